From an optimization exercise on the open Yosys and OpenROAD flow, aimed at small area, a short achievable clock period and few clock cycles per item; shortcuts taken in it are not production practice. The RTL was checked by simulation tests, not by an equivalence proof against the original design. The runs stand in the order in which they began. Some may have run side by side, so a run need not build on the results above it, and the first need not be the original design. Some runs may be left out. An edit can pass the tests and still lose a function that they never use. Power and IR drop assume default switching activity.

==> design/flow/design.v <==
module pkt_parser (
    input  wire         clk,
    input  wire         rst,             
    input  wire         in_valid,
    output wire         in_ready,
    input  wire [511:0] in_data,         
    input  wire [6:0]   in_len,          
    input  wire [9:0]   in_port,
    input  wire         in_pass,
    input  wire         in_dpi_hit,
    input  wire [15:0]  in_dpi_tag,
    input  wire         in_from_host,
    input  wire         in_key_mode,
    input  wire [1:0]   in_tunnel,
    input  wire         in_mpls_en,
    input  wire [7:0]   in_port_label,
    input  wire [15:0]  in_tpid_alt,
    input  wire [15:0]  in_vxlan_port,
    input  wire [15:0]  in_geneve_port,
    output wire         out_valid,
    input  wire         out_ready,
    output wire [479:0] out_key,
    output wire [1:0]   out_verdict,     
    output wire [11:0]  out_payload,
    output wire         out_l3v,
    output wire         out_l4v,
    output wire         out_ptp_in,
    output wire [6:0]   out_ptp_off
);
    localparam [3:0] H_ETH    = 4'd0;
    localparam [3:0] H_TAG    = 4'd1;
    localparam [3:0] H_MPLS   = 4'd2;
    localparam [3:0] H_IP4    = 4'd3;
    localparam [3:0] H_IP6    = 4'd4;
    localparam [3:0] H_EXT    = 4'd5;
    localparam [3:0] H_UDP    = 4'd6;
    localparam [3:0] H_TCP    = 4'd7;
    localparam [3:0] H_VXLAN  = 4'd8;
    localparam [3:0] H_GENEVE = 4'd9;
    localparam [3:0] H_INNER  = 4'd10;
    localparam [3:0] H_NONE   = 4'd15;   
    localparam [1:0] S_IDLE = 2'd0;
    localparam [1:0] S_HDR  = 2'd1;
    localparam [1:0] S_PAY  = 2'd2;
    localparam [1:0] S_DONE = 2'd3;
    reg [1:0]   state;
    reg [3:0]   hdr;
    reg [511:0] win;
    reg [6:0]   n;
    reg [9:0]   port;
    reg         pass2;
    reg         dpi_hit;
    reg [15:0]  dpi_tag;
    reg         from_host;
    reg         key_mode;
    reg [1:0]   tunnel;
    reg         mpls_en;
    reg [7:0]   port_label;
    reg [15:0]  tpid_alt;
    reg [15:0]  vxlan_port;
    reg [15:0]  geneve_port;
    reg [11:0]  o;               
    reg         deep;
    reg         length;
    reg [11:0]  payload;
    reg         l3v;
    reg signed [17:0] ip_len;    
    reg [15:0]  pl6;
    reg [16:0]  ext_total;
    reg [7:0]   nh;
    reg [15:0]  ul;
    reg         ul_v;
    reg [47:0]  f_da, f_sa, f_inner_da;
    reg [15:0]  f_etype, f_inner_etype;
    reg [11:0]  f_ovid, f_ivid;
    reg [2:0]   f_opcp, f_ipcp;
    reg         f_odei;
    reg [1:0]   f_tags;
    reg [19:0]  f_label0, f_label1;
    reg [2:0]   f_mpls_tc;
    reg [2:0]   f_mpls_n;
    reg [1:0]   f_l3type;
    reg [5:0]   f_dscp;
    reg [1:0]   f_ecn;
    reg [7:0]   f_ttl;
    reg [7:0]   f_proto;
    reg [127:0] f_sip, f_dip;
    reg [19:0]  f_flow;
    reg [1:0]   f_frag;
    reg [15:0]  f_sport, f_dport;
    reg         f_l4v;
    reg [7:0]   f_tcpf;
    reg         f_tcpf_v;
    reg [1:0]   f_tun;
    reg [23:0]  f_vni;
    reg [127:0] f_payload;
    reg         f_ptp;
    reg [3:0]   f_ptp_type;
    reg         ptp_in;
    reg [6:0]   ptp_off;
    wire [11:0]  sel = (state == S_PAY) ? payload : o;
    wire [831:0] winp = {win, 320'd0};
    wire [319:0] sh   = (sel >= 12'd64) ? 320'd0 : winp[831 - 8*sel[5:0] -: 320];
    wire [7:0] b [0:39];
    genvar gi;
    generate
        for (gi = 0; gi < 40; gi = gi + 1) begin : g_byte
            assign b[gi] = sh[319 - 8*gi -: 8];
        end
    endgenerate
    wire [12:0] o13 = {1'b0, o};
    wire [12:0] n13 = {6'd0, n};
    wire fits2  = (o13 + 13'd2)  <= n13;
    wire fits4  = (o13 + 13'd4)  <= n13;
    wire fits6  = (o13 + 13'd6)  <= n13;
    wire fits8  = (o13 + 13'd8)  <= n13;
    wire fits13 = (o13 + 13'd13) <= n13;
    wire fits14 = (o13 + 13'd14) <= n13;
    wire fits20 = (o13 + 13'd20) <= n13;
    wire fits40 = (o13 + 13'd40) <= n13;
    wire fits12 = (o13 + 13'd12) <= n13;     
    wire        et_eth   = (hdr == H_ETH);
    wire [15:0] et       = et_eth ? {b[12], b[13]} : {b[2], b[3]};
    wire [11:0] et_o     = et_eth ? 12'd14 : (o + 12'd4);
    wire [3:0]  et_nib   = et_eth ? b[14][7:4] : b[4][7:4];
    wire        et_out   = {1'b0, et_o} >= n13;
    reg  [3:0]  et_next;
    always @(*) begin
        if (et == 16'h8100 || et == 16'h88A8 || (tpid_alt != 16'h0000 && et == tpid_alt))
            et_next = H_TAG;
        else if ((et == 16'h8847 || et == 16'h8848) && mpls_en)
            et_next = H_MPLS;
        else if (et == 16'h0800 && (et_out || et_nib == 4'd4))
            et_next = H_IP4;
        else if (et == 16'h86DD && (et_out || et_nib == 4'd6))
            et_next = H_IP6;
        else
            et_next = H_NONE;
    end
    reg [3:0] nh_next;
    reg [7:0] nh_sel;
    always @(*) begin
        nh_sel = (hdr == H_IP6) ? b[6] : b[0];      
        if (nh_sel == 8'd0 || nh_sel == 8'd43 || nh_sel == 8'd44 || nh_sel == 8'd60)
            nh_next = H_EXT;
        else if (nh_sel == 8'd17)
            nh_next = H_UDP;
        else if (nh_sel == 8'd6)
            nh_next = H_TCP;
        else
            nh_next = H_NONE;
    end
    reg [2:0]  m_n;          
    reg        m_bottom;
    reg        m_stop;
    reg [31:0] m_lab;
    reg [12:0] m_q;
    integer    mk;
    always @(*) begin
        m_n = 3'd0;
        m_bottom = 1'b0;
        m_stop = 1'b0;
        for (mk = 0; mk < 6; mk = mk + 1) begin
            m_q   = o13 + 13'd4 * mk[12:0];
            m_lab = {b[4*mk], b[4*mk+1], b[4*mk+2], b[4*mk+3]};
            if (!m_stop) begin
                if (m_q + 13'd4 > n13) begin
                    m_stop = 1'b1;
                end else begin
                    m_n = m_n + 3'd1;
                    if (m_lab[8]) begin
                        m_bottom = 1'b1;
                        m_stop = 1'b1;
                    end
                end
            end
        end
    end
    wire [11:0] m_o_after = o + {7'd0, m_n, 2'b00};
    wire [3:0]  m_nib     = b[4*m_n][7:4];   
    wire [3:0]  ip4_ihl   = b[0][3:0];
    wire [15:0] ip4_tl    = {b[2], b[3]};
    wire [15:0] ip4_fr    = {b[6], b[7]};
    wire [12:0] ip4_fo    = ip4_fr[12:0];
    wire [11:0] ip4_hlen  = {6'd0, ip4_ihl, 2'b00};
    wire        ip4_bad   = (ip4_ihl < 4'd5) || (ip4_tl < {10'd0, ip4_ihl, 2'b00});
    wire [15:0] ip6_pl    = {b[4], b[5]};
    wire [7:0]  ip6_tc    = {b[0][3:0], b[1][7:4]};
    wire [11:0] ext_len   = (nh == 8'd44) ? 12'd8 : ({4'd0, b[1]} + 12'd1) << 3;
    wire [16:0] ext_tot_n = ext_total + {5'd0, ext_len};
    wire [15:0] ext_frag  = {b[2], b[3]};
    wire        ext_later = (nh == 8'd44) && fits4 && (ext_frag[15:3] != 13'd0);
    wire [15:0] udp_dport = {b[2], b[3]};
    wire [15:0] udp_len   = {b[4], b[5]};
    wire [12:0] udp_t     = o13 + 13'd8;
    wire        udp_vx    = (udp_dport == vxlan_port);
    wire        udp_tun   = (tunnel != 2'b00) && (udp_vx || udp_dport == geneve_port);
    wire        udp_rec   = udp_vx ? ((udp_t >= n13) || b[8][3])
                                   : (!fits12 || (b[8][7:6] == 2'b00 && {b[10], b[11]} == 16'h6558));
    wire        udp_ptp   = (udp_dport == 16'd319) || (udp_dport == 16'd320);
    wire [3:0]  tcp_doff  = b[12][7:4];
    wire [7:0]  gen_opt   = {b[0][5:0], 2'b00};
    wire accept = (state == S_IDLE) && in_valid;
    integer bi;
    reg [511:0] in_masked;
    always @(*) begin
        for (bi = 0; bi < 64; bi = bi + 1)
            in_masked[511 - 8*bi -: 8] = (bi < in_len) ? in_data[511 - 8*bi -: 8] : 8'h00;
    end
    always @(posedge clk) begin
        if (rst) begin
            state <= S_IDLE;
        end else begin
            case (state)
                S_IDLE: if (accept) state <= S_HDR;
                S_HDR:  if (hdr == H_NONE) state <= S_PAY;
                S_PAY:  state <= S_DONE;
                S_DONE: if (out_ready) state <= S_IDLE;
            endcase
        end
    end
    always @(posedge clk) begin
        if (accept) begin
            win         <= in_masked;
            n           <= (in_len > 7'd64) ? 7'd64 : in_len;
            port        <= in_port;
            pass2       <= in_pass;
            dpi_hit     <= in_dpi_hit;
            dpi_tag     <= in_dpi_tag;
            from_host   <= in_from_host;
            key_mode    <= in_key_mode;
            tunnel      <= in_tunnel;
            mpls_en     <= in_mpls_en;
            port_label  <= in_port_label;
            tpid_alt    <= in_tpid_alt;
            vxlan_port  <= in_vxlan_port;
            geneve_port <= in_geneve_port;
            hdr       <= H_ETH;
            o         <= 12'd0;
            deep      <= 1'b0;
            length    <= 1'b0;
            payload   <= 12'd0;
            l3v       <= 1'b0;
            ip_len    <= 18'sd0;
            pl6       <= 16'd0;
            ext_total <= 17'd0;
            nh        <= 8'd0;
            ul        <= 16'd0;
            ul_v      <= 1'b0;
            f_da <= 48'd0; f_sa <= 48'd0; f_inner_da <= 48'd0;
            f_etype <= 16'd0; f_inner_etype <= 16'd0;
            f_ovid <= 12'd0; f_ivid <= 12'd0; f_opcp <= 3'd0; f_ipcp <= 3'd0; f_odei <= 1'b0;
            f_tags <= 2'd0;
            f_label0 <= 20'd0; f_label1 <= 20'd0; f_mpls_tc <= 3'd0; f_mpls_n <= 3'd0;
            f_l3type <= 2'd0; f_dscp <= 6'd0; f_ecn <= 2'd0; f_ttl <= 8'd0; f_proto <= 8'd0;
            f_sip <= 128'd0; f_dip <= 128'd0; f_flow <= 20'd0; f_frag <= 2'd0;
            f_sport <= 16'd0; f_dport <= 16'd0; f_l4v <= 1'b0; f_tcpf <= 8'd0; f_tcpf_v <= 1'b0;
            f_tun <= 2'd0; f_vni <= 24'd0; f_payload <= 128'd0;
            f_ptp <= 1'b0; f_ptp_type <= 4'd0; ptp_in <= 1'b0; ptp_off <= 7'd0;
        end else if (state == S_PAY) begin
            f_payload <= sh[319:192];
        end else if (state == S_HDR && hdr != H_NONE) begin
            begin
                case (hdr)
                    H_ETH: begin
                        if (n < 7'd14) begin
                            deep <= 1'b1;
                            hdr  <= H_NONE;
                        end else begin
                            f_da    <= {b[0], b[1], b[2], b[3], b[4], b[5]};
                            f_sa    <= {b[6], b[7], b[8], b[9], b[10], b[11]};
                            f_etype <= et;
                            payload <= 12'd14;
                            if (et == 16'h88F7) begin
                                f_ptp <= 1'b1;
                                ptp_in <= (n > 7'd14);
                                ptp_off <= (n > 7'd14) ? 7'd14 : 7'd0;
                                f_ptp_type <= (n > 7'd14) ? b[14][3:0] : 4'd0;
                            end
                            o   <= 12'd14;
                            hdr <= et_next;
                        end
                    end
                    H_TAG: begin
                        if (f_tags == 2'd2 || !fits4) begin
                            deep <= 1'b1;
                            hdr  <= H_NONE;
                        end else begin
                            if (f_tags == 2'd0) begin
                                f_ovid <= {b[0][3:0], b[1]};
                                f_opcp <= b[0][7:5];
                                f_odei <= b[0][4];
                            end else begin
                                f_ivid <= {b[0][3:0], b[1]};
                                f_ipcp <= b[0][7:5];
                            end
                            f_tags  <= f_tags + 2'd1;
                            f_etype <= et;
                            payload <= o + 12'd4;
                            if (et == 16'h88F7) begin
                                f_ptp <= 1'b1;
                                ptp_in <= (o13 + 13'd4 < n13);
                                ptp_off <= (o13 + 13'd4 < n13) ? o[6:0] + 7'd4 : 7'd0;
                                f_ptp_type <= (o13 + 13'd4 < n13) ? b[4][3:0] : 4'd0;
                            end else begin
                                f_ptp <= 1'b0;
                                ptp_in <= 1'b0;
                                ptp_off <= 7'd0;
                                f_ptp_type <= 4'd0;
                            end
                            o   <= o + 12'd4;
                            hdr <= et_next;
                        end
                    end
                    H_MPLS: begin
                        if (m_n != 3'd0) begin
                            f_label0  <= {b[0], b[1], b[2][7:4]};
                            f_mpls_tc <= b[2][3:1];
                        end
                        if (m_n > 3'd1)
                            f_label1  <= {b[4], b[5], b[6][7:4]};
                        f_mpls_n <= m_n;
                        if (!m_bottom) begin
                            deep <= 1'b1;
                            hdr  <= H_NONE;
                        end else begin
                            o       <= m_o_after;
                            payload <= m_o_after;
                            if ({1'b0, m_o_after} >= n13) begin
                                deep <= 1'b1;
                                hdr  <= H_NONE;
                            end else if (m_nib == 4'd4) begin
                                hdr <= H_IP4;
                            end else if (m_nib == 4'd6) begin
                                hdr <= H_IP6;
                            end else begin
                                hdr <= H_NONE;
                            end
                        end
                    end
                    H_IP4: begin
                        if (!fits20) begin
                            deep <= 1'b1;
                            hdr  <= H_NONE;
                        end else begin
                            f_l3type <= 2'b01;
                            f_dscp   <= b[1][7:2];
                            f_ecn    <= b[1][1:0];
                            f_ttl    <= b[8];
                            f_proto  <= b[9];
                            f_sip    <= {96'd0, b[12], b[13], b[14], b[15]};
                            f_dip    <= {96'd0, b[16], b[17], b[18], b[19]};
                            f_frag   <= (ip4_fo != 13'd0) ? 2'b10 : (ip4_fr[13] ? 2'b01 : 2'b00);
                            if (ip4_bad) length <= 1'b1;
                            l3v      <= !(length || ip4_bad);
                            payload  <= o + ip4_hlen;
                            ip_len   <= $signed({2'b00, ip4_tl}) - $signed({6'd0, ip4_hlen});
                            o        <= o + ip4_hlen;
                            if (ip4_ihl < 4'd5 || ip4_fo != 13'd0)
                                hdr <= H_NONE;
                            else if (b[9] == 8'd17)
                                hdr <= H_UDP;
                            else if (b[9] == 8'd6)
                                hdr <= H_TCP;
                            else
                                hdr <= H_NONE;
                        end
                    end
                    H_IP6: begin
                        if (!fits40) begin
                            deep <= 1'b1;
                            hdr  <= H_NONE;
                        end else begin
                            f_l3type <= 2'b10;
                            f_dscp   <= ip6_tc[7:2];
                            f_ecn    <= ip6_tc[1:0];
                            f_flow   <= {b[1][3:0], b[2], b[3]};
                            f_ttl    <= b[7];
                            f_proto  <= b[6];
                            f_sip    <= {b[8],  b[9],  b[10], b[11], b[12], b[13], b[14], b[15],
                                         b[16], b[17], b[18], b[19], b[20], b[21], b[22], b[23]};
                            f_dip    <= {b[24], b[25], b[26], b[27], b[28], b[29], b[30], b[31],
                                         b[32], b[33], b[34], b[35], b[36], b[37], b[38], b[39]};
                            if (ip6_pl == 16'd0 && b[6] != 8'd59) length <= 1'b1;
                            l3v      <= !(length || (ip6_pl == 16'd0 && b[6] != 8'd59));
                            pl6      <= ip6_pl;
                            ip_len   <= $signed({2'b00, ip6_pl});
                            nh       <= b[6];
                            o        <= o + 12'd40;
                            payload  <= o + 12'd40;
                            hdr      <= nh_next;
                        end
                    end
                    H_EXT: begin
                        if (!fits2) begin
                            deep <= 1'b1;
                            hdr  <= H_NONE;
                        end else begin
                            ext_total <= ext_tot_n;
                            if (ext_tot_n > {1'b0, pl6}) length <= 1'b1;
                            ip_len  <= $signed({2'b00, pl6}) - $signed({1'b0, ext_tot_n});
                            f_proto <= b[0];
                            payload <= o + ext_len;
                            if (nh == 8'd44 && fits4)
                                f_frag <= ext_later ? 2'b10 : (ext_frag[0] ? 2'b01 : 2'b00);
                            nh <= b[0];
                            o  <= o + ext_len;
                            hdr <= ext_later ? H_NONE : nh_next;
                        end
                    end
                    H_UDP: begin
                        if (!fits4) begin
                            deep <= 1'b1;
                            hdr  <= H_NONE;
                        end else begin
                            f_sport <= {b[0], b[1]};
                            f_dport <= udp_dport;
                            f_l4v   <= 1'b1;
                            if (udp_ptp) begin
                                f_ptp <= 1'b1;
                                ptp_in <= (udp_t < n13);
                                ptp_off <= (udp_t < n13) ? o[6:0] + 7'd8 : 7'd0;
                                f_ptp_type <= (udp_t < n13) ? b[8][3:0] : 4'd0;
                            end
                            ul   <= udp_len;
                            ul_v <= fits6;
                            if (fits6 && (udp_len < 16'd8 || $signed({2'b00, udp_len}) > ip_len))
                                length <= 1'b1;
                            payload <= o + 12'd8;
                            if (udp_tun && udp_rec) begin
                                if (udp_t > n13) begin
                                    deep <= 1'b1;
                                    hdr  <= H_NONE;
                                end else begin
                                    o   <= o + 12'd8;
                                    hdr <= udp_vx ? H_VXLAN : H_GENEVE;
                                end
                            end else begin
                                hdr <= H_NONE;
                            end
                        end
                    end
                    H_TCP: begin
                        hdr <= H_NONE;
                        if (!fits4) begin
                            deep <= 1'b1;
                        end else begin
                            f_sport <= {b[0], b[1]};
                            f_dport <= {b[2], b[3]};
                            f_l4v   <= 1'b1;
                            if (fits13) begin
                                if (tcp_doff < 4'd5 || $signed({12'd0, tcp_doff, 2'b00}) > ip_len)
                                    length <= 1'b1;
                                payload <= o + {6'd0, tcp_doff, 2'b00};
                            end else begin
                                payload <= o + 12'd20;
                            end
                            if (fits14) begin
                                f_tcpf   <= b[13];
                                f_tcpf_v <= 1'b1;
                            end
                        end
                    end
                    H_VXLAN: begin
                        if (!fits8) begin
                            deep <= 1'b1;
                            hdr  <= H_NONE;
                        end else begin
                            f_tun   <= 2'b01;
                            f_vni   <= {b[4], b[5], b[6]};
                            o       <= o + 12'd8;
                            payload <= o + 12'd8;
                            hdr     <= (tunnel == 2'b10) ? H_INNER : H_NONE;
                        end
                    end
                    H_GENEVE: begin
                        if (!fits8) begin
                            deep <= 1'b1;
                            hdr  <= H_NONE;
                        end else begin
                            f_tun <= 2'b10;
                            f_vni <= {b[4], b[5], b[6]};
                            if (ul_v && ($signed({10'd0, gen_opt}) + 18'sd8 > $signed({2'b00, ul}) - 18'sd8))
                                length <= 1'b1;
                            o       <= o + 12'd8 + {4'd0, gen_opt};
                            payload <= o + 12'd8 + {4'd0, gen_opt};
                            hdr     <= (tunnel == 2'b10) ? H_INNER : H_NONE;
                        end
                    end
                    H_INNER: begin
                        hdr <= H_NONE;
                        if (!fits14) begin
                            deep <= 1'b1;
                        end else begin
                            f_inner_da    <= {b[0], b[1], b[2], b[3], b[4], b[5]};
                            f_inner_etype <= {b[12], b[13]};
                            payload       <= o + 12'd14;
                        end
                    end
                    default: hdr <= H_NONE;
                endcase
            end
        end
    end
    wire profile = key_mode || (f_l3type == 2'b00);
    wire [95:0] common = {
        profile, pass2, port, port_label, dpi_hit, dpi_tag,
        f_tun, f_vni, f_tags, f_ovid, f_opcp, f_mpls_n,
        f_ptp, f_ptp_type, f_l3type, f_frag, f_l4v, f_tcpf_v, from_host, 1'b0
    };
    wire [383:0] ip_key = {
        f_sip, f_dip, f_proto, f_dscp, f_ecn, f_ttl, f_flow,
        f_sport, f_dport, f_tcpf, f_label0, f_ivid, f_mpls_tc, 9'd0
    };
    wire [383:0] l2_key = {
        f_da, f_sa, f_etype, f_ivid, f_ipcp, f_odei, f_label0, f_label1, f_mpls_tc,
        f_inner_da, f_inner_etype, f_payload, 21'd0
    };
    wire [1:0] verdict = length ? 2'd2 : (deep ? 2'd1 : 2'd0);
    assign in_ready    = (state == S_IDLE);
    assign out_valid   = (state == S_DONE);
    assign out_key     = {common, profile ? l2_key : ip_key};
    assign out_verdict = verdict;
    assign out_payload = payload;
    assign out_l3v     = l3v;
    assign out_l4v     = f_l4v;
    assign out_ptp_in  = ptp_in;
    assign out_ptp_off = ptp_off;
endmodule
==> design/flow/run.sh <==
#!/bin/bash
# synth_recipe.tcl (not shown) runs the flow's synth.tcl, then flattens the netlist and writes it again
# the make line also repeats each setting of config.mk as NAME=value (left out here)
make -C /OpenROAD-flow-scripts/flow DESIGN_CONFIG=/design/flow/config.mk WORK_HOME=/design/flow/orfs CLKGATE_MAP_FILE= SYNTH_SCRIPT=/design/flow/synth_recipe.tcl finish
==> design/flow/config.mk <==
export PLATFORM = sky130hd
export DESIGN_NAME = pkt_parser
export DESIGN_NICKNAME = pkt_parser
export VERILOG_FILES = /design/flow/design.v
export SDC_FILE = /design/flow/constraint.sdc
export NUM_CORES = 4
export LEC_CHECK = 0
export CAP_MARGIN = 40
export CORE_MARGIN = 2
export CORE_UTILIZATION = 20
export GPL_ROUTABILITY_DRIVEN = 1
export PLACE_DENSITY = 0.24
export SLEW_MARGIN = 40
==> design/flow/constraint.sdc <==
create_clock -name core_clock -period 12.0 [get_ports {clk}]
set_input_delay 2.4000 -clock core_clock [delete_from_list [all_inputs] [get_ports {clk}]]
set_output_delay 2.4000 -clock core_clock [all_outputs]
set_load 0.01 [all_outputs]
==> reports/summary.txt, run 1 <==
run status: complete, no violations
share of layout cells above drive strength 1: 13.2%
sequential area share after synthesis: 34.3%
Vias: 111k
grt ovf: 0
RSZ-0062 raised after global routing: false
FF-to-FF path depth: 41
antenna viol nets, final: 0
Final period util: 86.8%
CP Data Arrival Time: 11.22 ns
Crit path buffers/inverters: 6
Primary FF master, synth: dfxtp_1
Yosys warnings: 1
Cell Area, Synth: 104000 um^2
core area: 520000 um^2
fin worst setup slack: 1.59 ns
CP max stage cell: or4bb_1
Gate Count Post-Synth: 12.5k
Post-CTS Resized: 0
setup bufs post-CTS: 0
Post-synth EDFFs: 608
Yosys top cell area share: 17.5%
worst-path fanout max: 17
async set-reset flop share out of synthesis: 0%
worst hold stages: 2
Clock Path Buffers: 4
Tot GR Track Use: 33.4%
slowest stage delay, CP: 0.51 ns
detailed placement HPWL: 719000 um
depth of the CTS H-tree: 4
clk root buf: clkbuf_16
CTS tree: built
Std-Cell Rows: 265
Max Clk Rate: 0.0960 GHz
cts-stage hold buffer count: 0
drt first-iter violations: 13.2k
Synth Register Bits: 1479
first-pass iteration count of the detailed router: 8
vias in the first global route: 106k
initial antenna violation count: 134
Worst path top cell family by delay: simple AND/OR/NAND/NOR gates
min-delay worst type: reg2reg
final clock skew: 0.147 ns
Worst path depth: 41
synth unique cells: 118
global-route wire length before repair: 1170000 um
setup violators final: 0
largest area contributor in the netlist: edfxtp_1
drt total wl: 915000 um
vias per std cell: 5.37
Cells after DPL: 20.2k
Mean Syn Cell Area: 8.31 um^2
Worst setup EP type: flip-flop
CTS clk-pin slew, worst paths: 0.07 ns
fin util: 25.8%
DRC: 0
slew margin rel.: 28.7%
pin slew with the least headroom to its limit: 1.07 ns
CP Class: reg2reg
Placement Setup Slack: 1.62 ns
Die ar.: 527000 um^2
gpl congestion: 0.956
largest net degree at the start of global routing: 146
post-route insts no fill: 20.7k
post-layout minimum cycle time: 10.41 ns
CTS buffer count: 202
Synth-to-Final Area Change: 28.7%
clock sinks: 1479
I/O pin cnt: 1118
Layout Nets: 14.3k
die width: 726 um
CP Data Required Time: 12.81 ns
Initial Util: 20.0%
clock latency on the worst-skew pair: 1.04 ns
wire per inst: 44.3 um
Slew Viols, Final: 0
Critical Path Most Common Cell: ha_1
die height: 726 um
TNS Setup: 0 ns
crit start category: flip-flop
number of I/O port buffers: 1105
dominant cells by area after synthesis: edfxtp_1 (18%), dfxtp_1 (17%), mux2i_1 (10%)
Max Cap Viol: 0
Hold Violations, Final: 0
[layout make-up]
type | instances | area (um^2)
inverters | 135 | 546
clock buffers | 288 | 5750
diodes | 75 | 188
flip-flops and latches | 1479 | 35700
clock inverters | 87 | 1140
multi-input cells | 9898 | 65300
well taps | 6942 | 8690
fillers | 56563 | 386000
repair buffers | 1766 | 16800
[cell usage in the layout (no fill, tap or decap), drive strengths merged, types with 290 or more instances in the layout]
cell           netlist  routed
nand2             2675    2675
nor2              1154    1154
a21oi             1153    1153
clkdlybuf4s50        0    1103
mux2i             1070    1070
dfxtp              871     871
buf                408     661
edfxtp             608     608
and2               405     405
nand3              374     374
mux4               344     344
o21ai              339     339
clkbuf             635     290
[routing by layer]
metal  share of wire (%)  vias up  GRT usage (%)  wire length (um)
li1                    -    46772              -                 -
met4                 5.4       38           15.7             49400
met5               0.029        -              0               268
met1                  44    57605           44.6            401000
met2                  44     5597           51.8            404000
met3                 6.7     1082           6.15             60900
[state kept, by name (all words and copies together), names as in the netlist, 14 cells and up]
register,cells
f_da,48
f_etype,16
tpid_alt,16
win,512
f_sip,128
f_vni,24
ip_len,18
f_dip,128
pl6,16
f_dport,16
f_label0,20
f_sa,48
ext_total,14
f_inner_etype,16
geneve_port,16
f_payload,128
f_label1,20
f_flow,20
f_inner_da,48
f_sport,16
vxlan_port,16
dpi_tag,16
ul,16
[synthesized netlist by cell type, drive strengths merged (18+ instances only)]
cell type,count
mux4,344
buf,408
nand2b,103
o31ai,24
and3,86
a211oi,176
xor2,45
o32ai,20
nand4,54
nor2b,191
o22ai,88
a211o,22
a21o,65
o221ai,31
clkbuf,635
a32oi,19
o21bai,18
a22oi,104
a311oi,42
mux2i,1070
nand3,374
o21ai,339
and2,405
ha,166
dfxtp,871
nor2,1154
or2,24
xnor2,128
a21oi,1153
a221oi,73
a31o,20
a31oi,124
nor4,34
nor3,256
edfxtp,608
nand2,2675
inv,131
or3,36
mux2,58
o211ai,80
o21a,39
[through the flow]
step	hold slack, ns	cell area (um^2)
final	0.450	134000
after global routing	0.464	134000
after CTS	0.451	134000
after detailed placement	0.445	127000
after global placement	0.439	126000
after floorplan	0.429	104000
[logic make-up after synthesis]
kind of cell,synth area share [%]
compound gates,15.6
other cells,0.00360
xor+xnor,1.52
buf+inv,5.09
simple gates,23.0
flops,34.3
fa+ha+maj,2.16
mux,18.3
[worst reg2reg max path: cells and delay by family, from the launching register on]
kind                     cells  cell delay, ns
AO/OA/AOI/OAI               12            2.43
XOR/XNOR                     4            1.00
adder cells (fa/ha/maj)      7            2.04
buffers and inverters        6            1.23
flip-flops                   1            0.48
AND/OR/NAND/NOR             12            3.12
[path summary, 6_finish.rpt]
| path | start | end | slack, ns |
|---|---|---|---|
| setup / recovery | o[3]$_SDFFE_PP0P_ | hdr[0]$_SDFFE_PP0P_ | 1.59 |
| hold / removal | f_etype[2]$_SDFFE_PP0P_ | f_etype[2]$_SDFFE_PP0P_ | 0.45 |
| setup reg to reg | o[3]$_SDFFE_PP0P_ | hdr[0]$_SDFFE_PP0P_ | 1.59 |
| hold reg to reg | f_etype[2]$_SDFFE_PP0P_ | f_etype[2]$_SDFFE_PP0P_ | 0.45 |
Testbench counts, summed over its fixed seeds: cycles 25,851, items 4,000.
Power of run 1 is not shown: default switching activity piles up to over one toggle a cycle in this logic, so the estimate is an artifact.
==> run 2, diff against run 1 <==
==> design/flow/design.v (replaced) <==
module pkt_parser (
    input  wire         clk,
    input  wire         rst,             
    input  wire         in_valid,
    output wire         in_ready,
    input  wire [511:0] in_data,         
    input  wire [6:0]   in_len,          
    input  wire [9:0]   in_port,
    input  wire         in_pass,
    input  wire         in_dpi_hit,
    input  wire [15:0]  in_dpi_tag,
    input  wire         in_from_host,
    input  wire         in_key_mode,
    input  wire [1:0]   in_tunnel,
    input  wire         in_mpls_en,
    input  wire [7:0]   in_port_label,
    input  wire [15:0]  in_tpid_alt,
    input  wire [15:0]  in_vxlan_port,
    input  wire [15:0]  in_geneve_port,
    output wire         out_valid,
    input  wire         out_ready,
    output wire [479:0] out_key,
    output wire [1:0]   out_verdict,     
    output wire [11:0]  out_payload,
    output wire         out_l3v,
    output wire         out_l4v,
    output wire         out_ptp_in,
    output wire [6:0]   out_ptp_off
);
    reg         s_valid;
    assign in_ready  = ~s_valid | out_ready;
    assign out_valid = s_valid;
    always @(posedge clk) begin
        if (rst)
            s_valid <= 1'b0;
        else if (in_ready)
            s_valid <= in_valid;
    end
    wire [7:0] R [0:127];
    wire       ge [0:127];
    genvar gi;
    generate
        for (gi = 0; gi < 128; gi = gi + 1) begin : g_byte
            if (gi < 64) begin : g_in
                assign R[gi] = in_data[511 - 8*gi -: 8];
            end else begin : g_out
                assign R[gi] = 8'd0;
            end
            if (gi == 0) begin : g_ge0
                assign ge[gi] = 1'b1;
            end else if (gi <= 64) begin : g_gein
                assign ge[gi] = (in_len >= gi);
            end else begin : g_geout
                assign ge[gi] = 1'b0;
            end
        end
    endgenerate
    function is_tag;
        input [15:0] x;
        input [15:0] alt;
        is_tag = (x == 16'h8100) || (x == 16'h88A8) || (alt != 16'h0000 && x == alt);
    endfunction
    function is_ext;
        input [7:0] p;
        is_ext = (p == 8'd0) || (p == 8'd43) || (p == 8'd44) || (p == 8'd60);
    endfunction
    integer i, j, k, w, b;
    wire        eth_ok = ge[14];
    wire [15:0] et [0:2];
    assign et[0] = {R[12], R[13]};
    assign et[1] = {R[16], R[17]};
    assign et[2] = {R[20], R[21]};
    wire        tg0 = is_tag(et[0], in_tpid_alt);
    wire        tg1 = is_tag(et[1], in_tpid_alt);
    wire        tg2 = is_tag(et[2], in_tpid_alt);
    wire        t1 = eth_ok & tg0 & ge[18];          
    wire        t2 = t1 & tg1 & ge[22];              
    wire [2:0]  th = {t2, t1 & ~t2, ~t1};            
    wire [1:0]  tags = {t2, t1 & ~t2};
    wire [2:0]  cth = {t2 & ~tg2, t1 & ~t2 & ~tg1, eth_ok & ~tg0};
    wire        tag_deep = eth_ok & tg0 & ~cth[1] & ~cth[2];
    reg  [2:0]  mp, d4, d6, ep;
    always @(*) begin
        for (i = 0; i < 3; i = i + 1) begin
            mp[i] = cth[i] & in_mpls_en & (et[i] == 16'h8847 || et[i] == 16'h8848);
            d4[i] = cth[i] & (et[i] == 16'h0800) & (~ge[15 + 4*i] | R[14 + 4*i][7:4] == 4'd4);
            d6[i] = cth[i] & (et[i] == 16'h86DD) & (~ge[15 + 4*i] | R[14 + 4*i][7:4] == 4'd6);
            ep[i] = th[i] & eth_ok & (et[i] == 16'h88F7);
        end
    end
    wire [15:0] f_etype_w = ({16{th[0]}} & et[0]) | ({16{th[1]}} & et[1]) | ({16{th[2]}} & et[2]);
    reg  [7:0]  fb;
    reg         m_any, m_stop;
    reg  [2:0]  m_n;
    always @(*) begin
        fb = 8'd0;
        m_n = 3'd0;
        for (i = 0; i < 3; i = i + 1) begin
            m_stop = 1'b0;
            for (j = i; j < i + 6; j = j + 1) begin
                if (mp[i] & ~m_stop & ge[18 + 4*j]) begin
                    m_n = j - i + 1;
                    if (R[16 + 4*j][0]) fb[j] = 1'b1;
                end
                m_stop = m_stop | R[16 + 4*j][0];
            end
        end
    end
    wire        is_mpls = |mp;
    wire        m_ok = |fb;                          
    reg  [8:0]  mk4, mk6;
    reg         m_in;
    always @(*) begin
        mk4 = 9'd0; mk6 = 9'd0; m_in = 1'b0;
        for (j = 0; j < 8; j = j + 1) begin
            m_in       = m_in | (fb[j] & ge[19 + 4*j]);
            mk4[j + 1] = fb[j] & ge[19 + 4*j] & (R[18 + 4*j][7:4] == 4'd4);
            mk6[j + 1] = fb[j] & ge[19 + 4*j] & (R[18 + 4*j][7:4] == 4'd6);
        end
    end
    wire        m_deep = is_mpls & ~m_in;
    wire [19:0] lab0 = ({20{mp[0]}} & {R[14], R[15], R[16][7:4]}) |
                       ({20{mp[1]}} & {R[18], R[19], R[20][7:4]}) |
                       ({20{mp[2]}} & {R[22], R[23], R[24][7:4]});
    wire [2:0]  lab0_tc = ({3{mp[0]}} & R[16][3:1]) | ({3{mp[1]}} & R[20][3:1]) | ({3{mp[2]}} & R[24][3:1]);
    wire [19:0] lab1 = ({20{mp[0]}} & {R[18], R[19], R[20][7:4]}) |
                       ({20{mp[1]}} & {R[22], R[23], R[24][7:4]}) |
                       ({20{mp[2]}} & {R[26], R[27], R[28][7:4]});
    wire [8:0]  kh4 = {6'd0, d4} | mk4;
    wire [8:0]  kh6 = {6'd0, d6} | mk6;
    wire        ip4 = |kh4;
    wire        ip6 = |kh6;
    reg  [7:0]  v4k;                 
    reg  [7:0]  v4u, v4t;
    reg  [3:0]  ihl_k [0:7];
    reg  [15:0] tl_k  [0:7];
    always @(*) begin
        for (k = 0; k < 8; k = k + 1) begin
            ihl_k[k] = R[14 + 4*k][3:0];
            tl_k[k]  = {R[16 + 4*k], R[17 + 4*k]};
            v4k[k]   = kh4[k] & ge[34 + 4*k];
            v4u[k]   = v4k[k] & (ihl_k[k] >= 4'd5) & ({R[20 + 4*k][4:0], R[21 + 4*k]} == 13'd0) &
                       (R[23 + 4*k] == 8'd17);
            v4t[k]   = v4k[k] & (ihl_k[k] >= 4'd5) & ({R[20 + 4*k][4:0], R[21 + 4*k]} == 13'd0) &
                       (R[23 + 4*k] == 8'd6);
        end
    end
    wire        v4_ok = |v4k;
    reg  [2:0]  v6k, v6u, v6t, v6x;
    always @(*) begin
        for (k = 0; k < 3; k = k + 1) begin
            v6k[k]   = kh6[k] & ge[54 + 4*k];
            v6u[k]   = v6k[k] & (R[20 + 4*k] == 8'd17);
            v6t[k]   = v6k[k] & (R[20 + 4*k] == 8'd6);
            v6x[k]   = v6k[k] & is_ext(R[20 + 4*k]);
        end
    end
    wire        v6_ok = |v6k;
    reg  [7:0]   s_b1, s_ttl, s_proto;
    reg  [15:0]  s_fr;
    reg  [31:0]  s4_dip;
    reg  [127:0] s6_dip;
    reg  [15:0]  s_tl;               
    reg  [3:0]   s_ihl;
    reg  [19:0]  s6_flow;
    reg  [15:0]  s6_pl;
    reg  [16:0]  s_ipl;              
    always @(*) begin
        s_b1 = 8'd0; s_ttl = 8'd0; s_proto = 8'd0; s_fr = 16'd0;
        s4_dip = 32'd0; s6_dip = 128'd0; s_tl = 16'd0; s_ihl = 4'd0;
        s6_flow = 20'd0; s6_pl = 16'd0;
        for (k = 0; k < 8; k = k + 1) begin
            s_b1    = s_b1    | ({8{v4k[k]}} & R[15 + 4*k]);
            s_ttl   = s_ttl   | ({8{v4k[k]}} & R[22 + 4*k]);
            s_proto = s_proto | ({8{v4k[k]}} & R[23 + 4*k]);
            s_fr    = s_fr    | ({16{v4k[k]}} & {R[20 + 4*k], R[21 + 4*k]});
            s4_dip  = s4_dip  | ({32{v4k[k]}} & {R[30 + 4*k], R[31 + 4*k], R[32 + 4*k], R[33 + 4*k]});
            s_tl    = s_tl    | ({16{v4k[k]}} & tl_k[k]);
            s_ihl   = s_ihl   | ({4{v4k[k]}} & ihl_k[k]);
        end
        for (k = 0; k < 3; k = k + 1) begin
            s_b1    = s_b1    | ({8{v6k[k]}} & {R[14 + 4*k][3:0], R[15 + 4*k][7:4]});
            s_ttl   = s_ttl   | ({8{v6k[k]}} & R[21 + 4*k]);
            s_proto = s_proto | ({8{v6k[k]}} & R[20 + 4*k]);
            s6_flow = s6_flow | ({20{v6k[k]}} & {R[15 + 4*k][3:0], R[16 + 4*k], R[17 + 4*k]});
            s6_pl   = s6_pl   | ({16{v6k[k]}} & {R[18 + 4*k], R[19 + 4*k]});
            s_tl    = s_tl    | ({16{v6k[k]}} & {R[18 + 4*k], R[19 + 4*k]});
            for (b = 0; b < 16; b = b + 1) begin
                s6_dip[127 - 8*b -: 8] = s6_dip[127 - 8*b -: 8] | ({8{v6k[k]}} & R[38 + 4*k + b]);
            end
        end
    end
    always @(*) s_ipl = {1'b0, s_tl} - {11'd0, s_ihl, 2'b00};
    wire        v4_bad  = (s_ihl < 4'd5) || (s_tl < {10'd0, s_ihl, 2'b00});
    wire        v6_bad  = (s6_pl == 16'd0) && (s_proto != 8'd59);
    wire        v4_fo   = (s_fr[12:0] != 13'd0);
    wire [1:0]  v4_frag = v4_fo ? 2'b10 : (s_fr[13] ? 2'b01 : 2'b00);
    reg  [7:0]  x_b0, x_b1, x_b2, x_b3;
    reg         x_fit2, x_fit4, x_44;
    always @(*) begin
        x_b0 = 8'd0; x_b1 = 8'd0; x_b2 = 8'd0; x_b3 = 8'd0;
        x_fit2 = 1'b0; x_fit4 = 1'b0; x_44 = 1'b0;
        for (k = 0; k < 3; k = k + 1) begin
            x_b0   = x_b0 | ({8{v6x[k]}} & R[54 + 4*k]);
            x_b1   = x_b1 | ({8{v6x[k]}} & R[55 + 4*k]);
            x_b2   = x_b2 | ({8{v6x[k]}} & R[56 + 4*k]);
            x_b3   = x_b3 | ({8{v6x[k]}} & R[57 + 4*k]);
            x_fit2 = x_fit2 | (v6x[k] & ge[56 + 4*k]);
            x_fit4 = x_fit4 | (v6x[k] & ge[58 + 4*k]);
            x_44   = x_44 | (v6x[k] & (R[20 + 4*k] == 8'd44));
        end
    end
    wire        x1      = |v6x;
    wire        x1_ok   = x_fit2;
    wire [11:0] x1_len  = x_44 ? 12'd8 : {1'b0, x_b1, 3'b000} + 12'd8;
    wire        x1_fr   = x_44 & x_fit4;
    wire        x1_late = x1_fr & ({x_b2, x_b3[7:3]} != 13'd0);
    wire [1:0]  x1_frag = x1_late ? 2'b10 : (x_b3[0] ? 2'b01 : 2'b00);
    wire        x1_big  = {4'd0, x1_len} > {1'b0, s6_pl};
    wire        x1_nx   = x1_ok & ~x1_late & is_ext(x_b0);
    wire        x1_l4   = x1_ok & ~x1_late & (x_b0 == 8'd17 || x_b0 == 8'd6);
    wire        x1_8    = x_44 | (x_b1 == 8'd0);
    wire        x2_ok   = x1_nx & v6x[0] & x1_8 & ge[64];
    wire [11:0] x2_len  = (R[54] == 8'd44) ? 12'd8 : {1'b0, R[63], 3'b000} + 12'd8;
    wire        x2_big  = {4'd0, x2_len} + 16'd8 > {1'b0, s6_pl};
    wire        x2_nx   = is_ext(R[62]) || R[62] == 8'd17 || R[62] == 8'd6;
    wire        x_deep  = (x1 & ~x1_ok) | x1_l4 | (x1_nx & ~x2_ok) | (x2_ok & x2_nx);
    reg  [15:0] uw, tw;
    always @(*) begin
        uw = 16'd0; tw = 16'd0;
        for (k = 0; k < 8; k = k + 1)
            for (w = 8; w < 16; w = w + 1)
                if (w - 3 - k >= 5 && w - 3 - k <= 15) begin
                    uw[w] = uw[w] | (v4u[k] & (ihl_k[k] == w - 3 - k));
                    tw[w] = tw[w] | (v4t[k] & (ihl_k[k] == w - 3 - k));
                end
        for (k = 0; k < 3; k = k + 1) begin
            uw[13 + k] = uw[13 + k] | v6u[k];
            tw[13 + k] = tw[13 + k] | v6t[k];
        end
    end
    wire        l4_reach = (|v4u) | (|v4t) | (|v6u) | (|v6t);
    reg  [15:0] uf, tf;              
    reg  [15:0] u_ptp, u_rec, u_vx, u_tge, u_fit8, t_dv, t_fv;
    wire        tun_en = (in_tunnel != 2'b00);
    reg  [15:0] dp;
    always @(*) begin
        uf = 16'd0; tf = 16'd0; u_ptp = 16'd0; u_rec = 16'd0; u_vx = 16'd0;
        u_tge = 16'd0; u_fit8 = 16'd0; t_dv = 16'd0; t_fv = 16'd0;
        for (w = 8; w < 15; w = w + 1) begin
            dp        = {R[4*w + 4], R[4*w + 5]};
            uf[w]     = uw[w] & ge[4*w + 6];
            tf[w]     = tw[w] & ge[4*w + 6];
            u_ptp[w]  = (dp == 16'd319) || (dp == 16'd320);
            u_vx[w]   = (dp == in_vxlan_port);
            u_rec[w]  = tun_en & (u_vx[w] ? (~ge[4*w + 11] | R[4*w + 10][3])
                                          : ((dp == in_geneve_port) &
                                             (~ge[4*w + 14] | (R[4*w + 10][7:6] == 2'b00 &&
                                                               {R[4*w + 12], R[4*w + 13]} == 16'h6558))));
            u_tge[w]  = ge[4*w + 10];
            u_fit8[w] = ge[4*w + 18];
            t_dv[w]   = ge[4*w + 15];
            t_fv[w]   = ge[4*w + 16];
        end
    end
    wire [15:0] vg   = uf & u_rec & u_tge;           
    wire [15:0] vgf  = vg & u_fit8;                  
    wire [15:0] vxf  = vgf & u_vx;
    wire [15:0] gnf  = vgf & ~u_vx;
    wire        u_ok = |uf;
    wire        t_ok = |tf;
    wire        l4_ok = u_ok | t_ok;
    wire        vg_ok = |vgf;
    wire        l4_deep = l4_reach & ~l4_ok;
    wire        u_deep  = |(uf & u_rec & ~u_tge);
    wire        vg_deep = |(vg & ~u_fit8);
    wire        inner    = vg_ok & (in_tunnel == 2'b10);
    wire        in_ok    = inner & vgf[8] & ge[64] & (u_vx[8] | R[42][5:0] == 6'd0);
    wire        in_deep  = inner & ~in_ok;
    wire [15:0] l4w = uf | tf;
    reg  [31:0] l4_ports;
    reg  [15:0] u_len;
    reg         u_lv, u_ptp_in, u_ptp_s;
    reg  [6:0]  u_ptp_off;
    reg  [3:0]  u_ptp_type;
    reg  [7:0]  t_b12, t_b13, g_b0;
    reg         t_dvs;
    reg  [23:0] g_vni;
    always @(*) begin
        l4_ports = 32'd0; u_len = 16'd0; u_lv = 1'b0; u_ptp_in = 1'b0; u_ptp_s = 1'b0;
        u_ptp_off = 7'd0; u_ptp_type = 4'd0; t_b12 = 8'd0; t_b13 = 8'd0; g_b0 = 8'd0;
        t_dvs = 1'b0; g_vni = 24'd0;
        for (w = 8; w < 15; w = w + 1) begin
            l4_ports   = l4_ports | ({32{l4w[w]}} & {R[4*w + 2], R[4*w + 3], R[4*w + 4], R[4*w + 5]});
            u_len      = u_len | ({16{uf[w]}} & {R[4*w + 6], R[4*w + 7]});
            u_lv       = u_lv | (uf[w] & ge[4*w + 8]);
            u_ptp_s    = u_ptp_s | (uf[w] & u_ptp[w]);
            u_ptp_in   = u_ptp_in | (uf[w] & u_ptp[w] & ge[4*w + 11]);
            u_ptp_off  = u_ptp_off | ({7{uf[w] & u_ptp[w] & ge[4*w + 11]}} & (4*w + 10));
            u_ptp_type = u_ptp_type | ({4{uf[w] & u_ptp[w] & ge[4*w + 11]}} & R[4*w + 10][3:0]);
            t_b12      = t_b12 | ({8{tf[w]}} & R[4*w + 14]);
            t_b13      = t_b13 | ({8{tf[w] & t_fv[w]}} & R[4*w + 15]);
            t_dvs      = t_dvs | (tf[w] & t_dv[w]);
            g_b0       = g_b0 | ({8{vgf[w]}} & R[4*w + 10]);
            g_vni      = g_vni | ({24{vgf[w]}} & {R[4*w + 14], R[4*w + 15], R[4*w + 16]});
        end
    end
    wire        t_fvs = |(tf & t_fv);
    wire [3:0]  t_d   = t_b12[7:4];
    wire        u_bad = u_ok & u_lv & ((u_len < 16'd8) || ($signed({1'b0, u_len}) > $signed(s_ipl)));
    wire        t_bad = t_dvs & ((t_d < 4'd5) || ($signed({11'd0, t_d, 2'b00}) > $signed(s_ipl)));
    wire [7:0]  g_opt = {g_b0[5:0], 2'b00};
    wire        g_bad = (|gnf) & u_lv & ({9'd0, g_opt} + 17'd16 > {1'b0, u_len});
    wire deep = ~eth_ok | tag_deep | m_deep | (ip4 & ~v4_ok) | (ip6 & ~v6_ok) | x_deep |
                l4_deep | u_deep | vg_deep | in_deep;
    wire length = (v4_ok & v4_bad) | (v6_ok & v6_bad) | (x1_ok & x1_big) | (x2_ok & x2_big) |
                  u_bad | t_bad | g_bad;
    wire        s_eth = eth_ok & ~m_ok & ~v4_ok & ~v6_ok;
    wire        s_m   = m_ok & ~v4_ok & ~v6_ok;
    wire        s_x1  = x1_ok & ~x2_ok;
    reg  [11:0] pay;
    reg  [15:0] pw;                  
    reg  [11:0] gsum;
    reg  [11:0] x1_pay;
    always @(*) begin
        pay = 12'd0;
        pw  = 16'd0;
        for (i = 0; i < 3; i = i + 1)
            if (s_eth & th[i]) begin
                pay = pay | (14 + 4*i);
                pw[3 + i] = 1'b1;
            end
        for (j = 0; j < 8; j = j + 1)
            if (s_m & fb[j]) begin
                pay = pay | (18 + 4*j);
                pw[4 + j] = 1'b1;
            end
        for (k = 0; k < 8; k = k + 1) begin
            if (v4k[k] & ~l4_ok) begin
                pay = pay | ({8'd0, ihl_k[k]} * 4 + 14 + 4*k);
                for (w = 3; w < 16; w = w + 1)
                    if (w - 3 - k >= 0 && w - 3 - k <= 15 && ihl_k[k] == w - 3 - k) pw[w] = 1'b1;
            end
        end
        for (k = 0; k < 3; k = k + 1) begin
            if (v6k[k] & ~l4_ok & ~x1_ok) begin
                pay = pay | (54 + 4*k);
                pw[13 + k] = 1'b1;
            end
        end
        x1_pay = ({12{v6x[0]}} & 12'd54) | ({12{v6x[1]}} & 12'd58) | ({12{v6x[2]}} & 12'd62);
        if (s_x1) begin
            pay = pay | (x1_pay + x1_len);
            if (v6x[0] & x1_8) pw[15] = 1'b1;
        end
        if (x2_ok) pay = pay | (12'd62 + x2_len);
        for (w = 8; w < 15; w = w + 1) begin
            if (uf[w] & ~vgf[w]) begin
                pay = pay | (4*w + 10);
                pw[w + 2] = 1'b1;
            end
            if (tf[w]) begin
                if (t_dv[w]) begin
                    pay = pay | ({8'd0, R[4*w + 14][7:4]} * 4 + 4*w + 2);
                    for (k = 0; k < 16; k = k + 1)
                        if (w + k < 16 && R[4*w + 14][7:4] == k) pw[w + k] = 1'b1;
                end else begin
                    pay = pay | (4*w + 22);
                    if (w + 5 < 16) pw[w + 5] = 1'b1;
                end
            end
            if (vxf[w] & ~in_ok) begin
                pay = pay | (4*w + 18);
                if (w + 4 < 16) pw[w + 4] = 1'b1;
            end
            if (gnf[w] & ~in_ok) begin
                gsum = {4'd0, R[4*w + 10][5:0], 2'b00} + 4*w + 18;
                pay = pay | gsum;
                for (k = 0; k < 64; k = k + 1)
                    if (w + 4 + k < 16 && R[4*w + 10][5:0] == k) pw[w + 4 + k] = 1'b1;
            end
        end
        if (in_ok) pay = pay | 12'd64;
    end
    wire        profile = in_key_mode | ~(v4_ok | v6_ok);
    wire [15:0] ip_sw = {5'd0, v4k, 3'd0} | {8'd0, v6k, 5'd0};
    wire [15:0] sw = profile ? pw : ip_sw;
    wire        sw0 = profile & ~eth_ok;
    reg         l2_ptp, l2_in;
    reg  [6:0]  l2_off;
    reg  [3:0]  l2_type;
    always @(*) begin
        l2_ptp = 1'b0; l2_in = 1'b0; l2_off = 7'd0; l2_type = 4'd0;
        for (i = 0; i < 3; i = i + 1) begin
            l2_ptp  = l2_ptp | ep[i];
            l2_in   = l2_in | (ep[i] & ge[15 + 4*i]);
            l2_off  = l2_off | ({7{ep[i] & ge[15 + 4*i]}} & (14 + 4*i));
            l2_type = l2_type | ({4{ep[i] & ge[15 + 4*i]}} & R[14 + 4*i][3:0]);
        end
    end
    reg [511:0] q_data;
    reg [6:0]   q_len;
    reg         q_pass, q_dpi_hit, q_from_host;
    reg [9:0]   q_port;
    reg [7:0]   q_port_label;
    reg [15:0]  q_dpi_tag;
    reg         q_eth_ok, q_t1, q_t2, q_profile, q_sw0;
    reg [2:0]   q_mp, q_m_n, q_v6k, q_v6x;
    reg [7:0]   q_v4k;
    reg         q_x1_ok, q_x2_ok, q_x1_fr;
    reg [14:8]  q_uf, q_tf, q_vgf, q_tfv;
    reg         q_gn, q_vx, q_in_ok, q_deep, q_len_ip, q_l3v;
    reg [16:0]  q_ipl;
    reg [11:0]  q_pay;
    reg [15:0]  q_sw;
    reg         q_ptp, q_ptp_in;
    reg [6:0]   q_ptp_off;
    reg [3:0]   q_ptp_type;
    always @(posedge clk) begin
        if (in_ready) begin
            q_data <= in_data;
            q_len <= in_len;
            q_pass <= in_pass; q_dpi_hit <= in_dpi_hit; q_from_host <= in_from_host;
            q_port <= in_port; q_port_label <= in_port_label; q_dpi_tag <= in_dpi_tag;
            q_eth_ok <= eth_ok; q_t1 <= t1; q_t2 <= t2; q_profile <= profile; q_sw0 <= sw0;
            q_mp <= mp; q_m_n <= m_n; q_v6k <= v6k; q_v6x <= v6x; q_v4k <= v4k;
            q_x1_ok <= x1_ok; q_x2_ok <= x2_ok; q_x1_fr <= x1_fr;
            q_uf <= uf[14:8]; q_tf <= tf[14:8]; q_vgf <= vgf[14:8]; q_tfv <= tf[14:8] & t_fv[14:8];
            q_gn <= |gnf; q_vx <= |vxf; q_in_ok <= in_ok; q_deep <= deep;
            q_len_ip <= (v4_ok & v4_bad) | (v6_ok & v6_bad) | (x1_ok & x1_big) | (x2_ok & x2_big);
            q_l3v <= (v4_ok & ~v4_bad) | (v6_ok & ~v6_bad);
            q_ipl <= s_ipl; q_pay <= pay; q_sw <= sw;
            q_ptp <= l2_ptp | u_ptp_s; q_ptp_in <= l2_in | u_ptp_in;
            q_ptp_off <= l2_off | u_ptp_off; q_ptp_type <= l2_type | u_ptp_type;
        end
    end
    wire [7:0] Q  [0:127];
    wire       qge [0:127];
    generate
        for (gi = 0; gi < 128; gi = gi + 1) begin : g_qbyte
            if (gi < 64) begin : g_in
                assign Q[gi] = q_data[511 - 8*gi -: 8];
            end else begin : g_out
                assign Q[gi] = 8'd0;
            end
            if (gi == 0) begin : g_ge0
                assign qge[gi] = 1'b1;
            end else if (gi <= 64) begin : g_gein
                assign qge[gi] = (q_len >= gi);
            end else begin : g_geout
                assign qge[gi] = 1'b0;
            end
        end
    endgenerate
    wire        q4 = |q_v4k;
    wire        q6 = |q_v6k;
    reg  [7:0]   p_b1, p_ttl, p_proto;
    reg  [15:0]  p_fr;
    reg  [31:0]  p4_dip;
    reg  [127:0] p6_dip;
    reg  [19:0]  p6_flow;
    reg  [7:0]   p_x0, p_x2, p_x3;
    always @(*) begin
        p_b1 = 8'd0; p_ttl = 8'd0; p_proto = 8'd0; p_fr = 16'd0;
        p4_dip = 32'd0; p6_dip = 128'd0; p6_flow = 20'd0;
        p_x0 = 8'd0; p_x2 = 8'd0; p_x3 = 8'd0;
        for (k = 0; k < 8; k = k + 1) begin
            p_b1    = p_b1    | ({8{q_v4k[k]}} & Q[15 + 4*k]);
            p_ttl   = p_ttl   | ({8{q_v4k[k]}} & Q[22 + 4*k]);
            p_proto = p_proto | ({8{q_v4k[k]}} & Q[23 + 4*k]);
            p_fr    = p_fr    | ({16{q_v4k[k]}} & {Q[20 + 4*k], Q[21 + 4*k]});
            p4_dip  = p4_dip  | ({32{q_v4k[k]}} & {Q[30 + 4*k], Q[31 + 4*k], Q[32 + 4*k], Q[33 + 4*k]});
        end
        for (k = 0; k < 3; k = k + 1) begin
            p_b1    = p_b1    | ({8{q_v6k[k]}} & {Q[14 + 4*k][3:0], Q[15 + 4*k][7:4]});
            p_ttl   = p_ttl   | ({8{q_v6k[k]}} & Q[21 + 4*k]);
            p_proto = p_proto | ({8{q_v6k[k]}} & Q[20 + 4*k]);
            p6_flow = p6_flow | ({20{q_v6k[k]}} & {Q[15 + 4*k][3:0], Q[16 + 4*k], Q[17 + 4*k]});
            for (b = 0; b < 16; b = b + 1)
                p6_dip[127 - 8*b -: 8] = p6_dip[127 - 8*b -: 8] | ({8{q_v6k[k]}} & Q[38 + 4*k + b]);
            p_x0 = p_x0 | ({8{q_v6x[k]}} & Q[54 + 4*k]);
            p_x2 = p_x2 | ({8{q_v6x[k]}} & Q[56 + 4*k]);
            p_x3 = p_x3 | ({8{q_v6x[k]}} & Q[57 + 4*k]);
        end
    end
    wire [1:0]  p4_frag = (p_fr[12:0] != 13'd0) ? 2'b10 : (p_fr[13] ? 2'b01 : 2'b00);
    wire [1:0]  px1_frag = ({p_x2, p_x3[7:3]} != 13'd0) ? 2'b10 : (p_x3[0] ? 2'b01 : 2'b00);
    wire [14:8] q_l4 = q_uf | q_tf;
    reg  [31:0] p_ports;
    reg  [7:0]  p_tb13;
    reg  [23:0] p_vni;
    always @(*) begin
        p_ports = 32'd0; p_tb13 = 8'd0; p_vni = 24'd0;
        for (w = 8; w < 15; w = w + 1) begin
            p_ports = p_ports | ({32{q_l4[w]}} & {Q[4*w + 2], Q[4*w + 3], Q[4*w + 4], Q[4*w + 5]});
            p_tb13  = p_tb13 | ({8{q_tfv[w]}} & Q[4*w + 15]);
            p_vni   = p_vni | ({24{q_vgf[w]}} & {Q[4*w + 14], Q[4*w + 15], Q[4*w + 16]});
        end
    end
    reg         p_length;
    reg  [15:0] qul;
    reg  [3:0]  qtd;
    reg  [5:0]  qgx;
    always @(*) begin
        p_length = q_len_ip;
        for (w = 8; w < 15; w = w + 1) begin
            qul = {Q[4*w + 6], Q[4*w + 7]};
            qtd = Q[4*w + 14][7:4];
            qgx = Q[4*w + 10][5:0];
            if (q_uf[w] & qge[4*w + 8] & ((qul < 16'd8) || ($signed({1'b0, qul}) > $signed(q_ipl))))
                p_length = 1'b1;
            if (q_tf[w] & qge[4*w + 15] & ((qtd < 4'd5) || ($signed({11'd0, qtd, 2'b00}) > $signed(q_ipl))))
                p_length = 1'b1;
            if (q_vgf[w] & q_gn & qge[4*w + 8] & ({9'd0, qgx, 2'b00} + 17'd16 > {1'b0, qul}))
                p_length = 1'b1;
        end
    end
    reg [127:0] sh;
    always @(*) begin
        sh = 128'd0;
        for (b = 0; b < 16; b = b + 1) begin
            sh[127 - 8*b -: 8] = {8{q_sw0 & qge[b + 1]}} & Q[b];
            for (w = 3; w < 16; w = w + 1)
                sh[127 - 8*b -: 8] = sh[127 - 8*b -: 8] | ({8{q_sw[w] & qge[4*w + 3 + b]}} & Q[4*w + 2 + b]);
        end
    end
    wire [2:0]   q_th    = {q_t2, q_t1 & ~q_t2, ~q_t1};
    wire [47:0]  f_da    = q_eth_ok ? {Q[0], Q[1], Q[2], Q[3], Q[4], Q[5]} : 48'd0;
    wire [47:0]  f_sa    = q_eth_ok ? {Q[6], Q[7], Q[8], Q[9], Q[10], Q[11]} : 48'd0;
    wire [15:0]  f_etype = {16{q_eth_ok}} & (({16{q_th[0]}} & {Q[12], Q[13]}) |
                                             ({16{q_th[1]}} & {Q[16], Q[17]}) |
                                             ({16{q_th[2]}} & {Q[20], Q[21]}));
    wire [1:0]   f_tags  = {q_t2, q_t1 & ~q_t2};
    wire [11:0]  f_ovid  = q_t1 ? {Q[14][3:0], Q[15]} : 12'd0;
    wire [2:0]   f_opcp  = q_t1 ? Q[14][7:5] : 3'd0;
    wire         f_odei  = q_t1 & Q[14][4];
    wire [11:0]  f_ivid  = q_t2 ? {Q[18][3:0], Q[19]} : 12'd0;
    wire [2:0]   f_ipcp  = q_t2 ? Q[18][7:5] : 3'd0;
    wire [19:0]  q_lab0 = ({20{q_mp[0]}} & {Q[14], Q[15], Q[16][7:4]}) |
                          ({20{q_mp[1]}} & {Q[18], Q[19], Q[20][7:4]}) |
                          ({20{q_mp[2]}} & {Q[22], Q[23], Q[24][7:4]});
    wire [2:0]   q_lab0_tc = ({3{q_mp[0]}} & Q[16][3:1]) | ({3{q_mp[1]}} & Q[20][3:1]) | ({3{q_mp[2]}} & Q[24][3:1]);
    wire [19:0]  q_lab1 = ({20{q_mp[0]}} & {Q[18], Q[19], Q[20][7:4]}) |
                          ({20{q_mp[1]}} & {Q[22], Q[23], Q[24][7:4]}) |
                          ({20{q_mp[2]}} & {Q[26], Q[27], Q[28][7:4]});
    wire         q_has0  = (q_m_n != 3'd0);
    wire [19:0]  f_label0 = q_has0 ? q_lab0 : 20'd0;
    wire [2:0]   f_mpls_tc = q_has0 ? q_lab0_tc : 3'd0;
    wire [19:0]  f_label1 = (q_m_n > 3'd1) ? q_lab1 : 20'd0;
    wire [1:0]   f_l3type = {q6, q4};
    wire [5:0]   f_dscp   = p_b1[7:2];
    wire [1:0]   f_ecn    = p_b1[1:0];
    wire [7:0]   f_proto  = q_x2_ok ? Q[62] : (q_x1_ok ? p_x0 : p_proto);
    wire [127:0] f_sip    = {q6 ? sh[127:32] : 96'd0, sh[31:0]};
    wire [127:0] f_dip    = {p6_dip[127:32], p6_dip[31:0] | p4_dip};
    wire [1:0]   f_frag   = q4 ? p4_frag : (q_x1_fr ? px1_frag : 2'b00);
    wire         f_l4v    = |q_l4;
    wire         f_tcpf_v = |q_tfv;
    wire [1:0]   f_tun    = {q_gn, q_vx};
    wire [47:0]  f_inner_da    = q_in_ok ? {Q[50], Q[51], Q[52], Q[53], Q[54], Q[55]} : 48'd0;
    wire [15:0]  f_inner_etype = q_in_ok ? {Q[62], Q[63]} : 16'd0;
    wire [95:0] common = {
        q_profile, q_pass, q_port, q_port_label, q_dpi_hit, q_dpi_tag,
        f_tun, p_vni, f_tags, f_ovid, f_opcp, q_m_n,
        q_ptp, q_ptp_type, f_l3type, f_frag, f_l4v, f_tcpf_v, q_from_host, 1'b0
    };
    wire [383:0] ip_key = {
        f_sip, f_dip, f_proto, f_dscp, f_ecn, p_ttl, p6_flow,
        p_ports, p_tb13, f_label0, f_ivid, f_mpls_tc, 9'd0
    };
    wire [383:0] l2_key = {
        f_da, f_sa, f_etype, f_ivid, f_ipcp, f_odei, f_label0, f_label1, f_mpls_tc,
        f_inner_da, f_inner_etype, sh, 21'd0
    };
    assign out_key     = {common, q_profile ? l2_key : ip_key};
    assign out_verdict = p_length ? 2'd2 : (q_deep ? 2'd1 : 2'd0);
    assign out_payload = q_pay;
    assign out_l3v     = q_l3v;
    assign out_l4v     = f_l4v;
    assign out_ptp_in  = q_ptp_in;
    assign out_ptp_off = q_ptp_off;
endmodule
==> design/flow/config.mk (replaced) <==
export PLATFORM = sky130hd
export DESIGN_NAME = pkt_parser
export DESIGN_NICKNAME = pkt_parser
export VERILOG_FILES = /design/flow/design.v
export SDC_FILE = /design/flow/constraint.sdc
export NUM_CORES = 4
export LEC_CHECK = 0
export CAP_MARGIN = 20
export CORE_MARGIN = 2
export CORE_UTILIZATION = 20
export GPL_ROUTABILITY_DRIVEN = 1
export PLACE_DENSITY = 0.3
export SETUP_SLACK_MARGIN = 5
export SLEW_MARGIN = 20
==> reports/summary.txt, run 2 <==
run status: complete, no violations
depth of the CTS H-tree: 3
detailed placement HPWL: 579000 um
global-route wire length before repair: 934000 um
Post-synth EDFFs: 664
first-pass iteration count of the detailed router: 15
CP Class: reg2out
Max Clk Rate: 0.138 GHz
commonest non-fill, non-tap cell in the layout: clkdlybuf4s50_1
Clock Path Buffers: 4
dominant cells by area after synthesis: edfxtp_1 (32%), a222oi_1 (8.0%), a22oi_1 (5.6%)
largest net degree at the start of global routing: 159
number of I/O port buffers: 1104
count leader, synth: edfxtp_1
TNS Setup: 0 ns
I/O pin cnt: 1118
Die ar.: 315000 um^2
Mean Syn Cell Area: 8.83 um^2
worst-path fanout max: 25
Max Cap Viol: 0
vias in the first global route: 77.4k
min-delay worst type: reg2reg
clock sinks: 665
cts-stage hold buffer count: 0
antenna viol nets, final: 0
die width: 561 um
Hold Violations, Final: 0
max reg flops: 512
Top Registers: q_data: 512 flops, q_ipl: 17 flops, q_dpi_tag: 16 flops
grt ovf: 0
Layout Nets: 8865
slew margin rel.: 8.38%
VDD IR max: 96.7 uV
Yosys warnings: 2143
Cell Area, Synth: 62200 um^2
wire per inst: 61.7 um
fin worst setup slack: 4.73 ns
async set-reset flop share out of synthesis: 0%
synth unique cells: 115
final clock skew: 0.0377 ns
Worst setup EP type: primary output
Std-Cell Rows: 204
Synth-to-Final Area Change: 37.9%
DRC: 0
Top reg by flops: q_data
vias per std cell: 6.92
Initial Util: 20.1%
drt total wl: 761000 um
Vias: 85.4k
core area: 309000 um^2
drt first-iter violations: 19.4k
Final period util: 60.6%
synth cell count leaders: edfxtp_1 (664), clkbuf_1 (662), a222oi_1 (498), a22oi_1 (461), nand2_1 (460)
pin slew with the least headroom to its limit: 1.37 ns
commonest cells after routing, fill and taps aside: clkdlybuf4s50_1 (975), edfxtp_1 (664), buf_4 (559), a222oi_1 (498), a22oi_1 (458)
LEAKAGE: 29.9 nW
CTS clk-pin slew, worst paths: 0.07 ns
clock latency on the worst-skew pair: 0.88 ns
Primary FF master, synth: edfxtp_1
largest area contributor in the netlist: edfxtp_1
CTS tree: built
initial antenna violation count: 214
Slew Viols, Final: 0
CTS buffer count: 94
CP Data Arrival Time: 4.87 ns
sequential area share after synthesis: 32.1%
share of layout cells above drive strength 1: 16.1%
Synth Register Bits: 665
Yosys top cell area share: 32.1%
setup violators final: 0
Power Dens Cells: 113 nW/um^2
post-layout minimum cycle time: 7.27 ns
gpl congestion: 1.07
Placement Setup Slack: 1.99 ns
clk root buf: clkbuf_16
CP Data Required Time: 9.60 ns
crit start category: flip-flop
Gate Count Post-Synth: 7039
die height: 561 um
Tot GR Track Use: 45.9%
RSZ-0062 raised after global routing: true
==> run 2: cell types whose count changed in the layout (fill, tap and decap cells not counted), sizes merged, moves of 138 or more <==
| cell | delta |
|---|---|
| nand2 | -2208 |
| nand4 | +138 |
| clkbuf | -144 |
| a22o | +182 |
| a211oi | -149 |
| and2 | -303 |
| a222oi | +486 |
| a22oi | +357 |
| a21oi | -904 |
| dfxtp | -870 |
| mux4 | -344 |
| nor3 | -138 |
| nor2 | -853 |
| mux2i | -1009 |
==> run 2: stage by stage <==
step | instances | total power [mW] | hold slack, ns | util [%] | instance area (um^2)
after floorplan | 7052 | 4.06 | 2.47 | - | 62200
after global placement | 11869 | 6.37 | 1.10 | 25.4 | 78600
after detailed placement | 11873 | 6.36 | 1.11 | 25.5 | 78700
after CTS | 12146 | 9.39 | 1.12 | 27.3 | 84400
after global routing | 12241 | 9.64 | 1.11 | 27.7 | 85500
final | 12338 | 9.65 | 1.04 | 27.7 | 85700
==> run 2: critical path, stage by stage (launching register included) <==
cell	delay, ns
edfxtp_1	0.35
buf_8	0.36
or2_4	0.31
and2_1	0.38
a21boi_2	0.48
a222oi_1	0.25
nand4_1	0.42
nor2_1	0.17
o22ai_2	0.58
clkdlybuf4s50_1	0.67
==> run 2: area by class of cell <==
class / count / area [um^2]
Timing Repair inverter: 1 / 6.26
Clock inverter: 55 / 547
Multi-Input combinational cell: 5342 / 40500
Clock buffer: 109 / 2410
Sequential cell: 665 / 20000
Antenna cell: 142 / 355
Fill cell: 33062 / 223000
Tap cell: 4120 / 5150
Inverter: 186 / 808
Timing Repair Buffer: 1718 / 16000
==> run 2: path summary, 6_finish.rpt <==
path | start | end | slack [ns] | depth (start not counted)
worst max register to register | s_valid$_SDFFE_PP0P_ | q_data[75]$_DFFE_PP_ | 8.02 | 5
worst max-delay path | q_len[6]$_DFFE_PP_ | out_key[273] | 4.73 | 9
worst min register to register | s_valid$_SDFFE_PP0P_ | q_data[221]$_DFFE_PP_ | 1.04 | 2
worst min-delay path | s_valid$_SDFFE_PP0P_ | q_data[221]$_DFFE_PP_ | 1.04 | 2
==> run 2: power breakdown <==
part | internal (mW) | switching [mW] | total (mW)
sequential | 2.73 | 0.524 | 3.25
combinational | 1.08 | 2.40 | 3.48
clock | 1.64 | 1.27 | 2.91
total | 5.45 | 4.20 | 9.65
==> run 2: cells by family (layout without fill, tap and decap cells) <==
kind of cell	after synthesis	after routing	share of synthesized area [%]
mux	63	63	1.02
simple gates	2204	2205	19.2
xor+xnor	347	347	4.89
fa+ha+maj	245	245	4.96
flops	665	665	32.1
buf+inv	1046	2069	6.65
compound gates	2468	2468	31.2
other cells	1	156	0.00603
==> run 2: timing repair <==
action	in CTS	in global routing
pin swaps	51	62
resized for setup	604	260
setup buffers	107	42
cloned	2	3
endpoints found under the setup margin	322	167
==> run 2: metal layers <==
layer  routed length [um]  up-vias  GRT usage, %  part of all wire [%]
met3                92500     2277          17.1                    12
met5                  473        -         0.196                 0.062
li1                     -    30630             -                     -
met4                69900       68          34.7                   9.2
met1               300000    43925          57.8                    39
met2               298000     8475          63.0                    39
Testbench counts for the RTL of run 2, summed over its fixed seeds: cycles 4,008, items 4,000.
==> run 3, diff against run 2 <==
--- a/design/flow/design.v
+++ b/design/flow/design.v
@@ -190,9 +190,21 @@
             end
         end
     end
-    always @(*) s_ipl = {1'b0, s_tl} - {11'd0, s_ihl, 2'b00};
-    wire        v4_bad  = (s_ihl < 4'd5) || (s_tl < {10'd0, s_ihl, 2'b00});
-    wire        v6_bad  = (s6_pl == 16'd0) && (s_proto != 8'd59);
+    reg         v4_bad, v6_bad, x1_big;
+    reg  [11:0] xl_k;
+    always @(*) begin
+        s_ipl = 17'd0; v4_bad = 1'b0; v6_bad = 1'b0; x1_big = 1'b0;
+        for (k = 0; k < 8; k = k + 1) begin
+            s_ipl  = s_ipl | ({17{v4k[k]}} & ({1'b0, tl_k[k]} - {11'd0, ihl_k[k], 2'b00}));
+            v4_bad = v4_bad | (v4k[k] & ((ihl_k[k] < 4'd5) || (tl_k[k] < {10'd0, ihl_k[k], 2'b00})));
+        end
+        for (k = 0; k < 3; k = k + 1) begin
+            s_ipl  = s_ipl | ({17{v6k[k]}} & {1'b0, R[18 + 4*k], R[19 + 4*k]});
+            v6_bad = v6_bad | (v6k[k] & ({R[18 + 4*k], R[19 + 4*k]} == 16'd0) && (R[20 + 4*k] != 8'd59));
+            xl_k   = (R[20 + 4*k] == 8'd44) ? 12'd8 : {1'b0, R[55 + 4*k], 3'b000} + 12'd8;
+            x1_big = x1_big | (v6x[k] & ({4'd0, xl_k} > {1'b0, R[18 + 4*k], R[19 + 4*k]}));
+        end
+    end
     wire        v4_fo   = (s_fr[12:0] != 13'd0);
     wire [1:0]  v4_frag = v4_fo ? 2'b10 : (s_fr[13] ? 2'b01 : 2'b00);
     reg  [7:0]  x_b0, x_b1, x_b2, x_b3;
@@ -216,13 +228,12 @@
     wire        x1_fr   = x_44 & x_fit4;
     wire        x1_late = x1_fr & ({x_b2, x_b3[7:3]} != 13'd0);
     wire [1:0]  x1_frag = x1_late ? 2'b10 : (x_b3[0] ? 2'b01 : 2'b00);
-    wire        x1_big  = {4'd0, x1_len} > {1'b0, s6_pl};
     wire        x1_nx   = x1_ok & ~x1_late & is_ext(x_b0);
     wire        x1_l4   = x1_ok & ~x1_late & (x_b0 == 8'd17 || x_b0 == 8'd6);
     wire        x1_8    = x_44 | (x_b1 == 8'd0);
     wire        x2_ok   = x1_nx & v6x[0] & x1_8 & ge[64];
     wire [11:0] x2_len  = (R[54] == 8'd44) ? 12'd8 : {1'b0, R[63], 3'b000} + 12'd8;
-    wire        x2_big  = {4'd0, x2_len} + 16'd8 > {1'b0, s6_pl};
+    wire        x2_big  = {4'd0, x2_len} + 16'd8 > {1'b0, R[18], R[19]};    
     wire        x2_nx   = is_ext(R[62]) || R[62] == 8'd17 || R[62] == 8'd6;
     wire        x_deep  = (x1 & ~x1_ok) | x1_l4 | (x1_nx & ~x2_ok) | (x2_ok & x2_nx);
     reg  [15:0] uw, tw;
@@ -275,7 +286,9 @@
     wire        u_deep  = |(uf & u_rec & ~u_tge);
     wire        vg_deep = |(vg & ~u_fit8);
     wire        inner    = vg_ok & (in_tunnel == 2'b10);
-    wire        in_ok    = inner & vgf[8] & ge[64] & (u_vx[8] | R[42][5:0] == 6'd0);
+    wire        in_ok    = (in_tunnel == 2'b10) & ge[64] & ~tg0 & (et[0] == 16'h0800) & (R[14] == 8'h45) &
+                           ({R[20][4:0], R[21]} == 13'd0) & (R[23] == 8'd17) & u_rec[8] &
+                           (u_vx[8] | R[42][5:0] == 6'd0);
     wire        in_deep  = inner & ~in_ok;
     wire [15:0] l4w = uf | tf;
     reg  [31:0] l4_ports;
@@ -310,7 +323,13 @@
     wire        u_bad = u_ok & u_lv & ((u_len < 16'd8) || ($signed({1'b0, u_len}) > $signed(s_ipl)));
     wire        t_bad = t_dvs & ((t_d < 4'd5) || ($signed({11'd0, t_d, 2'b00}) > $signed(s_ipl)));
     wire [7:0]  g_opt = {g_b0[5:0], 2'b00};
-    wire        g_bad = (|gnf) & u_lv & ({9'd0, g_opt} + 17'd16 > {1'b0, u_len});
+    reg  [15:0] gbad;
+    always @(*) begin
+        gbad = 16'd0;
+        for (w = 8; w < 15; w = w + 1)
+            gbad[w] = ge[4*w + 8] & ({9'd0, R[4*w + 10][5:0], 2'b00} + 17'd16 > {1'b0, R[4*w + 6], R[4*w + 7]});
+    end
+    wire        g_bad = |(gnf & gbad);
     wire deep = ~eth_ok | tag_deep | m_deep | (ip4 & ~v4_ok) | (ip6 & ~v6_ok) | x_deep |
                 l4_deep | u_deep | vg_deep | in_deep;
     wire length = (v4_ok & v4_bad) | (v6_ok & v6_bad) | (x1_ok & x1_big) | (x2_ok & x2_big) |
@@ -399,7 +418,7 @@
         end
     end
     reg [511:0] q_data;
-    reg [6:0]   q_len;
+    reg [64:1]  q_ge;            
     reg         q_pass, q_dpi_hit, q_from_host;
     reg [9:0]   q_port;
     reg [7:0]   q_port_label;
@@ -409,9 +428,14 @@
     reg [7:0]   q_v4k;
     reg         q_x1_ok, q_x2_ok, q_x1_fr;
     reg [14:8]  q_uf, q_tf, q_vgf, q_tfv;
-    reg         q_gn, q_vx, q_in_ok, q_deep, q_len_ip, q_l3v;
+    reg         q_in_ok, q_deep, q_ulv, q_tdv, q_v4bad, q_v6bad, q_x1big, q_x2big;
+    reg         q_v4ok, q_v6ok, q_sip_hi, q_gbad;
+    reg [15:0]  q_ulen;
+    reg [3:0]   q_td;
+    reg         q_s_eth, q_s_m, q_l4_ok, q_nl4x, q_s_x1, q_x_44;
+    reg [7:0]   q_fb;
+    reg [14:8]  q_vxf, q_gnf;
     reg [16:0]  q_ipl;
-    reg [11:0]  q_pay;
     reg [15:0]  q_sw;
     reg         q_ptp, q_ptp_in;
     reg [6:0]   q_ptp_off;
@@ -419,17 +443,20 @@
     always @(posedge clk) begin
         if (in_ready) begin
             q_data <= in_data;
-            q_len <= in_len;
+            for (b = 1; b <= 64; b = b + 1) q_ge[b] <= ge[b];
             q_pass <= in_pass; q_dpi_hit <= in_dpi_hit; q_from_host <= in_from_host;
             q_port <= in_port; q_port_label <= in_port_label; q_dpi_tag <= in_dpi_tag;
             q_eth_ok <= eth_ok; q_t1 <= t1; q_t2 <= t2; q_profile <= profile; q_sw0 <= sw0;
             q_mp <= mp; q_m_n <= m_n; q_v6k <= v6k; q_v6x <= v6x; q_v4k <= v4k;
             q_x1_ok <= x1_ok; q_x2_ok <= x2_ok; q_x1_fr <= x1_fr;
             q_uf <= uf[14:8]; q_tf <= tf[14:8]; q_vgf <= vgf[14:8]; q_tfv <= tf[14:8] & t_fv[14:8];
-            q_gn <= |gnf; q_vx <= |vxf; q_in_ok <= in_ok; q_deep <= deep;
-            q_len_ip <= (v4_ok & v4_bad) | (v6_ok & v6_bad) | (x1_ok & x1_big) | (x2_ok & x2_big);
-            q_l3v <= (v4_ok & ~v4_bad) | (v6_ok & ~v6_bad);
-            q_ipl <= s_ipl; q_pay <= pay; q_sw <= sw;
+            q_in_ok <= in_ok; q_deep <= deep;
+            q_ipl <= s_ipl; q_ulv <= u_lv; q_tdv <= t_dvs; q_sw <= sw;
+            q_v4bad <= v4_bad; q_v6bad <= v6_bad; q_x1big <= x1_big; q_x2big <= x2_big;
+            q_v4ok <= v4_ok; q_v6ok <= v6_ok; q_sip_hi <= ~profile & v6_ok;
+            q_ulen <= u_len; q_td <= t_d; q_gbad <= g_bad;
+            q_s_eth <= s_eth; q_s_m <= s_m; q_fb <= fb; q_l4_ok <= l4_ok; q_nl4x <= ~l4_ok & ~x1_ok;
+            q_s_x1 <= s_x1; q_x_44 <= x_44; q_vxf <= vxf[14:8]; q_gnf <= gnf[14:8];
             q_ptp <= l2_ptp | u_ptp_s; q_ptp_in <= l2_in | u_ptp_in;
             q_ptp_off <= l2_off | u_ptp_off; q_ptp_type <= l2_type | u_ptp_type;
         end
@@ -446,14 +473,15 @@
             if (gi == 0) begin : g_ge0
                 assign qge[gi] = 1'b1;
             end else if (gi <= 64) begin : g_gein
-                assign qge[gi] = (q_len >= gi);
+                assign qge[gi] = q_ge[gi];
             end else begin : g_geout
                 assign qge[gi] = 1'b0;
             end
         end
     endgenerate
-    wire        q4 = |q_v4k;
-    wire        q6 = |q_v6k;
+    wire        q4 = q_v4ok;
+    wire [2:0]  q_th = {q_t2, q_t1 & ~q_t2, ~q_t1};
+    wire        q6 = q_v6ok;
     reg  [7:0]   p_b1, p_ttl, p_proto;
     reg  [15:0]  p_fr;
     reg  [31:0]  p4_dip;
@@ -497,23 +525,43 @@
             p_vni   = p_vni | ({24{q_vgf[w]}} & {Q[4*w + 14], Q[4*w + 15], Q[4*w + 16]});
         end
     end
-    reg         p_length;
-    reg  [15:0] qul;
-    reg  [3:0]  qtd;
-    reg  [5:0]  qgx;
+    reg  [7:0]   p_x1;
+    always @(*) begin
+        p_x1 = 8'd0;
+        for (k = 0; k < 3; k = k + 1)
+            p_x1 = p_x1 | ({8{q_v6x[k]}} & Q[55 + 4*k]);
+    end
+    wire [11:0] px1_len = q_x_44 ? 12'd8 : {1'b0, p_x1, 3'b000} + 12'd8;
+    wire [11:0] px2_len = (Q[54] == 8'd44) ? 12'd8 : {1'b0, Q[63], 3'b000} + 12'd8;
+    wire        p_len_ip = (q4 & q_v4bad) | (q6 & q_v6bad) | (q_x1_ok & q_x1big) | (q_x2_ok & q_x2big);
+    wire        p_length = p_len_ip | q_gbad |
+                           (q_ulv & ((q_ulen < 16'd8) || ($signed({1'b0, q_ulen}) > $signed(q_ipl)))) |
+                           (q_tdv & ((q_td < 4'd5) || ($signed({11'd0, q_td, 2'b00}) > $signed(q_ipl))));
+    reg  [11:0] p_pay;
+    reg  [11:0] px1_pay;
     always @(*) begin
-        p_length = q_len_ip;
+        p_pay = 12'd0;
+        for (i = 0; i < 3; i = i + 1)
+            if (q_s_eth & q_th[i]) p_pay = p_pay | (14 + 4*i);
+        for (j = 0; j < 8; j = j + 1)
+            if (q_s_m & q_fb[j]) p_pay = p_pay | (18 + 4*j);
+        for (k = 0; k < 8; k = k + 1)
+            if (q_v4k[k] & ~q_l4_ok) p_pay = p_pay | ({8'd0, Q[14 + 4*k][3:0]} * 4 + 14 + 4*k);
+        for (k = 0; k < 3; k = k + 1)
+            if (q_v6k[k] & q_nl4x) p_pay = p_pay | (54 + 4*k);
+        px1_pay = ({12{q_v6x[0]}} & 12'd54) | ({12{q_v6x[1]}} & 12'd58) | ({12{q_v6x[2]}} & 12'd62);
+        if (q_s_x1) p_pay = p_pay | (px1_pay + px1_len);
+        if (q_x2_ok) p_pay = p_pay | (12'd62 + px2_len);
         for (w = 8; w < 15; w = w + 1) begin
-            qul = {Q[4*w + 6], Q[4*w + 7]};
-            qtd = Q[4*w + 14][7:4];
-            qgx = Q[4*w + 10][5:0];
-            if (q_uf[w] & qge[4*w + 8] & ((qul < 16'd8) || ($signed({1'b0, qul}) > $signed(q_ipl))))
-                p_length = 1'b1;
-            if (q_tf[w] & qge[4*w + 15] & ((qtd < 4'd5) || ($signed({11'd0, qtd, 2'b00}) > $signed(q_ipl))))
-                p_length = 1'b1;
-            if (q_vgf[w] & q_gn & qge[4*w + 8] & ({9'd0, qgx, 2'b00} + 17'd16 > {1'b0, qul}))
-                p_length = 1'b1;
+            if (q_uf[w] & ~q_vgf[w]) p_pay = p_pay | (4*w + 10);
+            if (q_tf[w]) begin
+                if (qge[4*w + 15]) p_pay = p_pay | ({8'd0, Q[4*w + 14][7:4]} * 4 + 4*w + 2);
+                else               p_pay = p_pay | (4*w + 22);
+            end
+            if (q_vxf[w] & ~q_in_ok) p_pay = p_pay | (4*w + 18);
+            if (q_gnf[w] & ~q_in_ok) p_pay = p_pay | ({4'd0, Q[4*w + 10][5:0], 2'b00} + 4*w + 18);
         end
+        if (q_in_ok) p_pay = p_pay | 12'd64;
     end
     reg [127:0] sh;
     always @(*) begin
@@ -524,7 +572,6 @@
                 sh[127 - 8*b -: 8] = sh[127 - 8*b -: 8] | ({8{q_sw[w] & qge[4*w + 3 + b]}} & Q[4*w + 2 + b]);
         end
     end
-    wire [2:0]   q_th    = {q_t2, q_t1 & ~q_t2, ~q_t1};
     wire [47:0]  f_da    = q_eth_ok ? {Q[0], Q[1], Q[2], Q[3], Q[4], Q[5]} : 48'd0;
     wire [47:0]  f_sa    = q_eth_ok ? {Q[6], Q[7], Q[8], Q[9], Q[10], Q[11]} : 48'd0;
     wire [15:0]  f_etype = {16{q_eth_ok}} & (({16{q_th[0]}} & {Q[12], Q[13]}) |
@@ -551,12 +598,12 @@
     wire [5:0]   f_dscp   = p_b1[7:2];
     wire [1:0]   f_ecn    = p_b1[1:0];
     wire [7:0]   f_proto  = q_x2_ok ? Q[62] : (q_x1_ok ? p_x0 : p_proto);
-    wire [127:0] f_sip    = {q6 ? sh[127:32] : 96'd0, sh[31:0]};
+    wire [127:0] f_sip    = {sh[127:32], sh[31:0]};    
     wire [127:0] f_dip    = {p6_dip[127:32], p6_dip[31:0] | p4_dip};
     wire [1:0]   f_frag   = q4 ? p4_frag : (q_x1_fr ? px1_frag : 2'b00);
     wire         f_l4v    = |q_l4;
     wire         f_tcpf_v = |q_tfv;
-    wire [1:0]   f_tun    = {q_gn, q_vx};
+    wire [1:0]   f_tun    = {|q_gnf, |q_vxf};
     wire [47:0]  f_inner_da    = q_in_ok ? {Q[50], Q[51], Q[52], Q[53], Q[54], Q[55]} : 48'd0;
     wire [15:0]  f_inner_etype = q_in_ok ? {Q[62], Q[63]} : 16'd0;
     wire [95:0] common = {
@@ -572,10 +619,12 @@
         f_da, f_sa, f_etype, f_ivid, f_ipcp, f_odei, f_label0, f_label1, f_mpls_tc,
         f_inner_da, f_inner_etype, sh, 21'd0
     };
-    assign out_key     = {common, q_profile ? l2_key : ip_key};
+    assign out_key     = {common,
+                          ({96{q_profile}} & l2_key[383:288]) | ({96{q_sip_hi}} & ip_key[383:288]),
+                          q_profile ? l2_key[287:0] : ip_key[287:0]};
     assign out_verdict = p_length ? 2'd2 : (q_deep ? 2'd1 : 2'd0);
-    assign out_payload = q_pay;
-    assign out_l3v     = q_l3v;
+    assign out_payload = p_pay;
+    assign out_l3v     = (q4 & ~q_v4bad) | (q6 & ~q_v6bad);
     assign out_l4v     = f_l4v;
     assign out_ptp_in  = q_ptp_in;
     assign out_ptp_off = q_ptp_off;
==> design/flow/flow/run.sh (new file) <==
#!/bin/bash
set -euo pipefail
export BUFFER_PORTS_ARGS="-buffer_cell sky130_fd_sc_hd__buf_1"
export SETUP_SLACK_MARGIN=6.5
bash standard.sh > flow.log 2>&1
==> design/flow/standard.sh (new file) <==
#!/bin/bash
# synth_recipe.tcl (not shown) runs the flow's synth.tcl, then flattens the netlist and writes it again
# the make line also repeats each setting of config.mk as NAME=value (left out here)
make -C /OpenROAD-flow-scripts/flow DESIGN_CONFIG=/design/flow/config.mk WORK_HOME=/design/flow/orfs CLKGATE_MAP_FILE= SYNTH_SCRIPT=/design/flow/synth_recipe.tcl "${@:-finish}"
--- a/design/flow/config.mk
+++ b/design/flow/config.mk
@@ -7,8 +7,10 @@
 export LEC_CHECK = 0
 export CAP_MARGIN = 20
 export CORE_MARGIN = 2
-export CORE_UTILIZATION = 20
+export CORE_UTILIZATION = 30
+export CTS_BUF_LIST = sky130_fd_sc_hd__clkbuf_8
+export CTS_CLUSTER_DIAMETER = 120
+export CTS_CLUSTER_SIZE = 30
 export GPL_ROUTABILITY_DRIVEN = 1
-export PLACE_DENSITY = 0.3
-export SETUP_SLACK_MARGIN = 5
+export PLACE_DENSITY = 0.4
 export SLEW_MARGIN = 20
removed: design/flow/run.sh
==> reports/summary.txt, run 3 <==
run status: did not finish
stopping stage: global routing
tool error: [ERROR GRT-0232] Routing congestion too high. Check the congestion heatmap in the GUI.
Std-Cell Rows: 170
Initial Util: 30.2%
Clock Path Buffers: 3
die width: 468 um
sequential area share after synthesis: 35.2%
Post-synth EDFFs: 757
count leader, synth: edfxtp_1
Placement Setup Slack: 3.30 ns
Cell Area, Synth: 64700 um^2
depth of the CTS H-tree: 2
Gate Count Post-Synth: 7226
detailed placement HPWL: 510000 um
CTS buffer count: 45
clock sinks: 758
synth unique cells: 103
die height: 468 um
Yosys warnings: 2143
number of I/O port buffers: 1104
gpl congestion: 1.15
async set-reset flop share out of synthesis: 0%
clk root buf: clkbuf_8
synth cell count leaders: edfxtp_1 (757), clkbuf_1 (741), a22oi_1 (534), nand2_1 (470), a222oi_1 (361)
dominant cells by area after synthesis: edfxtp_1 (35%), a22oi_1 (6.2%), a222oi_1 (5.6%)
Tot GR Track Use: 64.5%
I/O pin cnt: 1118
largest area contributor in the netlist: edfxtp_1
Synth Register Bits: 758
Placed Area: 72700 um^2
Yosys top cell area share: 35.2%
grt ovf: 3
largest net degree at the start of global routing: 152
Primary FF master, synth: edfxtp_1
cts-stage hold buffer count: 0
Mean Syn Cell Area: 8.95 um^2
run 3: cell types whose count changed after synthesis, moves of 45 or more:
| cell | before | now |
|---|---|---|
| and2_1 | 95 | 241 |
| ha_1 | 243 | 152 |
| a22o_1 | 188 | 293 |
| a22oi_1 | 461 | 534 |
| nor2b_1 | 190 | 65 |
| edfxtp_1 | 664 | 757 |
| nor2_1 | 300 | 352 |
| a222oi_1 | 498 | 361 |
| clkbuf_1 | 662 | 741 |
| xor2_1 | 175 | 220 |
| a21oi_1 | 245 | 174 |
| a221oi_1 | 204 | 311 |
run 3: how the worst min path moves through the flow:
stage / end / from / slack (ns)
after global placement: s_valid$_SDFFE_PP0P_ / s_valid$_SDFFE_PP0P_ / 1.15
after floorplan: s_valid$_SDFFE_PP0P_ / rst / 2.47
after CTS: q_port_label[3]$_DFFE_PP_ / s_valid$_SDFFE_PP0P_ / 0.95
after detailed placement: s_valid$_SDFFE_PP0P_ / s_valid$_SDFFE_PP0P_ / 1.18
run 3: metrics by stage:
stage          utilization, %  cells
2_1_floorplan               -   7239
3_3_place_gp             33.9  10745
3_5_place_dp             33.9  10745
4_1_cts                  40.6  11441
run 3: what timing repair did:
action                                  in CTS
endpoints found under the setup margin     572
cloned                                      54
gates resized for setup                   1887
pin swaps                                  407
setup buffers                              567
run 3: cells by family after synthesis:
logic type	synth area share, %
compound gates	29.4
xor+xnor	5.91
fa+ha+maj	3.22
buf+inv	6.79
flops	35.2
mux	1.27
other cells	0.00580
simple gates	18.2
run 3: layer usage:
layer / track usage, % / overflow
met5: 25.1 / 0
met4: 57.9 / 0
met3: 44.7 / 0
met2: 81.0 / 3
met1: 69.1 / 0
Testbench counts for the RTL of run 3, summed over its fixed seeds: cycles 4,008, items 4,000.
==> run 4, diff against run 3 <==
--- a/design/flow/design.v
+++ b/design/flow/design.v
@@ -27,14 +27,18 @@
     output wire         out_ptp_in,
     output wire [6:0]   out_ptp_off
 );
-    reg         s_valid;
-    assign in_ready  = ~s_valid | out_ready;
-    assign out_valid = s_valid;
+    reg         s_valid, o_valid;
+    wire        stall = o_valid & ~out_ready;
+    assign in_ready  = ~stall;
+    assign out_valid = o_valid;
     always @(posedge clk) begin
-        if (rst)
+        if (rst) begin
             s_valid <= 1'b0;
-        else if (in_ready)
+            o_valid <= 1'b0;
+        end else if (~stall) begin
             s_valid <= in_valid;
+            o_valid <= s_valid;
+        end
     end
     wire [7:0] R [0:127];
     wire       ge [0:127];
@@ -164,7 +168,6 @@
     reg  [3:0]   s_ihl;
     reg  [19:0]  s6_flow;
     reg  [15:0]  s6_pl;
-    reg  [16:0]  s_ipl;              
     always @(*) begin
         s_b1 = 8'd0; s_ttl = 8'd0; s_proto = 8'd0; s_fr = 16'd0;
         s4_dip = 32'd0; s6_dip = 128'd0; s_tl = 16'd0; s_ihl = 4'd0;
@@ -190,21 +193,6 @@
             end
         end
     end
-    reg         v4_bad, v6_bad, x1_big;
-    reg  [11:0] xl_k;
-    always @(*) begin
-        s_ipl = 17'd0; v4_bad = 1'b0; v6_bad = 1'b0; x1_big = 1'b0;
-        for (k = 0; k < 8; k = k + 1) begin
-            s_ipl  = s_ipl | ({17{v4k[k]}} & ({1'b0, tl_k[k]} - {11'd0, ihl_k[k], 2'b00}));
-            v4_bad = v4_bad | (v4k[k] & ((ihl_k[k] < 4'd5) || (tl_k[k] < {10'd0, ihl_k[k], 2'b00})));
-        end
-        for (k = 0; k < 3; k = k + 1) begin
-            s_ipl  = s_ipl | ({17{v6k[k]}} & {1'b0, R[18 + 4*k], R[19 + 4*k]});
-            v6_bad = v6_bad | (v6k[k] & ({R[18 + 4*k], R[19 + 4*k]} == 16'd0) && (R[20 + 4*k] != 8'd59));
-            xl_k   = (R[20 + 4*k] == 8'd44) ? 12'd8 : {1'b0, R[55 + 4*k], 3'b000} + 12'd8;
-            x1_big = x1_big | (v6x[k] & ({4'd0, xl_k} > {1'b0, R[18 + 4*k], R[19 + 4*k]}));
-        end
-    end
     wire        v4_fo   = (s_fr[12:0] != 13'd0);
     wire [1:0]  v4_frag = v4_fo ? 2'b10 : (s_fr[13] ? 2'b01 : 2'b00);
     reg  [7:0]  x_b0, x_b1, x_b2, x_b3;
@@ -320,8 +308,6 @@
     end
     wire        t_fvs = |(tf & t_fv);
     wire [3:0]  t_d   = t_b12[7:4];
-    wire        u_bad = u_ok & u_lv & ((u_len < 16'd8) || ($signed({1'b0, u_len}) > $signed(s_ipl)));
-    wire        t_bad = t_dvs & ((t_d < 4'd5) || ($signed({11'd0, t_d, 2'b00}) > $signed(s_ipl)));
     wire [7:0]  g_opt = {g_b0[5:0], 2'b00};
     reg  [15:0] gbad;
     always @(*) begin
@@ -330,81 +316,16 @@
             gbad[w] = ge[4*w + 8] & ({9'd0, R[4*w + 10][5:0], 2'b00} + 17'd16 > {1'b0, R[4*w + 6], R[4*w + 7]});
     end
     wire        g_bad = |(gnf & gbad);
-    wire deep = ~eth_ok | tag_deep | m_deep | (ip4 & ~v4_ok) | (ip6 & ~v6_ok) | x_deep |
-                l4_deep | u_deep | vg_deep | in_deep;
-    wire length = (v4_ok & v4_bad) | (v6_ok & v6_bad) | (x1_ok & x1_big) | (x2_ok & x2_big) |
-                  u_bad | t_bad | g_bad;
+    wire deep_a = ~eth_ok | tag_deep | m_deep | (ip4 & ~v4_ok) | (ip6 & ~v6_ok) | (x1 & ~x1_ok);
+    wire [14:8] w_udeep = u_rec[14:8] & ~u_tge[14:8];
+    wire [14:8] w_vgnf  = u_rec[14:8] & u_tge[14:8] & ~u_fit8[14:8];
+    wire [14:8] w_ptp   = u_ptp[14:8];
+    wire [14:8] w_vx    = u_vx[14:8];
+    wire [14:8] w_gbad  = gbad[14:8];
     wire        s_eth = eth_ok & ~m_ok & ~v4_ok & ~v6_ok;
     wire        s_m   = m_ok & ~v4_ok & ~v6_ok;
     wire        s_x1  = x1_ok & ~x2_ok;
-    reg  [11:0] pay;
-    reg  [15:0] pw;                  
-    reg  [11:0] gsum;
-    reg  [11:0] x1_pay;
-    always @(*) begin
-        pay = 12'd0;
-        pw  = 16'd0;
-        for (i = 0; i < 3; i = i + 1)
-            if (s_eth & th[i]) begin
-                pay = pay | (14 + 4*i);
-                pw[3 + i] = 1'b1;
-            end
-        for (j = 0; j < 8; j = j + 1)
-            if (s_m & fb[j]) begin
-                pay = pay | (18 + 4*j);
-                pw[4 + j] = 1'b1;
-            end
-        for (k = 0; k < 8; k = k + 1) begin
-            if (v4k[k] & ~l4_ok) begin
-                pay = pay | ({8'd0, ihl_k[k]} * 4 + 14 + 4*k);
-                for (w = 3; w < 16; w = w + 1)
-                    if (w - 3 - k >= 0 && w - 3 - k <= 15 && ihl_k[k] == w - 3 - k) pw[w] = 1'b1;
-            end
-        end
-        for (k = 0; k < 3; k = k + 1) begin
-            if (v6k[k] & ~l4_ok & ~x1_ok) begin
-                pay = pay | (54 + 4*k);
-                pw[13 + k] = 1'b1;
-            end
-        end
-        x1_pay = ({12{v6x[0]}} & 12'd54) | ({12{v6x[1]}} & 12'd58) | ({12{v6x[2]}} & 12'd62);
-        if (s_x1) begin
-            pay = pay | (x1_pay + x1_len);
-            if (v6x[0] & x1_8) pw[15] = 1'b1;
-        end
-        if (x2_ok) pay = pay | (12'd62 + x2_len);
-        for (w = 8; w < 15; w = w + 1) begin
-            if (uf[w] & ~vgf[w]) begin
-                pay = pay | (4*w + 10);
-                pw[w + 2] = 1'b1;
-            end
-            if (tf[w]) begin
-                if (t_dv[w]) begin
-                    pay = pay | ({8'd0, R[4*w + 14][7:4]} * 4 + 4*w + 2);
-                    for (k = 0; k < 16; k = k + 1)
-                        if (w + k < 16 && R[4*w + 14][7:4] == k) pw[w + k] = 1'b1;
-                end else begin
-                    pay = pay | (4*w + 22);
-                    if (w + 5 < 16) pw[w + 5] = 1'b1;
-                end
-            end
-            if (vxf[w] & ~in_ok) begin
-                pay = pay | (4*w + 18);
-                if (w + 4 < 16) pw[w + 4] = 1'b1;
-            end
-            if (gnf[w] & ~in_ok) begin
-                gsum = {4'd0, R[4*w + 10][5:0], 2'b00} + 4*w + 18;
-                pay = pay | gsum;
-                for (k = 0; k < 64; k = k + 1)
-                    if (w + 4 + k < 16 && R[4*w + 10][5:0] == k) pw[w + 4 + k] = 1'b1;
-            end
-        end
-        if (in_ok) pay = pay | 12'd64;
-    end
     wire        profile = in_key_mode | ~(v4_ok | v6_ok);
-    wire [15:0] ip_sw = {5'd0, v4k, 3'd0} | {8'd0, v6k, 5'd0};
-    wire [15:0] sw = profile ? pw : ip_sw;
-    wire        sw0 = profile & ~eth_ok;
     reg         l2_ptp, l2_in;
     reg  [6:0]  l2_off;
     reg  [3:0]  l2_type;
@@ -423,42 +344,37 @@
     reg [9:0]   q_port;
     reg [7:0]   q_port_label;
     reg [15:0]  q_dpi_tag;
-    reg         q_eth_ok, q_t1, q_t2, q_profile, q_sw0;
+    reg         q_eth_ok, q_t1, q_t2, q_profile;
     reg [2:0]   q_mp, q_m_n, q_v6k, q_v6x;
     reg [7:0]   q_v4k;
-    reg         q_x1_ok, q_x2_ok, q_x1_fr;
-    reg [14:8]  q_uf, q_tf, q_vgf, q_tfv;
-    reg         q_in_ok, q_deep, q_ulv, q_tdv, q_v4bad, q_v6bad, q_x1big, q_x2big;
-    reg         q_v4ok, q_v6ok, q_sip_hi, q_gbad;
-    reg [15:0]  q_ulen;
-    reg [3:0]   q_td;
-    reg         q_s_eth, q_s_m, q_l4_ok, q_nl4x, q_s_x1, q_x_44;
+    reg         q_x1_ok, q_x1_fr;
+    reg [14:8]  q_uf, q_tf, q_vgf;
+    reg         q_in_ok, q_deep_a, q_l4_reach, q_tun10, q_x2big;
+    reg         q_v4ok, q_v6ok, q_sip_hi;
+    reg         q_s_eth, q_s_m, q_x_44;
     reg [7:0]   q_fb;
-    reg [14:8]  q_vxf, q_gnf;
-    reg [16:0]  q_ipl;
-    reg [15:0]  q_sw;
-    reg         q_ptp, q_ptp_in;
-    reg [6:0]   q_ptp_off;
-    reg [3:0]   q_ptp_type;
+    reg [14:8]  q_udeep, q_vgnf, q_uptp, q_uvx;
+    reg [15:0]  q_tl;            
+    reg [3:0]   q_ihl;           
+    reg         q_l2_ptp, q_l2_in;
+    reg [6:0]   q_l2_off;
+    reg [3:0]   q_l2_type;
     always @(posedge clk) begin
         if (in_ready) begin
             q_data <= in_data;
             for (b = 1; b <= 64; b = b + 1) q_ge[b] <= ge[b];
             q_pass <= in_pass; q_dpi_hit <= in_dpi_hit; q_from_host <= in_from_host;
             q_port <= in_port; q_port_label <= in_port_label; q_dpi_tag <= in_dpi_tag;
-            q_eth_ok <= eth_ok; q_t1 <= t1; q_t2 <= t2; q_profile <= profile; q_sw0 <= sw0;
+            q_eth_ok <= eth_ok; q_t1 <= t1; q_t2 <= t2; q_profile <= profile;
             q_mp <= mp; q_m_n <= m_n; q_v6k <= v6k; q_v6x <= v6x; q_v4k <= v4k;
-            q_x1_ok <= x1_ok; q_x2_ok <= x2_ok; q_x1_fr <= x1_fr;
-            q_uf <= uf[14:8]; q_tf <= tf[14:8]; q_vgf <= vgf[14:8]; q_tfv <= tf[14:8] & t_fv[14:8];
-            q_in_ok <= in_ok; q_deep <= deep;
-            q_ipl <= s_ipl; q_ulv <= u_lv; q_tdv <= t_dvs; q_sw <= sw;
-            q_v4bad <= v4_bad; q_v6bad <= v6_bad; q_x1big <= x1_big; q_x2big <= x2_big;
+            q_x1_ok <= x1_ok; q_x1_fr <= x1_fr;
+            q_uf <= uf[14:8]; q_tf <= tf[14:8]; q_vgf <= vgf[14:8];
+            q_in_ok <= in_ok; q_deep_a <= deep_a; q_l4_reach <= l4_reach; q_tun10 <= (in_tunnel == 2'b10);
+            q_tl <= s_tl; q_ihl <= s_ihl; q_x2big <= x2_big;
             q_v4ok <= v4_ok; q_v6ok <= v6_ok; q_sip_hi <= ~profile & v6_ok;
-            q_ulen <= u_len; q_td <= t_d; q_gbad <= g_bad;
-            q_s_eth <= s_eth; q_s_m <= s_m; q_fb <= fb; q_l4_ok <= l4_ok; q_nl4x <= ~l4_ok & ~x1_ok;
-            q_s_x1 <= s_x1; q_x_44 <= x_44; q_vxf <= vxf[14:8]; q_gnf <= gnf[14:8];
-            q_ptp <= l2_ptp | u_ptp_s; q_ptp_in <= l2_in | u_ptp_in;
-            q_ptp_off <= l2_off | u_ptp_off; q_ptp_type <= l2_type | u_ptp_type;
+            q_s_eth <= s_eth; q_s_m <= s_m; q_fb <= fb; q_x_44 <= x_44;
+            q_udeep <= w_udeep; q_vgnf <= w_vgnf; q_uptp <= w_ptp; q_uvx <= w_vx;
+            q_l2_ptp <= l2_ptp; q_l2_in <= l2_in; q_l2_off <= l2_off; q_l2_type <= l2_type;
         end
     end
     wire [7:0] Q  [0:127];
@@ -511,6 +427,51 @@
             p_x3 = p_x3 | ({8{q_v6x[k]}} & Q[57 + 4*k]);
         end
     end
+    reg  [7:0]   p_x1;
+    always @(*) begin
+        p_x1 = 8'd0;
+        for (k = 0; k < 3; k = k + 1)
+            p_x1 = p_x1 | ({8{q_v6x[k]}} & Q[55 + 4*k]);
+    end
+    wire        px1_late = q_x1_fr & ({p_x2, p_x3[7:3]} != 13'd0);
+    wire        px1_nx   = q_x1_ok & ~px1_late & is_ext(p_x0);
+    wire        px1_l4   = q_x1_ok & ~px1_late & (p_x0 == 8'd17 || p_x0 == 8'd6);
+    wire        px1_8    = q_x_44 | (p_x1 == 8'd0);
+    wire        q_x2_ok  = px1_nx & q_v6x[0] & px1_8 & qge[64];
+    wire        px2_nx   = is_ext(Q[62]) || Q[62] == 8'd17 || Q[62] == 8'd6;
+    wire        q_s_x1   = q_x1_ok & ~q_x2_ok;
+    wire [14:8] q_vxf    = q_vgf & q_uvx;
+    wire [14:8] q_gnf    = q_vgf & ~q_uvx;
+    wire        q_l4_ok  = |(q_uf | q_tf);
+    wire        q_nl4x   = ~q_l4_ok & ~q_x1_ok;
+    wire        q_deep   = q_deep_a | px1_l4 | (px1_nx & ~q_x2_ok) | (q_x2_ok & px2_nx) |
+                           (q_l4_reach & ~q_l4_ok) | (|(q_uf & q_udeep)) | (|(q_uf & q_vgnf)) |
+                           ((|q_vgf) & q_tun10 & ~q_in_ok);
+    reg  [15:0] p_ulen;
+    reg  [3:0]  p_td;
+    reg         q_ulv, q_tdv, q_u_ptp, q_u_in;
+    reg  [6:0]  q_u_off;
+    reg  [3:0]  q_u_type;
+    reg  [14:8] q_tfv;
+    always @(*) begin
+        p_ulen = 16'd0; p_td = 4'd0; q_ulv = 1'b0; q_tdv = 1'b0;
+        q_u_ptp = 1'b0; q_u_in = 1'b0; q_u_off = 7'd0; q_u_type = 4'd0; q_tfv = 7'd0;
+        for (w = 8; w < 15; w = w + 1) begin
+            p_ulen   = p_ulen | ({16{q_uf[w]}} & {Q[4*w + 6], Q[4*w + 7]});
+            p_td     = p_td | ({4{q_tf[w]}} & Q[4*w + 14][7:4]);
+            q_ulv    = q_ulv | (q_uf[w] & qge[4*w + 8]);
+            q_tdv    = q_tdv | (q_tf[w] & qge[4*w + 15]);
+            q_tfv[w] = q_tf[w] & qge[4*w + 16];
+            q_u_ptp  = q_u_ptp | (q_uf[w] & q_uptp[w]);
+            q_u_in   = q_u_in | (q_uf[w] & q_uptp[w] & qge[4*w + 11]);
+            q_u_off  = q_u_off | ({7{q_uf[w] & q_uptp[w] & qge[4*w + 11]}} & (4*w + 10));
+            q_u_type = q_u_type | ({4{q_uf[w] & q_uptp[w] & qge[4*w + 11]}} & Q[4*w + 10][3:0]);
+        end
+    end
+    wire        q_ptp      = q_l2_ptp | q_u_ptp;
+    wire        q_ptp_in   = q_l2_in | q_u_in;
+    wire [6:0]  q_ptp_off  = q_l2_off | q_u_off;
+    wire [3:0]  q_ptp_type = q_l2_type | q_u_type;
     wire [1:0]  p4_frag = (p_fr[12:0] != 13'd0) ? 2'b10 : (p_fr[13] ? 2'b01 : 2'b00);
     wire [1:0]  px1_frag = ({p_x2, p_x3[7:3]} != 13'd0) ? 2'b10 : (p_x3[0] ? 2'b01 : 2'b00);
     wire [14:8] q_l4 = q_uf | q_tf;
@@ -525,18 +486,23 @@
             p_vni   = p_vni | ({24{q_vgf[w]}} & {Q[4*w + 14], Q[4*w + 15], Q[4*w + 16]});
         end
     end
-    reg  [7:0]   p_x1;
-    always @(*) begin
-        p_x1 = 8'd0;
-        for (k = 0; k < 3; k = k + 1)
-            p_x1 = p_x1 | ({8{q_v6x[k]}} & Q[55 + 4*k]);
-    end
     wire [11:0] px1_len = q_x_44 ? 12'd8 : {1'b0, p_x1, 3'b000} + 12'd8;
     wire [11:0] px2_len = (Q[54] == 8'd44) ? 12'd8 : {1'b0, Q[63], 3'b000} + 12'd8;
+    wire [16:0] q_ipl    = {1'b0, q_tl} - {11'd0, q_ihl, 2'b00};
+    wire        q_v4bad  = (q_ihl < 4'd5) || (q_tl < {10'd0, q_ihl, 2'b00});
+    wire        q_v6bad  = (q_tl == 16'd0) && (p_proto != 8'd59);
+    wire        q_x1big  = {4'd0, px1_len} > {1'b0, q_tl};
     wire        p_len_ip = (q4 & q_v4bad) | (q6 & q_v6bad) | (q_x1_ok & q_x1big) | (q_x2_ok & q_x2big);
-    wire        p_length = p_len_ip | q_gbad |
-                           (q_ulv & ((q_ulen < 16'd8) || ($signed({1'b0, q_ulen}) > $signed(q_ipl)))) |
-                           (q_tdv & ((q_td < 4'd5) || ($signed({11'd0, q_td, 2'b00}) > $signed(q_ipl))));
+    reg  [5:0]  p_gx;        
+    always @(*) begin
+        p_gx = 6'd0;
+        for (w = 8; w < 12; w = w + 1)
+            p_gx = p_gx | ({6{q_vgf[w]}} & Q[4*w + 10][5:0]);
+    end
+    wire        p_gbad   = (|q_gnf) & q_ulv & ({9'd0, p_gx, 2'b00} + 17'd16 > {1'b0, p_ulen});
+    wire        p_length = p_len_ip | p_gbad |
+                           (q_ulv & ((p_ulen < 16'd8) || ($signed({1'b0, p_ulen}) > $signed(q_ipl)))) |
+                           (q_tdv & ((p_td < 4'd5) || ($signed({11'd0, p_td, 2'b00}) > $signed(q_ipl))));
     reg  [11:0] p_pay;
     reg  [11:0] px1_pay;
     always @(*) begin
@@ -563,6 +529,42 @@
         end
         if (q_in_ok) p_pay = p_pay | 12'd64;
     end
+    reg  [15:0] pw;
+    always @(*) begin
+        pw = 16'd0;
+        for (i = 0; i < 3; i = i + 1)
+            if (q_s_eth & q_th[i]) pw[3 + i] = 1'b1;
+        for (j = 0; j < 8; j = j + 1)
+            if (q_s_m & q_fb[j]) pw[4 + j] = 1'b1;
+        for (k = 0; k < 8; k = k + 1)
+            if (q_v4k[k] & ~q_l4_ok)
+                for (w = 3; w < 16; w = w + 1)
+                    if (w - 3 - k >= 0 && w - 3 - k <= 15 && Q[14 + 4*k][3:0] == w - 3 - k) pw[w] = 1'b1;
+        for (k = 0; k < 3; k = k + 1)
+            if (q_v6k[k] & q_nl4x) pw[13 + k] = 1'b1;
+        if (q_s_x1 & q_v6x[0] & (q_x_44 | p_x1 == 8'd0)) pw[15] = 1'b1;
+        for (w = 8; w < 14; w = w + 1)
+            if (q_uf[w] & ~q_vgf[w]) pw[w + 2] = 1'b1;       
+        for (w = 8; w < 15; w = w + 1) begin
+            if (q_tf[w]) begin
+                if (qge[4*w + 15]) begin
+                    for (k = 0; k < 16 - w; k = k + 1)
+                        if (Q[4*w + 14][7:4] == k) pw[w + k] = 1'b1;
+                end else begin
+                    if (w + 5 < 16) pw[w + 5] = 1'b1;
+                end
+            end
+        end
+        for (w = 8; w < 12; w = w + 1) begin
+            if (q_vxf[w] & ~q_in_ok)
+                pw[w + 4] = 1'b1;
+            if (q_gnf[w] & ~q_in_ok)
+                for (k = 0; k < 12 - w; k = k + 1)
+                    if (Q[4*w + 10][5:0] == k) pw[w + 4 + k] = 1'b1;
+        end
+    end
+    wire [15:0] q_sw  = q_profile ? pw : ({5'd0, q_v4k, 3'd0} | {8'd0, q_v6k, 5'd0});
+    wire        q_sw0 = q_profile & ~q_eth_ok;
     reg [127:0] sh;
     always @(*) begin
         sh = 128'd0;
@@ -619,13 +621,30 @@
         f_da, f_sa, f_etype, f_ivid, f_ipcp, f_odei, f_label0, f_label1, f_mpls_tc,
         f_inner_da, f_inner_etype, sh, 21'd0
     };
-    assign out_key     = {common,
+    wire [479:0] r_key     = {common,
                           ({96{q_profile}} & l2_key[383:288]) | ({96{q_sip_hi}} & ip_key[383:288]),
                           q_profile ? l2_key[287:0] : ip_key[287:0]};
-    assign out_verdict = p_length ? 2'd2 : (q_deep ? 2'd1 : 2'd0);
-    assign out_payload = p_pay;
-    assign out_l3v     = (q4 & ~q_v4bad) | (q6 & ~q_v6bad);
-    assign out_l4v     = f_l4v;
-    assign out_ptp_in  = q_ptp_in;
-    assign out_ptp_off = q_ptp_off;
+    reg [479:0] o_key;
+    reg [1:0]   o_verdict;
+    reg [11:0]  o_payload;
+    reg         o_l3v, o_l4v, o_ptp_in;
+    reg [6:0]   o_ptp_off;
+    always @(posedge clk) begin
+        if (~stall) begin
+            o_key     <= r_key;
+            o_verdict <= p_length ? 2'd2 : (q_deep ? 2'd1 : 2'd0);
+            o_payload <= p_pay;
+            o_l3v     <= (q4 & ~q_v4bad) | (q6 & ~q_v6bad);
+            o_l4v     <= f_l4v;
+            o_ptp_in  <= q_ptp_in;
+            o_ptp_off <= q_ptp_off;
+        end
+    end
+    assign out_key     = o_key;
+    assign out_verdict = o_verdict;
+    assign out_payload = o_payload;
+    assign out_l3v     = o_l3v;
+    assign out_l4v     = o_l4v;
+    assign out_ptp_in  = o_ptp_in;
+    assign out_ptp_off = o_ptp_off;
 endmodule
==> design/flow/flow/run.sh (replaced) <==
#!/bin/bash
# Layout flow: the standard layout (standard.sh, ORFS from synthesis to
# the final layout), with these changes:
# - the buffer that ORFS puts on every input and output port is the
#   library's smallest buffer, buf_1, instead of the cell buffer_ports picks
#   by default (a clkdlybuf4s50_1 delay cell); every port still gets its own
#   buffer;
# - the pin placer keeps out_ready and in_ready next to each other, as
#   in_ready is out_ready through one gate;
set -euo pipefail
export BUFFER_PORTS_ARGS="-buffer_cell sky130_fd_sc_hd__buf_1"
export PLACE_PINS_ARGS="-group_pins {out_ready in_ready}"
export SETUP_SLACK_MARGIN=6.8
bash standard.sh > flow.log 2>&1
==> design/flow/config.mk (replaced) <==
export PLATFORM = sky130hd
export DESIGN_NAME = pkt_parser
export DESIGN_NICKNAME = pkt_parser
export VERILOG_FILES = /design/flow/design.v
export SDC_FILE = /design/flow/constraint.sdc
export NUM_CORES = 4
export LEC_CHECK = 0
export CAP_MARGIN = 20
export CORE_MARGIN = 2
export CORE_UTILIZATION = 25
export GPL_ROUTABILITY_DRIVEN = 1
export PLACE_DENSITY = 0.35
export SLEW_MARGIN = 20
==> reports/summary.txt, run 4 <==
run status: complete, no violations
clock sinks: 1219
Cells after DPL: 12.5k
CP startpoint: q_v4k[1]$_DFFE_PN_
max reg flops: 512
CTS tree: built
clock latency on the worst-skew pair: 0.92 ns
CP Data Arrival Time: 6.12 ns
TNS Setup: 0 ns
Tot Pwr: 13.6 mW
Critical Path Most Common Cell: buf_6
I/O pin cnt: 1118
grt ovf: 0
Final period util: 46.9%
launching point of the worst reg2reg path: q_v4k[1]$_DFFE_PN_
vias in the first global route: 83.4k
setup violators final: 0
dominant cells by area after synthesis: edfxtp_1 (48%), a222oi_1 (4.1%), a22oi_1 (4.0%)
count leader, synth: edfxtp_1
Clock Path Buffers: 4
min-delay worst type: reg2reg
die height: 557 um
wire per inst: 60.0 um
drt first-iter violations: 19.7k
number of I/O port buffers: 1104
slowest stage delay, CP: 0.76 ns
CTS clk-pin slew, worst paths: 0.06 ns
antenna viol nets, final: 0
first-pass iteration count of the detailed router: 17
worst-path fanout max: 44
CP cell instances: buf_6, buf_6, and3b_1, a22o_1, a32oi_1, a31o_2, buf_4, buf_6, o22ai_1, nand4b_1, nor2_1, a21oi_1
CP Class: reg2reg
Die ar.: 311000 um^2
vias per std cell: 7.12
share of layout cells above drive strength 1: 12.7%
Slew Viols, Final: 0
clk root buf: clkbuf_16
Tot GR Track Use: 48.4%
cts-stage hold buffer count: 0
Synth-to-Final Area Change: 22.7%
CTS buffer count: 153
Top Registers: q_data: 512 flops, o_key: 470 flops, q_ge: 64 flops
Top reg by flops: q_data
global-route wire length before repair: 969000 um
CP max stage cell: nor2_1
post-layout minimum cycle time: 5.63 ns
post-route insts no fill: 13.0k
gpl congestion: 1.10
Mean Syn Cell Area: 10.1 um^2
initial antenna violation count: 188
async set-reset flop share out of synthesis: 0%
RSZ-0062 raised after global routing: true
Power Dens Cells: 145 nW/um^2
depth of the CTS H-tree: 4
Yosys top cell area share: 47.7%
Hold Violations, Final: 0
drt total wl: 782000 um
detailed placement HPWL: 583000 um
core area: 305000 um^2
hold path start: q_port[9]$_DFFE_PN_
CP Data Required Time: 12.49 ns
Yosys warnings: 3
sequential area share after synthesis: 47.8%
DRC: 0
LEAKAGE: 32.0 nW
Post-synth EDFFs: 1217
Placed Area: 87500 um^2
final clock skew: 0.0997 ns
Std-Cell Rows: 203
Primary FF master, synth: edfxtp_1
fillcell total: 32.2k
Cell Area, Synth: 76500 um^2
crit start category: flip-flop
slew margin rel.: 10.9%
Layout Nets: 9362
largest net degree at the start of global routing: 151
Vias: 92.7k
Synth Register Bits: 1219
Initial Util: 25.1%
VDD IR max: 99.2 uV
largest area contributor in the netlist: edfxtp_1
synth unique cells: 101
Worst setup EP type: flip-flop
Gate Count Post-Synth: 7563
WHS: 0.417 ns
Max Cap Viol: 0
cell area after layout: 93900 um^2
commonest non-fill, non-tap cell in the layout: edfxtp_1
commonest cells after routing, fill and taps aside: edfxtp_1 (1217), buf_1 (1075), nand2_1 (667), buf_4 (589), a22oi_1 (401)
Max Clk Rate: 0.178 GHz
die width: 557 um
pin slew with the least headroom to its limit: 1.33 ns
synth cell count leaders: edfxtp_1 (1217), nand2_1 (669), clkbuf_1 (639), a22oi_1 (405), nor2_1 (345)
[run 4: cell count changes after synthesis, moves of 50 or more]
cell / change
a21oi_1: +52
and2_1: -108
clkbuf_1: -102
xor2_1: -72
ha_1: -50
a22o_1: -217
a22oi_1: -129
a221oi_1: -186
a32oi_1: +147
nand2_1: +199
edfxtp_1: +460
[run 4: layout make-up]
cell class,count,area (um^2),area share [%]
inverters,168,647,0.689
repair buffers,1749,9390,10.0
flip-flops and latches,1219,36600,39.0
clock buffers,182,3980,4.24
diodes,163,408,0.434
clock inverters,87,807,0.860
multi-input cells,5354,36900,39.3
well taps,4100,5130,5.46
repair inverters,1,5.00,0.00533
[run 4: per-stage QoR]
| step | util, % | setup slack [ns] |
|---|---|---|
| 6_report | 30.8 | 6.37 |
| 5_1_grt | 30.7 | 6.72 |
| 4_1_cts | 30.5 | 6.65 |
| 3_5_place_dp | 28.7 | 4.89 |
| 3_3_place_gp | 28.6 | 4.93 |
| 2_1_floorplan | - | -9.29 |
[run 4: kinds of logic (layout without fill, tap and decap cells)]
kind of cell	after synthesis	after routing	synth area share, %
other	1	177	0.00490
multiplexers	33	33	0.435
flip-flops	1219	1219	47.8
AND/OR/NAND/NOR	2397	2398	16.2
AO/OA/AOI/OAI	2459	2459	24.6
XOR/XNOR	346	346	3.96
adder cells (fa/ha/maj)	104	104	1.72
buffers and inverters	1004	2187	5.28
[run 4: power breakdown]
part	total, mW	internal [mW]	switching, mW
Sequential	5.57	5.08	0.490
Combinational	3.43	0.780	2.65
Clock	4.60	2.58	2.02
[run 4: worst paths after layout]
| kind | to | slack, ns | cells after the start |
|---|---|---|---|
| max reg2reg | o_key[275]$_DFFE_PN_ | 6.37 | 12 |
| max | o_key[275]$_DFFE_PN_ | 6.37 | 12 |
| min | o_key[477]$_DFFE_PN_ | 0.42 | 0 |
| min reg2reg | o_key[477]$_DFFE_PN_ | 0.42 | 0 |
[run 4: worst max-delay path: cells and delay by family (launching register included)]
kind                   cells  cell delay (ns)
buffers and inverters      4             1.69
DFF                        1             0.49
and+or+nand+nor            3             1.28
AOI/OAI and AO/OA          5             1.57
[run 4: what timing repair did]
action	CTS	global route
pin swaps	15	5
setup buffers	29	10
gates cloned	2	0
gates resized for setup	113	56
endpoints found under the setup margin	435	165
[run 4: metal layers]
| layer | vias to the layer above | track usage, % | routed length [um] |
|---|---|---|---|
| met2 | 9609 | 64.7 | 300000 |
| met3 | 2680 | 22.4 | 108000 |
| met1 | 47589 | 59.5 | 299000 |
| li1 | 32796 | - | - |
| met4 | 66 | 36.7 | 74900 |
| met5 | - | 2.04 | 926 |
Testbench counts for the RTL of run 4, summed over its fixed seeds: cycles 4,016, items 4,000.
==> run 5, diff against run 4 <==
--- a/design/flow/config.mk
+++ b/design/flow/config.mk
@@ -8,6 +8,9 @@
 export CAP_MARGIN = 20
 export CORE_MARGIN = 2
 export CORE_UTILIZATION = 25
+export CTS_BUF_LIST = sky130_fd_sc_hd__clkbuf_16
+export CTS_CLUSTER_DIAMETER = 60
+export CTS_CLUSTER_SIZE = 20
 export GPL_ROUTABILITY_DRIVEN = 1
 export PLACE_DENSITY = 0.35
 export SLEW_MARGIN = 20
==> reports/summary.txt, run 5 <==
compound-cell area share of the yosys netlist: 24.6%
depth of the CTS H-tree: 4
grt ovf: 0
CP Class: reg2reg
Std-Cell Rows: 203
largest area contributor in the netlist: edfxtp_1
TNS Setup: 0 ns
dominant cells by area after synthesis: edfxtp_1 (48%), a222oi_1 (4.1%), a22oi_1 (4.0%)
CTS buffer count: 144
Synth Register Bits: 1219
global-route wire length before repair: 968000 um
initial antenna violation count: 184
LEAKAGE: 32.1 nW
adder-cell share of the synthesized area: 1.72%
largest net degree at the start of global routing: 151
Slew Viols, Final: 0
run status: complete, no violations
post-synthesis mux area share: 0.435%
Cell Area, Synth: 76500 um^2
Hold Violations, Final: 0
Primary FF master, synth: edfxtp_1
die width: 557 um
largest family of logic cells by synthesized area: compound AO/OA/AOI/OAI gates
DRC: 0
CTS clk-pin slew, worst paths: 0.08 ns
synth cell count leaders: edfxtp_1 (1217), nand2_1 (669), clkbuf_1 (639), a22oi_1 (405), nor2_1 (345)
WHS: 0.414 ns
commonest cells after routing, fill and taps aside: edfxtp_1 (1217), buf_1 (1076), nand2_1 (667), buf_4 (596), a22oi_1 (402)
wire per inst: 60.1 um
max reg flops: 512
combinational power share: 25.0%
Yosys top cell area share: 47.7%
sequential area share after synthesis: 47.8%
Internal: 8.38 mW
vias in the first global route: 83.5k
post-layout minimum cycle time: 5.60 ns
min-delay worst type: reg2reg
Layout Nets: 9354
antenna viol nets, final: 0
core area: 305000 um^2
Initial Util: 25.1%
clk root buf: clkbuf_16
vias per std cell: 7.13
cts-stage hold buffer count: 0
Yosys warnings: 3
slew margin rel.: 4.72%
Final period util: 46.6%
die height: 557 um
drt first-iter violations: 20.1k
Placement Setup Slack: 4.89 ns
final clock skew: 0.0774 ns
VDD IR max: 118 uV
commonest non-fill, non-tap cell in the layout: edfxtp_1
Power Dens Cells: 146 nW/um^2
Post-synth EDFFs: 1217
RSZ-0062 raised after global routing: true
Worst setup EP type: flip-flop
Sequential Power Share: 40.7%
Max Clk Rate: 0.179 GHz
crit start category: flip-flop
setup violators final: 0
P_sw: 5.31 mW
Tot GR Track Use: 48.3%
fillcell total: 32.1k
fin worst setup slack: 6.40 ns
Clock Path Buffers: 4
power share of the clock group: 34.3%
clock latency on the worst-skew pair: 0.91 ns
Max Cap Viol: 0
Top reg by flops: q_data
CTS tree: built
Gate Count Post-Synth: 7563
Die ar.: 311000 um^2
Vias: 92.9k
async set-reset flop share out of synthesis: 0%
Mean Syn Cell Area: 10.1 um^2
Sw Share: 38.8%
Top Registers: q_data: 512 flops, o_key: 470 flops, q_ge: 64 flops
clock sinks: 1219
first-pass iteration count of the detailed router: 15
Synth-to-Final Area Change: 22.9%
detailed placement HPWL: 583000 um
CP Data Required Time: 12.46 ns
I/O pin cnt: 1118
number of I/O port buffers: 1104
drt total wl: 782000 um
count leader, synth: edfxtp_1
worst-path fanout max: 28
synth unique cells: 101
pin slew with the least headroom to its limit: 1.42 ns
gpl congestion: 1.10
share of layout cells above drive strength 1: 13.1%
CP Data Arrival Time: 6.06 ns
simple-gate share of the synthesized area: 16.2%
post-synthesis xor/xnor area fraction: 3.96%
## run 5: cell counts after synthesis
Identical to the previous run, type by type.
## run 5: cells by family (layout without fill, tap and decap cells)
kind of cell / count (synthesis) / count (layout)
mux: 33 / 33
flops: 1219 / 1219
simple gates: 2397 / 2398
fa+ha+maj: 104 / 104
other cells: 1 / 180
xor+xnor: 346 / 346
buf+inv: 1004 / 2180
compound gates: 2459 / 2459
## run 5: power groups by stage
stage	Combinational, mW	Sequential [mW]	Clock (mW)
floorplan	1.11	5.50	0
CTS	3.13	5.52	4.77
global placement	3.11	5.62	0
finish	3.43	5.57	4.70
global route	3.31	5.55	4.90
detailed placement	3.09	5.61	0
## run 5: final cells by class
class                   count  area (um^2)  share of cell area [%]
diodes                    166          415                   0.442
clock buffers             146         3650                    3.88
clock inverters           115         1320                    1.41
inverters                 168          647                   0.688
multi-input cells        5354        36900                    39.3
flip-flops and latches   1219        36600                    38.9
well taps                4100         5130                    5.45
repair buffers           1750         9350                    9.94
repair inverters            1         5.00                 0.00532
## run 5: path summary, 6_finish.rpt
kind	startpoint	cells past startpoint	to	slack, ns
min	q_port[3]$_DFFE_PN_	0	o_key[471]$_DFFE_PN_	0.41
max	q_data[170]$_DFFE_PN_	14	o_key[103]$_DFFE_PN_	6.40
min reg2reg	q_port[3]$_DFFE_PN_	0	o_key[471]$_DFFE_PN_	0.41
max reg2reg	q_data[170]$_DFFE_PN_	14	o_key[103]$_DFFE_PN_	6.40
## run 5: per-stage QoR
stage | power, mW | utilization [%] | cell area [um^2] | cells
6_report | 13.7 | 30.8 | 94100 | 13019
5_1_grt | 13.8 | 30.7 | 93700 | 12894
3_5_place_dp | 8.70 | 28.7 | 87500 | 12538
2_1_floorplan | 6.61 | - | 76600 | 7576
3_3_place_gp | 8.72 | 28.6 | 87400 | 12534
4_1_cts | 13.4 | 30.5 | 93200 | 12832
## run 5: critical path, cell delays in order, from the launching register on
cell	delay (ns)
edfxtp_1	0.33
buf_4	0.50
inv_1	0.10
ha_1	0.43
nor2b_1	0.28
a32oi_1	0.23
nand4_1	0.35
a2111oi_4	0.57
a21oi_4	0.14
buf_4	0.29
buf_4	0.35
a32oi_1	0.26
o21ai_0	0.11
nor3_1	0.69
mux2i_1	0.48
## run 5: layer usage
layer | global-route usage (%) | wire, um | up-vias
met5 | 2.04 | 1040 | -
li1 | - | - | 32826
met2 | 64.5 | 301000 | 9634
met4 | 36.9 | 73200 | 68
met1 | 59.1 | 300000 | 47626
met3 | 22.6 | 107000 | 2717
## run 5: repair_timing
item / CTS / global route
pin swaps: 14 / 6
endpoints found under the setup margin: 436 / 158
resized for setup: 108 / 58
setup buffers: 31 / 13
gates cloned: 2 / 0

re-timing with driven ports:
The flow's constraints put no driver on any port. The routed layouts listed below were extracted and timed again, unchanged, in two steps. Step 1: set_driving_cell puts a clkbuf_16 on clk and a buf_2 on each other input, an assumption about the parent block. Step 2 moves the port delays by t, midway between the first and last clock arrival at a register: inputs arrive t later, outputs are due t later. That takes back most of the time a late clock gives input paths. a / b / c = ideal / step 1 / step 2; a / b = the first two.
run | t, ns | slack for setup (ns) | worst register clock-pin slew, ns | worst slew at a driven data input, ns
run 1 | 1.097 | 1.588 / 1.588 / 1.588 | 0.08 / 0.08 | 0.20
run 2 | 0.957 | 4.733 / 4.625 / 3.989 | 0.09 / 0.09 | 0.25
run 4 | 0.991 | 6.371 / 6.371 / 5.898 | 0.07 / 0.07 | 0.15
run 5 | 0.990 | 6.404 / 6.404 / 5.919 | 0.08 / 0.08 | 0.16
After both steps setup and hold are still met in every run listed. For run 2, which loses most, drivers alone change the setup slack by -0.108 ns; drivers and shift together by -0.744 ns.
